From an optimization exercise on the open Yosys and OpenROAD flow, aimed at small area, a short achievable clock period and few clock cycles per item; shortcuts taken in it are not production practice.
The RTL was checked by simulation tests, not by an equivalence proof against the original design.
The runs stand in the order in which they began. Some may have run side by side, so a run need not build on the results above it, and the first need not be the original design.
Not every run is shown, and edits may drop behaviour that the tests do not exercise.
No activity file was given, so power comes from the tool's default toggle rates.

--- run.sh ---
#!/bin/bash
# synth_recipe.tcl (not shown) runs the flow's synth.tcl, then flattens the netlist and writes it again
# the make line also repeats each setting of config.mk as NAME=value (left out here)
make -C /OpenROAD-flow-scripts/flow DESIGN_CONFIG=/design/flow/config.mk WORK_HOME=/design/flow/orfs CLKGATE_MAP_FILE= SYNTH_SCRIPT=/design/flow/synth_recipe.tcl finish
--- config.mk ---
export PLATFORM = sky130hd
export DESIGN_NAME = trk_loop
export DESIGN_NICKNAME = trk_loop
export VERILOG_FILES = /design/flow/design.v
export SDC_FILE = /design/flow/constraint.sdc
export NUM_CORES = 4
export LEC_CHECK = 0
export CAP_MARGIN = 20
export CORE_MARGIN = 2
export CORE_UTILIZATION = 40
export PLACE_DENSITY = 0.6
export SLEW_MARGIN = 20
--- constraint.sdc ---
create_clock -name core_clock -period 40.0 [get_ports {clk}]
set_input_delay 8.0000 -clock core_clock [delete_from_list [all_inputs] [get_ports {clk}]]
set_output_delay 8.0000 -clock core_clock [all_outputs]
set_load 0.01 [all_outputs]
--- design.v ---
module trk_loop (
    input  wire        clk,
    input  wire        rst,
    input  wire        cfg_we,
    input  wire [5:0]  cfg_addr,
    input  wire [31:0] cfg_wdata,
    input  wire        stg_mode,
    input  wire [2:0]  stg_fix,
    input  wire [2:0]  stg_min,
    input  wire [2:0]  stg_max,
    input  wire [7:0]  stg_dwell,
    input  wire        in_valid,
    output wire        in_ready,
    input  wire        in_acq,
    input  wire        in_freeze,
    input  wire [31:0] in_x,
    input  wire [63:0] in_p,
    output reg         out_valid,
    output reg  [63:0] out_p,
    output reg  [39:0] out_v,
    output reg  [31:0] out_ac,
    output reg  [2:0]  out_code,
    output reg         out_vsat,
    output reg         out_stch
);
    localparam [31:0] KCONV = 32'd879609;
    reg        cw_v;
    reg [5:0]  cw_a;
    reg [31:0] cw_d;
    always @(posedge clk) begin
        cw_v <= cfg_we & ~rst;
        cw_a <= cfg_addr;
        cw_d <= cfg_wdata;
    end
    wire [2:0] cw_e = cw_a[5:3];
    wire [2:0] cw_w = cw_a[2:0];
    reg [31:0] k1 [0:6];
    reg [31:0] k2 [0:6];
    reg [31:0] k3 [0:6];
    reg [4:0]  sh1 [0:6];
    reg [4:0]  sh2 [0:6];
    reg [4:0]  sh3 [0:6];
    reg [38:0] vlim [0:6];    
    reg [39:0] upv  [0:6];    
    reg [39:0] dnv  [0:6];    
    reg        rdy;           
    reg        stall2;        
    reg [2:0]  code;          
    reg [2:0]  msel;          
    reg        stch_nx;       
    reg        g_mode;
    reg [2:0]  g_min, g_max;
    reg [7:0]  g_dwell;
    reg [7:0]  up_cnt, dn_cnt;
    reg        rv, r_acq, r_frz, r_flag;
    reg [31:0] r_x;
    reg [63:0] r_p;
    reg        r_mode;
    reg [2:0]  r_fix, r_min, r_max;
    reg [7:0]  r_dwell;
    reg        q1v, q1_acq, q1_frz, q1_flag, q1_stch;
    reg [2:0]  q1_code;
    reg [63:0] q1_t1;         
    reg [41:0] q1_t2;
    reg [32:0] q1_t3;
    reg        q1_u1, q1_u2, q1_u3;
    reg        q2v, q2_acq, q2_frz, q2_flag, q2_stch, q2_vsat;
    reg [2:0]  q2_code;
    reg [63:0] q2_t1;
    reg        q2_u1;
    reg [39:0] v_st;
    reg [31:0] ac_st;
    assign in_ready = rdy;
    wire [7:0] cnt_mx = (up_cnt > dn_cnt) ? up_cnt : dn_cnt;
    wire [9:0] cnt_bd = {2'b00, cnt_mx} + 10'd1 + {9'd0, rv} + {9'd0, q1v} + {9'd0, q2v};
    wire       p_gov  = r_acq & rv ? (~r_mode & (r_dwell[7:1] == 7'd0))
                                   : (~g_mode & (cnt_bd >= {2'b00, g_dwell}));
    wire       p_off  = ~in_acq & ~in_freeze & p_gov;
    wire        conv = (msel == 3'd7);
    wire [31:0] m1 = conv ? cw_d : k1[msel];
    wire [31:0] m2 = k2[msel];
    wire [31:0] m3 = k3[msel];
    wire [4:0]  s1 = sh1[msel];
    wire [4:0]  s2 = sh2[msel];
    wire [4:0]  s3 = sh3[msel];
    wire [5:0] k1sh = conv ? (6'd5 + {2'b00, cw_e, 1'b0}) : (6'd8 + {1'b0, s1});
    wire [5:0] k2sh = 6'd13 + {1'b0, s2} + {2'b00, msel, 1'b0};
    wire [5:0] k3sh = 6'd13 + {1'b0, s3} + {2'b00, msel, 1'b0};
    wire signed [31:0] xs = r_x;
    wire signed [63:0] a1 = $signed({1'b0, m1}) * xs;
    wire signed [63:0] a2 = $signed({1'b0, m2}) * xs;
    wire signed [63:0] a3 = $signed({1'b0, m3}) * xs;
    function [5:0] tz32(input [31:0] v);
        integer i;
        begin
            tz32 = 6'd32;
            for (i = 31; i >= 0; i = i - 1)
                if (v[i]) tz32 = i;
        end
    endfunction
    wire [5:0] tzx = tz32(r_x);
    wire [6:0] tzs1 = {1'b0, tz32(m1)} + {1'b0, tzx};
    wire [6:0] tzs2 = {1'b0, tz32(m2)} + {1'b0, tzx};
    wire [6:0] tzs3 = {1'b0, tz32(m3)} + {1'b0, tzx};
    wire nzx = |r_x;
    wire st1 = nzx & (|m1) & (tzs1 < ({1'b0, k1sh} - 7'd1));
    wire st2 = nzx & (|m2) & (tzs2 < ({1'b0, k2sh} - 7'd1));
    wire st3 = nzx & (|m3) & (tzs3 < ({1'b0, k3sh} - 7'd1));
    wire signed [63:0] b1 = a1 >>> (k1sh - 6'd1);
    wire signed [63:0] b2 = a2 >>> (k2sh - 6'd1);
    wire signed [63:0] b3 = a3 >>> (k3sh - 6'd1);
    wire signed [62:0] f1 = b1[63:1];
    wire signed [62:0] f2 = b2[63:1];
    wire signed [62:0] f3 = b3[63:1];
    wire u1 = ~conv & b1[0] & (st1 | b1[1]);
    wire u2 = b2[0] & (st2 | b2[1]);
    wire u3 = b3[0] & (st3 | b3[1]);
    wire f2_ok = (f2[62:41] == {22{f2[41]}});
    wire f3_ok = (f3[62:32] == {31{f3[32]}});
    wire [41:0] f2s = f2_ok ? f2[41:0] : {f2[62], {41{~f2[62]}}};
    wire [32:0] f3s = f3_ok ? f3[32:0] : {f3[62], {32{~f3[62]}}};
    wire        cv_big39 = |f1[62:39];
    wire [38:0] cv_vlim = cv_big39 ? {39{1'b1}} : f1[38:0];
    wire [39:0] cv_thr  = cv_big39 ? 40'h80_0000_0000 : {1'b0, f1[38:0]};
    wire [2:0] a_fix   = (r_fix == 3'd7) ? 3'd6 : r_fix;
    wire [2:0] a_max   = (r_max == 3'd7) ? 3'd6 : r_max;
    wire [2:0] a_min   = (r_min == 3'd7) ? 3'd6 : r_min;
    wire [7:0] a_dwell = (r_dwell == 8'd0) ? 8'd1 : r_dwell;
    wire [2:0] a_code  = r_mode ? a_fix : a_max;
    wire signed [34:0] ac_sum = $signed({{3{ac_st[31]}}, ac_st}) + $signed({{2{q1_t3[32]}}, q1_t3})
                              + $signed({34'd0, q1_u3});
    wire               ac_hi  = ~ac_sum[34] & (ac_sum[33:31] != 3'b000);
    wire               ac_lo  =  ac_sum[34] & (ac_sum[33:31] != 3'b111);
    wire [31:0]        ac_new = ac_hi ? 32'h7FFF_FFFF : ac_lo ? 32'h8000_0000 : ac_sum[31:0];
    wire [38:0]        vl     = vlim[q1_code];
    wire signed [42:0] v_sum  = $signed({{3{v_st[39]}}, v_st}) + $signed({{11{ac_new[31]}}, ac_new})
                              + $signed({q1_t2[41], q1_t2}) + $signed({42'd0, q1_u2});
    wire signed [42:0] vl_p   = $signed({4'd0, vl});
    wire signed [42:0] vl_n   = -vl_p;
    wire               v_hi   = v_sum > vl_p;
    wire               v_lo   = v_sum < vl_n;
    wire [39:0]        v_new  = v_hi ? {1'b0, vl} : v_lo ? vl_n[39:0] : v_sum[39:0];
    wire [63:0] v_ext = {{24{v_st[39]}}, v_st};
    wire [4:0]  pshift = 5'd5 + {1'b0, q2_code, 1'b0};
    wire [63:0] p_sum = out_p + (v_ext << pshift) + q2_t1 + {63'd0, q2_u1};
    wire [39:0] spd   = v_st[39] ? -v_st : v_st;
    wire        up_ok = (q2_code < g_max) && ({1'b0, spd} >= upv[q2_code]);
    wire        dn_ok = (q2_code > g_min) && ({1'b0, spd} <  dnv[q2_code]);
    wire [7:0]  up_nx = up_ok ? up_cnt + 8'd1 : 8'd0;
    wire [7:0]  dn_nx = dn_ok ? dn_cnt + 8'd1 : 8'd0;
    wire        gov   = q2v & ~q2_acq & ~g_mode & ~q2_frz;
    wire        go_up = gov & (up_nx >= g_dwell);
    wire        go_dn = gov & ~go_up & (dn_nx >= g_dwell);
    wire        chg   = q2_flag & (go_up | go_dn);
    wire [39:0] v_rs  = {{2{v_st[39]}}, v_st[39:2]} + {39'd0, v_st[1] & (v_st[0] | v_st[2])};
    wire [31:0] ac_rs = {{2{ac_st[31]}}, ac_st[31:2]} + {31'd0, ac_st[1] & (ac_st[0] | ac_st[2])};
    wire        v_ovf  = (v_st[39:37] != {3{v_st[39]}});
    wire        ac_ovf = (ac_st[31:29] != {3{ac_st[31]}});
    wire [39:0] v_ls  = v_ovf  ? {v_st[39], {39{~v_st[39]}}}   : {v_st[37:0], 2'b00};
    wire [31:0] ac_ls = ac_ovf ? {ac_st[31], {31{~ac_st[31]}}} : {ac_st[29:0], 2'b00};
    function [31:0] rsel32(input [31:0] rv_, input [31:0] d0, input [31:0] d1);
        rsel32 = (rv_ & d1) | (~rv_ & d0);
    endfunction
    wire [31:0] wd0 = cw_d & {32{~rst}};
    wire [31:0] wd1 = cw_d | {32{rst}};
    wire [39:0] cvt0 = cv_thr & {40{~rst}};
    wire [39:0] cvt1 = cv_thr | {40{rst}};
    wire [38:0] cvl0 = cv_vlim & {39{~rst}};
    wire [38:0] cvl1 = cv_vlim | {39{rst}};
    function [31:0] rk1(input integer e);
        case (e)
            0: rk1 = 32'hC000_0000; 1: rk1 = 32'hC000_0000; 2: rk1 = 32'h9000_0000;
            3: rk1 = 32'hC000_0000; 4: rk1 = 32'h9000_0000; 5: rk1 = 32'hC000_0000;
            default: rk1 = 32'h9000_0000;
        endcase
    endfunction
    function [31:0] rk2(input integer e);
        case (e)
            0: rk2 = 32'hC000_0000; 1: rk2 = 32'hC000_0000; 2: rk2 = 32'hD800_0000;
            3: rk2 = 32'hC000_0000; 4: rk2 = 32'hD800_0000; 5: rk2 = 32'hC000_0000;
            default: rk2 = 32'hD800_0000;
        endcase
    endfunction
    function [31:0] rk3(input integer e);
        case (e)
            0: rk3 = 32'h0800_0000; 1: rk3 = 32'h4000_0000; 2: rk3 = 32'hD800_0000;
            3: rk3 = 32'h8000_0000; 4: rk3 = 32'hD800_0000; 5: rk3 = 32'h8000_0000;
            default: rk3 = 32'hD800_0000;
        endcase
    endfunction
    function [4:0] rs1(input integer e);
        case (e)
            0: rs1 = 5'd10; 1: rs1 = 5'd9; 2: rs1 = 5'd8; 3: rs1 = 5'd8;
            4: rs1 = 5'd7;  5: rs1 = 5'd7; default: rs1 = 5'd6;
        endcase
    endfunction
    function [4:0] rs2(input integer e);
        case (e)
            0: rs2 = 5'd22; 1: rs2 = 5'd20; 2: rs2 = 5'd19; 3: rs2 = 5'd18;
            4: rs2 = 5'd17; 5: rs2 = 5'd16; default: rs2 = 5'd15;
        endcase
    endfunction
    function [4:0] rs3(input integer e);
        case (e)
            0: rs3 = 5'd31; 1: rs3 = 5'd31; 2: rs3 = 5'd31; 3: rs3 = 5'd29;
            4: rs3 = 5'd28; 5: rs3 = 5'd26; default: rs3 = 5'd25;
        endcase
    endfunction
    function [38:0] rvl(input integer e);
        case (e)
            0: rvl = 39'h68_db89_5000; 1: rvl = 39'h68_db89_5000; 2: rvl = 39'h34_6dc4_a800;
            3: rvl = 39'h13_a929_bf00; 4: rvl = 39'h06_8db8_9500; 5: rvl = 39'h02_0c49_ae90;
            default: rvl = 39'h00_9d49_4df8;
        endcase
    endfunction
    function [39:0] rup(input integer e);
        case (e)
            0: rup = 40'h5e_5f2e_c800; 1: rup = 40'h5e_5f2e_c800; 2: rup = 40'h2f_2f97_6400;
            3: rup = 40'h11_b1d8_c580; 4: rup = 40'h05_e5f2_ec80; 5: rup = 40'h01_d7db_e9e8;
            default: rup = 40'h00_0000_0000;
        endcase
    endfunction
    function [39:0] rdn(input integer e);
        case (e)
            0: rdn = 40'h00_0000_0000; 1: rdn = 40'h10_83db_6300; 2: rdn = 40'h10_83db_6300;
            3: rdn = 40'h08_41ed_b180; 4: rdn = 40'h03_18b9_2290; 5: rdn = 40'h01_083d_b630;
            default: rdn = 40'h00_5293_48ef;
        endcase
    endfunction
    genvar ge;
    generate
        for (ge = 0; ge < 7; ge = ge + 1) begin : g_tab
            wire hit = cw_v & (cw_e == ge);
            always @(posedge clk) begin
                if (rst | (hit & (cw_w == 3'd0))) k1[ge] <= rsel32(rk1(ge), wd0, wd1);
                if (rst | (hit & (cw_w == 3'd1))) k2[ge] <= rsel32(rk2(ge), wd0, wd1);
                if (rst | (hit & (cw_w == 3'd2))) k3[ge] <= rsel32(rk3(ge), wd0, wd1);
                if (rst | (hit & (cw_w == 3'd3))) begin
                    sh1[ge] <= (rs1(ge) & wd1[4:0])   | (~rs1(ge) & wd0[4:0]);
                    sh2[ge] <= (rs2(ge) & wd1[12:8])  | (~rs2(ge) & wd0[12:8]);
                    sh3[ge] <= (rs3(ge) & wd1[20:16]) | (~rs3(ge) & wd0[20:16]);
                end
                if (rst | (hit & (cw_w == 3'd4))) vlim[ge] <= (rvl(ge) & cvl1) | (~rvl(ge) & cvl0);
                if (rst | (hit & (cw_w == 3'd5))) upv[ge]  <= (rup(ge) & cvt1) | (~rup(ge) & cvt0);
                if (rst | (hit & (cw_w == 3'd6))) dnv[ge]  <= (rdn(ge) & cvt1) | (~rdn(ge) & cvt0);
            end
        end
    endgenerate
    wire acc = in_valid & rdy;
    always @(posedge clk) begin
        rv      <= acc & ~rst;
        r_acq   <= in_acq;
        r_frz   <= in_freeze;
        r_flag  <= p_off;
        r_x     <= cfg_we ? KCONV : in_x;
        r_p     <= in_p;
        r_mode  <= stg_mode;
        r_fix   <= stg_fix;
        r_min   <= stg_min;
        r_max   <= stg_max;
        r_dwell <= stg_dwell;
        q1v     <= rv & ~rst;
        q1_acq  <= r_acq;
        q1_frz  <= r_frz;
        q1_flag <= r_flag;
        q1_stch <= stch_nx;
        q1_code <= r_acq ? a_code : code;
        q1_t1   <= r_acq ? r_p : {f1[62], f1};
        q1_t2   <= f2s;
        q1_t3   <= f3s;
        q1_u1   <= u1 & ~r_acq;
        q1_u2   <= u2;
        q1_u3   <= u3;
        q2v     <= q1v & ~rst;
        q2_acq  <= q1_acq;
        q2_frz  <= q1_frz;
        q2_flag <= q1_flag;
        q2_stch <= q1_stch & ~q1_acq;
        q2_vsat <= ~q1_acq & (v_hi | v_lo);
        q2_code <= q1_code;
        q2_t1   <= q1_t1;
        q2_u1   <= q1_u1;
        out_valid <= q2v & ~rst;
        out_p     <= rst ? 64'd0 : (q2v ? (q2_acq ? q2_t1 : p_sum) : out_p);
        out_v     <= v_st;
        out_ac    <= ac_st;
        out_code  <= q2_code;
        out_vsat  <= q2_vsat;
        out_stch  <= q2_stch;
    end
    always @(posedge clk) begin
        if (rst) begin
            v_st    <= 40'd0;
            ac_st   <= 32'd0;
            code    <= 3'd6;
            msel    <= 3'd6;
            stch_nx <= 1'b0;
            g_mode  <= 1'b0;
            g_min   <= 3'd0;
            g_max   <= 3'd6;
            g_dwell <= 8'd16;
            up_cnt  <= 8'd0;
            dn_cnt  <= 8'd0;
            rdy     <= 1'b1;
            stall2  <= 1'b0;
        end else begin
            rdy    <= ~((p_off & acc) | stall2);
            stall2 <= p_off & acc;
            if (q1v) begin
                v_st  <= q1_acq ? 40'd0 : v_new;
                ac_st <= q1_acq ? 32'd0 : ac_new;
            end else if (chg) begin
                v_st  <= go_up ? v_rs  : v_ls;
                ac_st <= go_up ? ac_rs : ac_ls;
            end
            if (rv & r_acq) begin
                code    <= a_code;
                g_mode  <= r_mode;
                g_min   <= a_min;
                g_max   <= a_max;
                g_dwell <= a_dwell;
            end else if (chg) begin
                code <= go_up ? code + 3'd1 : code - 3'd1;
            end
            if (cfg_we)
                msel <= 3'd7;
            else if (rv & r_acq)
                msel <= a_code;
            else if (chg)
                msel <= go_up ? code + 3'd1 : code - 3'd1;
            else
                msel <= code;
            if (rv)
                stch_nx <= 1'b0;
            else if (chg)
                stch_nx <= 1'b1;
            if (q2v & q2_acq) begin
                up_cnt <= 8'd0;
                dn_cnt <= 8'd0;
            end else if (gov) begin
                if (go_up | go_dn) begin
                    up_cnt <= 8'd0;
                    dn_cnt <= 8'd0;
                end else begin
                    up_cnt <= up_nx;
                    dn_cnt <= dn_nx;
                end
            end
        end
    end
endmodule
==> metrics.cfg, run 1 <==
[critical_path]
critPathLaunch = msel[0]$_SDFF_PP0_
end_kind = flop
reg2reg_setup_slack_ns = 23.81
crit_type = flop to flop
reg2regPathDepth = 41
critPathMaxFanout = 47
required_ns = 40.77
crit_slowest_cell = a222oi_1
crit_arrival_ns = 16.96
startpoint_type = flop
rr_startpoint = msel[0]$_SDFF_PP0_
worst_path_most_repeated_cell = fa_1
cp_slowest_stage_delay_ns = 0.89
reg2reg_to = q1_t3[28]$_DFF_P_

[yosys]
ys_warn_count = 10
ys_top_cells_by_area = fa_1 25%, edfxtp_1 22%, ha_1 7.2%
syn-cell-area_um2 = 221700
synth_edf_count = 1610
syn_nets = 27330
async_flop_share_pct = 0
yosys.area.top_type = fa_1
ys_types = 124
syn_inst = 23091
ys_seq_area_share_pct = 27.54
synth_top_cell_area_share_pct = 25.35
synthFlopType = edfxtp_1
synth.avg_cell_area_um2 = 9.600
synth_seq_cells = 2245

[grt]
first_global_vias = 176558
grt_util_all_layers_pct = 28.59
met1_usage_pct = 38.92
antenna_found_initial = 54
grtUsageMet3_pct = 6.404
grt_first_pass_wirelength_mm = 1199
grtUsageMet2_pct = 43.82
gr-total-overflow = 0
top_usage_layer = met2
grt_max_degree = 129

[drt]
wl_per_cell_um = 27.05
route.detailed.drc = 0
num_vias = 175556
wl_mm = 815.8
drt-initial-drc-count = 18592
vias_per_cell = 5.822
ant_nets = 0
drtPass1Iterations = 8

[timing]
finalSetupTns_ns = 0
fin_crit_sh_pct = 40.48
fin_skew_ns = 0.1051
slew_headroom_pct = 17.97
max_freq_mhz = 61.76
final.min_clock_period_ns = 16.19
setup_viol = 0
worst_slew_pin_slew_ns = 1.222
drv_slew = 0
final_hold_viol_count = 0
rsz0062_at_grt = no

[floorplan]
die_x_um = 748.4
ioPinCount = 301
coreArea_um2 = 552300
die-area_um2 = 560100
die_y_um = 748.4
start_util_pct = 40.13
row_count = 273

[placement]
hpwl_mm = 588.8
port-buffer-count = 300
routabilityCongestion = 0.9734
dp_cells = 29644

[final_layout]
fin_nets = 26864
fin_cells = 30156
final_cell_mix = 2,979 x inv_1, 2,807 x fa_1, 2,302 x nand2_1
fillers = 52989
areaGrowthSynthToFinish_pct = 8.862
drive_above_1_share_pct = 6.054
final_common_cell = inv_1

[clocking]
postCtsSetupBuffers = 0
cts.path.max_buffers = 4
cts.sinks = 2245
clk_latency_ns = 0.97
cts_tree = built
path_clk_slew_ns = 0.06
cts_resized = 0
cts_hold_buffers = 0
cts_buffers = 262
root_buffer = clkbuf_16
htree_num_levels = 5

[worst_hold_path]
min_from = q1_t1[11]$_DFF_P_
holdPathStages = 0
hp-class = flop to flop
hold_end = q2_t1[11]$_DFF_P_

[run_status]
status = complete, no violations

[run]
drv_cap = 0

critical path: cells and delay by family (launching register included):
kind	cells	cell delay (ns)
fa+ha+maj	9	4.47
compound gates	11	4.38
buf+inv	9	3.44
simple gates	12	2.79
flops	1	0.75
worst max path at each step:
| stage | endpoint | slack, ns | cells past startpoint |
|---|---|---|---|
| floorplan | q1_t2[31]$_DFF_P_ | 27.47 | 47 |
| global placement | q1_t3[28]$_DFF_P_ | 24.11 | 40 |
| detailed placement | q1_t3[28]$_DFF_P_ | 24.09 | 41 |
| CTS | q1_t3[28]$_DFF_P_ | 24.14 | 41 |
| global route | q1_t3[28]$_DFF_P_ | 23.40 | 41 |
| finish | q1_t3[28]$_DFF_P_ | 23.81 | 41 |
layer usage:
layer	vias to the layer above	part of all wire [%]
met4	22	5.0
li1	75895	-
met5	-	0.016
met1	88851	41
met2	9079	44
met3	1709	10
cell families after synthesis:
logic type / count (synthesis) / share of synthesized area (%)
XOR/XNOR: 453 / 1.793
flip-flops: 2245 / 27.54
multiplexers: 541 / 2.685
AND/OR/NAND/NOR: 6872 / 15.02
buffers and inverters: 4504 / 7.700
AO/OA/AOI/OAI: 4395 / 12.72
adder cells (fa/ha/maj): 4081 / 32.54
area by class of cell:
type	count	area [um^2]	area share, %
inverter	3013	11320	4.691
clock inverter	105	1060	0.4392
antenna	43	107.6	0.04459
timing repair buffer	761	6589	2.730
clock buffer	360	7288	3.020
sequential	2245	61210	25.37
tap	7287	9117	3.778
multi-input combinational	16342	144600	59.93
registers in the layout, indices dropped and copies added, names as in the netlist, 33 cells and up:
register	cells
dnv	280
k1	224
sh2	35
q1_t3	33
v_st	40
k3	224
vlim	273
out_p	64
q1_t2	42
q2_t1	64
sh3	35
sh1	35
out_v	40
r_p	64
upv	280
k2	224
q1_t1	64
metrics by stage:
stage | setup slack (ns) | cell area (um^2) | hold slack, ns | util, %
final | 23.81 | 241300 | 0.3245 | 43.69
after global routing | 23.40 | 241200 | 0.3263 | 43.67
after CTS | 24.14 | 241100 | 0.3228 | 43.65
after detailed placement | 24.09 | 232700 | 0.3121 | 42.14
after global placement | 24.11 | 232700 | 0.3098 | 42.13
after floorplan | 27.47 | 221700 | 0.3096 | -
cells in the mapped netlist, types with 53 or more instances:
master,count
o31ai_1,70
a31oi_1,144
nor3_1,250
nor2b_1,145
fa_1,2807
o21ai_0,1083
nand4_1,149
a22o_1,53
a221oi_1,138
buf_1,139
o22ai_1,208
nand3_1,284
xnor2_1,298
nand2b_1,157
xor2_1,154
and2_1,1771
mux2i_1,414
nor4_1,55
a21oi_1,1139
o221ai_1,68
o21a_1,117
o21bai_1,98
a22oi_1,57
clkbuf_1,1280
edfxtp_1,1610
dfxtp_1,635
ha_1,1274
mux2_2,90
nor2_1,1361
nand2_1,2342
or3_1,58
and3_1,127
inv_1,2988
o211ai_1,196
buf_2,57
a211oi_1,220
a21o_1,263
or2_2,64
Testbench counts, summed over its fixed seeds: cycles 32,224, items 32,000.
Power of run 1 is left out: the tool's default activity adds up to more than one toggle a clock period on the data nets, which glitch-free logic cannot reach.
## Run 2: large edit since run 1, in outline
design.v: 351 -> 3524 lines; modules unchanged: 0
  trk_loop: edited, 351 -> 450 lines, not shown
  trk_bmul: new, 1658 lines, shown in part
  trk_benc: new, 16 lines
  trk_add64: new, 399 lines, not shown
  trk_add44: new, 270 lines, not shown
  trk_add43: new, 266 lines
  trk_add40: new, 247 lines
  trk_add35: new, 218 lines
==> module trk_bmul as of run 2, first 24 of 1658 lines <==
module trk_bmul (
    input  wire [31:0] m,
    input  wire [15:0] bneg,
    input  wire [15:0] bone,
    input  wire [15:0] btwo,
    output wire [63:0] r0,
    output wire [63:0] r1
);
    wire w1, w2, w3, w4, w5, w6, w7, w8, w9, w10, w11, w12, w13, w14, w15, w16;
    wire w17, w18, w19, w20, w21, w22, w23, w24, w25, w26, w27, w28, w29, w30, w31, w32;
    wire w33, w34, w35, w36, w37, w38, w39, w40, w41, w42, w43, w44, w45, w46, w47, w48;
    wire w49, w50, w51, w52, w53, w54, w55, w56, w57, w58, w59, w60, w61, w62, w63, w64;
    wire w65, w66, w67, w68, w69, w70, w71, w72, w73, w74, w75, w76, w77, w78, w79, w80;
    wire w81, w82, w83, w84, w85, w86, w87, w88, w89, w90, w91, w92, w93, w94, w95, w96;
    wire w97, w98, w99, w100, w101, w102, w103, w104, w105, w106, w107, w108, w109, w110, w111, w112;
    wire w113, w114, w115, w116, w117, w118, w119, w120, w121, w122, w123, w124, w125, w126, w127, w128;
    wire w129, w130, w131, w132, w133, w134, w135, w136, w137, w138, w139, w140, w141, w142, w143, w144;
    wire w145, w146, w147, w148, w149, w150, w151, w152, w153, w154, w155, w156, w157, w158, w159, w160;
    wire w161, w162, w163, w164, w165, w166, w167, w168, w169, w170, w171, w172, w173, w174, w175, w176;
    wire w177, w178, w179, w180, w181, w182, w183, w184, w185, w186, w187, w188, w189, w190, w191, w192;
    wire w193, w194, w195, w196, w197, w198, w199, w200, w201, w202, w203, w204, w205, w206, w207, w208;
    wire w209, w210, w211, w212, w213, w214, w215, w216, w217, w218, w219, w220, w221, w222, w223, w224;
    wire w225, w226, w227, w228, w229, w230, w231, w232, w233, w234, w235, w236, w237, w238, w239, w240;
    wire w241, w242, w243, w244, w245, w246, w247, w248, w249, w250, w251, w252, w253, w254, w255, w256;
==> module trk_benc as of run 2 <==
module trk_benc (
    input  wire [31:0] x,
    output wire [15:0] bneg,
    output wire [15:0] bone,
    output wire [15:0] btwo
);
    wire [32:0] xe = {x, 1'b0};
    genvar j;
    generate
        for (j = 0; j < 16; j = j + 1) begin : g_d
            assign bneg[j] = xe[2*j+2];
            assign bone[j] = xe[2*j+1] ^ xe[2*j];
            assign btwo[j] = (xe[2*j+2] & ~xe[2*j+1] & ~xe[2*j]) | (~xe[2*j+2] & xe[2*j+1] & xe[2*j]);
        end
    endgenerate
endmodule
==> module trk_add43 as of run 2 <==
module trk_add43 (
    input  wire [42:0] a,
    input  wire [42:0] b,
    input  wire        ci,
    output wire [42:0] s,
    output wire        co
);
    wire g1, p2, g3, p4, g5, p6, g7, p8, g9, p10, g11, p12, g13, p14, g15, p16;
    wire g17, p18, g19, p20, g21, p22, g23, p24, g25, p26, g27, p28, g29, p30, g31, p32;
    wire g33, p34, g35, p36, g37, p38, g39, p40, g41, p42, g43, p44, g45, p46, g47, p48;
    wire g49, p50, g51, p52, g53, p54, g55, p56, g57, p58, g59, p60, g61, p62, g63, p64;
    wire g65, p66, g67, p68, g69, p70, g71, p72, g73, p74, g75, p76, g77, p78, g79, p80;
    wire g81, p82, g83, p84, g85, p86, g87, g88, p89, g90, p91, g92, p93, g94, p95, g96;
    wire p97, g98, p99, g100, p101, g102, p103, g104, p105, g106, p107, g108, p109, g110, p111, g112;
    wire p113, g114, p115, g116, p117, g118, p119, g120, p121, g122, p123, g124, p125, g126, p127, g128;
    wire p129, g130, g131, p132, g133, p134, g135, p136, g137, p138, g139, p140, g141, p142, g143, p144;
    wire g145, p146, g147, p148, g149, p150, g151, g152, p153, g154, p155, g156, p157, g158, p159, g160;
    wire g161, p162, g163, g164, g165, g166, g167, g168, g169, g170, g171, g172, g173, g174, g175, g176;
    wire g177, g178, g179, g180, g181, g182, g183, g184, g185, g186, g187, g188, g189, g190, g191, g192;
    wire g193, g194, g195, g196, g197, g198, g199, g200, g201;
    assign g1 = a[0] & b[0];
    assign p2 = a[0] ^ b[0];
    assign g3 = a[1] & b[1];
    assign p4 = a[1] ^ b[1];
    assign g5 = a[2] & b[2];
    assign p6 = a[2] ^ b[2];
    assign g7 = a[3] & b[3];
    assign p8 = a[3] ^ b[3];
    assign g9 = a[4] & b[4];
    assign p10 = a[4] ^ b[4];
    assign g11 = a[5] & b[5];
    assign p12 = a[5] ^ b[5];
    assign g13 = a[6] & b[6];
    assign p14 = a[6] ^ b[6];
    assign g15 = a[7] & b[7];
    assign p16 = a[7] ^ b[7];
    assign g17 = a[8] & b[8];
    assign p18 = a[8] ^ b[8];
    assign g19 = a[9] & b[9];
    assign p20 = a[9] ^ b[9];
    assign g21 = a[10] & b[10];
    assign p22 = a[10] ^ b[10];
    assign g23 = a[11] & b[11];
    assign p24 = a[11] ^ b[11];
    assign g25 = a[12] & b[12];
    assign p26 = a[12] ^ b[12];
    assign g27 = a[13] & b[13];
    assign p28 = a[13] ^ b[13];
    assign g29 = a[14] & b[14];
    assign p30 = a[14] ^ b[14];
    assign g31 = a[15] & b[15];
    assign p32 = a[15] ^ b[15];
    assign g33 = a[16] & b[16];
    assign p34 = a[16] ^ b[16];
    assign g35 = a[17] & b[17];
    assign p36 = a[17] ^ b[17];
    assign g37 = a[18] & b[18];
    assign p38 = a[18] ^ b[18];
    assign g39 = a[19] & b[19];
    assign p40 = a[19] ^ b[19];
    assign g41 = a[20] & b[20];
    assign p42 = a[20] ^ b[20];
    assign g43 = a[21] & b[21];
    assign p44 = a[21] ^ b[21];
    assign g45 = a[22] & b[22];
    assign p46 = a[22] ^ b[22];
    assign g47 = a[23] & b[23];
    assign p48 = a[23] ^ b[23];
    assign g49 = a[24] & b[24];
    assign p50 = a[24] ^ b[24];
    assign g51 = a[25] & b[25];
    assign p52 = a[25] ^ b[25];
    assign g53 = a[26] & b[26];
    assign p54 = a[26] ^ b[26];
    assign g55 = a[27] & b[27];
    assign p56 = a[27] ^ b[27];
    assign g57 = a[28] & b[28];
    assign p58 = a[28] ^ b[28];
    assign g59 = a[29] & b[29];
    assign p60 = a[29] ^ b[29];
    assign g61 = a[30] & b[30];
    assign p62 = a[30] ^ b[30];
    assign g63 = a[31] & b[31];
    assign p64 = a[31] ^ b[31];
    assign g65 = a[32] & b[32];
    assign p66 = a[32] ^ b[32];
    assign g67 = a[33] & b[33];
    assign p68 = a[33] ^ b[33];
    assign g69 = a[34] & b[34];
    assign p70 = a[34] ^ b[34];
    assign g71 = a[35] & b[35];
    assign p72 = a[35] ^ b[35];
    assign g73 = a[36] & b[36];
    assign p74 = a[36] ^ b[36];
    assign g75 = a[37] & b[37];
    assign p76 = a[37] ^ b[37];
    assign g77 = a[38] & b[38];
    assign p78 = a[38] ^ b[38];
    assign g79 = a[39] & b[39];
    assign p80 = a[39] ^ b[39];
    assign g81 = a[40] & b[40];
    assign p82 = a[40] ^ b[40];
    assign g83 = a[41] & b[41];
    assign p84 = a[41] ^ b[41];
    assign g85 = a[42] & b[42];
    assign p86 = a[42] ^ b[42];
    assign g87 = g1 | (p2 & ci);
    assign g88 = g5 | (p6 & g3);
    assign p89 = p6 & p4;
    assign g90 = g9 | (p10 & g7);
    assign p91 = p10 & p8;
    assign g92 = g13 | (p14 & g11);
    assign p93 = p14 & p12;
    assign g94 = g17 | (p18 & g15);
    assign p95 = p18 & p16;
    assign g96 = g21 | (p22 & g19);
    assign p97 = p22 & p20;
    assign g98 = g25 | (p26 & g23);
    assign p99 = p26 & p24;
    assign g100 = g29 | (p30 & g27);
    assign p101 = p30 & p28;
    assign g102 = g33 | (p34 & g31);
    assign p103 = p34 & p32;
    assign g104 = g37 | (p38 & g35);
    assign p105 = p38 & p36;
    assign g106 = g41 | (p42 & g39);
    assign p107 = p42 & p40;
    assign g108 = g45 | (p46 & g43);
    assign p109 = p46 & p44;
    assign g110 = g49 | (p50 & g47);
    assign p111 = p50 & p48;
    assign g112 = g53 | (p54 & g51);
    assign p113 = p54 & p52;
    assign g114 = g57 | (p58 & g55);
    assign p115 = p58 & p56;
    assign g116 = g61 | (p62 & g59);
    assign p117 = p62 & p60;
    assign g118 = g65 | (p66 & g63);
    assign p119 = p66 & p64;
    assign g120 = g69 | (p70 & g67);
    assign p121 = p70 & p68;
    assign g122 = g73 | (p74 & g71);
    assign p123 = p74 & p72;
    assign g124 = g77 | (p78 & g75);
    assign p125 = p78 & p76;
    assign g126 = g81 | (p82 & g79);
    assign p127 = p82 & p80;
    assign g128 = g85 | (p86 & g83);
    assign p129 = p86 & p84;
    assign g130 = g88 | (p89 & g87);
    assign g131 = g92 | (p93 & g90);
    assign p132 = p93 & p91;
    assign g133 = g96 | (p97 & g94);
    assign p134 = p97 & p95;
    assign g135 = g100 | (p101 & g98);
    assign p136 = p101 & p99;
    assign g137 = g104 | (p105 & g102);
    assign p138 = p105 & p103;
    assign g139 = g108 | (p109 & g106);
    assign p140 = p109 & p107;
    assign g141 = g112 | (p113 & g110);
    assign p142 = p113 & p111;
    assign g143 = g116 | (p117 & g114);
    assign p144 = p117 & p115;
    assign g145 = g120 | (p121 & g118);
    assign p146 = p121 & p119;
    assign g147 = g124 | (p125 & g122);
    assign p148 = p125 & p123;
    assign g149 = g128 | (p129 & g126);
    assign p150 = p129 & p127;
    assign g151 = g131 | (p132 & g130);
    assign g152 = g135 | (p136 & g133);
    assign p153 = p136 & p134;
    assign g154 = g139 | (p140 & g137);
    assign p155 = p140 & p138;
    assign g156 = g143 | (p144 & g141);
    assign p157 = p144 & p142;
    assign g158 = g147 | (p148 & g145);
    assign p159 = p148 & p146;
    assign g160 = g152 | (p153 & g151);
    assign g161 = g156 | (p157 & g154);
    assign p162 = p157 & p155;
    assign g163 = g161 | (p162 & g160);
    assign g164 = g154 | (p155 & g160);
    assign g165 = g158 | (p159 & g163);
    assign g166 = g133 | (p134 & g151);
    assign g167 = g137 | (p138 & g160);
    assign g168 = g141 | (p142 & g164);
    assign g169 = g145 | (p146 & g163);
    assign g170 = g149 | (p150 & g165);
    assign g171 = g90 | (p91 & g130);
    assign g172 = g94 | (p95 & g151);
    assign g173 = g98 | (p99 & g166);
    assign g174 = g102 | (p103 & g160);
    assign g175 = g106 | (p107 & g167);
    assign g176 = g110 | (p111 & g164);
    assign g177 = g114 | (p115 & g168);
    assign g178 = g118 | (p119 & g163);
    assign g179 = g122 | (p123 & g169);
    assign g180 = g126 | (p127 & g165);
    assign g181 = g3 | (p4 & g87);
    assign g182 = g7 | (p8 & g130);
    assign g183 = g11 | (p12 & g171);
    assign g184 = g15 | (p16 & g151);
    assign g185 = g19 | (p20 & g172);
    assign g186 = g23 | (p24 & g166);
    assign g187 = g27 | (p28 & g173);
    assign g188 = g31 | (p32 & g160);
    assign g189 = g35 | (p36 & g174);
    assign g190 = g39 | (p40 & g167);
    assign g191 = g43 | (p44 & g175);
    assign g192 = g47 | (p48 & g164);
    assign g193 = g51 | (p52 & g176);
    assign g194 = g55 | (p56 & g168);
    assign g195 = g59 | (p60 & g177);
    assign g196 = g63 | (p64 & g163);
    assign g197 = g67 | (p68 & g178);
    assign g198 = g71 | (p72 & g169);
    assign g199 = g75 | (p76 & g179);
    assign g200 = g79 | (p80 & g165);
    assign g201 = g83 | (p84 & g180);
    assign s[0] = p2 ^ ci;
    assign s[1] = p4 ^ g87;
    assign s[2] = p6 ^ g181;
    assign s[3] = p8 ^ g130;
    assign s[4] = p10 ^ g182;
    assign s[5] = p12 ^ g171;
    assign s[6] = p14 ^ g183;
    assign s[7] = p16 ^ g151;
    assign s[8] = p18 ^ g184;
    assign s[9] = p20 ^ g172;
    assign s[10] = p22 ^ g185;
    assign s[11] = p24 ^ g166;
    assign s[12] = p26 ^ g186;
    assign s[13] = p28 ^ g173;
    assign s[14] = p30 ^ g187;
    assign s[15] = p32 ^ g160;
    assign s[16] = p34 ^ g188;
    assign s[17] = p36 ^ g174;
    assign s[18] = p38 ^ g189;
    assign s[19] = p40 ^ g167;
    assign s[20] = p42 ^ g190;
    assign s[21] = p44 ^ g175;
    assign s[22] = p46 ^ g191;
    assign s[23] = p48 ^ g164;
    assign s[24] = p50 ^ g192;
    assign s[25] = p52 ^ g176;
    assign s[26] = p54 ^ g193;
    assign s[27] = p56 ^ g168;
    assign s[28] = p58 ^ g194;
    assign s[29] = p60 ^ g177;
    assign s[30] = p62 ^ g195;
    assign s[31] = p64 ^ g163;
    assign s[32] = p66 ^ g196;
    assign s[33] = p68 ^ g178;
    assign s[34] = p70 ^ g197;
    assign s[35] = p72 ^ g169;
    assign s[36] = p74 ^ g198;
    assign s[37] = p76 ^ g179;
    assign s[38] = p78 ^ g199;
    assign s[39] = p80 ^ g165;
    assign s[40] = p82 ^ g200;
    assign s[41] = p84 ^ g180;
    assign s[42] = p86 ^ g201;
    assign co = g170;
endmodule
==> module trk_add40 as of run 2 <==
module trk_add40 (
    input  wire [39:0] a,
    input  wire [39:0] b,
    input  wire        ci,
    output wire [39:0] s,
    output wire        co
);
    wire g1, p2, g3, p4, g5, p6, g7, p8, g9, p10, g11, p12, g13, p14, g15, p16;
    wire g17, p18, g19, p20, g21, p22, g23, p24, g25, p26, g27, p28, g29, p30, g31, p32;
    wire g33, p34, g35, p36, g37, p38, g39, p40, g41, p42, g43, p44, g45, p46, g47, p48;
    wire g49, p50, g51, p52, g53, p54, g55, p56, g57, p58, g59, p60, g61, p62, g63, p64;
    wire g65, p66, g67, p68, g69, p70, g71, p72, g73, p74, g75, p76, g77, p78, g79, p80;
    wire g81, g82, p83, g84, p85, g86, p87, g88, p89, g90, p91, g92, p93, g94, p95, g96;
    wire p97, g98, p99, g100, p101, g102, p103, g104, p105, g106, p107, g108, p109, g110, p111, g112;
    wire p113, g114, p115, g116, p117, g118, p119, g120, g121, p122, g123, p124, g125, p126, g127, p128;
    wire g129, p130, g131, p132, g133, p134, g135, p136, g137, p138, g139, g140, p141, g142, p143, g144;
    wire p145, g146, p147, g148, g149, p150, g151, g152, g153, g154, g155, g156, g157, g158, g159, g160;
    wire g161, g162, g163, g164, g165, g166, g167, g168, g169, g170, g171, g172, g173, g174, g175, g176;
    wire g177, g178, g179, g180, g181, g182, g183, g184, g185, g186;
    assign g1 = a[0] & b[0];
    assign p2 = a[0] ^ b[0];
    assign g3 = a[1] & b[1];
    assign p4 = a[1] ^ b[1];
    assign g5 = a[2] & b[2];
    assign p6 = a[2] ^ b[2];
    assign g7 = a[3] & b[3];
    assign p8 = a[3] ^ b[3];
    assign g9 = a[4] & b[4];
    assign p10 = a[4] ^ b[4];
    assign g11 = a[5] & b[5];
    assign p12 = a[5] ^ b[5];
    assign g13 = a[6] & b[6];
    assign p14 = a[6] ^ b[6];
    assign g15 = a[7] & b[7];
    assign p16 = a[7] ^ b[7];
    assign g17 = a[8] & b[8];
    assign p18 = a[8] ^ b[8];
    assign g19 = a[9] & b[9];
    assign p20 = a[9] ^ b[9];
    assign g21 = a[10] & b[10];
    assign p22 = a[10] ^ b[10];
    assign g23 = a[11] & b[11];
    assign p24 = a[11] ^ b[11];
    assign g25 = a[12] & b[12];
    assign p26 = a[12] ^ b[12];
    assign g27 = a[13] & b[13];
    assign p28 = a[13] ^ b[13];
    assign g29 = a[14] & b[14];
    assign p30 = a[14] ^ b[14];
    assign g31 = a[15] & b[15];
    assign p32 = a[15] ^ b[15];
    assign g33 = a[16] & b[16];
    assign p34 = a[16] ^ b[16];
    assign g35 = a[17] & b[17];
    assign p36 = a[17] ^ b[17];
    assign g37 = a[18] & b[18];
    assign p38 = a[18] ^ b[18];
    assign g39 = a[19] & b[19];
    assign p40 = a[19] ^ b[19];
    assign g41 = a[20] & b[20];
    assign p42 = a[20] ^ b[20];
    assign g43 = a[21] & b[21];
    assign p44 = a[21] ^ b[21];
    assign g45 = a[22] & b[22];
    assign p46 = a[22] ^ b[22];
    assign g47 = a[23] & b[23];
    assign p48 = a[23] ^ b[23];
    assign g49 = a[24] & b[24];
    assign p50 = a[24] ^ b[24];
    assign g51 = a[25] & b[25];
    assign p52 = a[25] ^ b[25];
    assign g53 = a[26] & b[26];
    assign p54 = a[26] ^ b[26];
    assign g55 = a[27] & b[27];
    assign p56 = a[27] ^ b[27];
    assign g57 = a[28] & b[28];
    assign p58 = a[28] ^ b[28];
    assign g59 = a[29] & b[29];
    assign p60 = a[29] ^ b[29];
    assign g61 = a[30] & b[30];
    assign p62 = a[30] ^ b[30];
    assign g63 = a[31] & b[31];
    assign p64 = a[31] ^ b[31];
    assign g65 = a[32] & b[32];
    assign p66 = a[32] ^ b[32];
    assign g67 = a[33] & b[33];
    assign p68 = a[33] ^ b[33];
    assign g69 = a[34] & b[34];
    assign p70 = a[34] ^ b[34];
    assign g71 = a[35] & b[35];
    assign p72 = a[35] ^ b[35];
    assign g73 = a[36] & b[36];
    assign p74 = a[36] ^ b[36];
    assign g75 = a[37] & b[37];
    assign p76 = a[37] ^ b[37];
    assign g77 = a[38] & b[38];
    assign p78 = a[38] ^ b[38];
    assign g79 = a[39] & b[39];
    assign p80 = a[39] ^ b[39];
    assign g81 = g1 | (p2 & ci);
    assign g82 = g5 | (p6 & g3);
    assign p83 = p6 & p4;
    assign g84 = g9 | (p10 & g7);
    assign p85 = p10 & p8;
    assign g86 = g13 | (p14 & g11);
    assign p87 = p14 & p12;
    assign g88 = g17 | (p18 & g15);
    assign p89 = p18 & p16;
    assign g90 = g21 | (p22 & g19);
    assign p91 = p22 & p20;
    assign g92 = g25 | (p26 & g23);
    assign p93 = p26 & p24;
    assign g94 = g29 | (p30 & g27);
    assign p95 = p30 & p28;
    assign g96 = g33 | (p34 & g31);
    assign p97 = p34 & p32;
    assign g98 = g37 | (p38 & g35);
    assign p99 = p38 & p36;
    assign g100 = g41 | (p42 & g39);
    assign p101 = p42 & p40;
    assign g102 = g45 | (p46 & g43);
    assign p103 = p46 & p44;
    assign g104 = g49 | (p50 & g47);
    assign p105 = p50 & p48;
    assign g106 = g53 | (p54 & g51);
    assign p107 = p54 & p52;
    assign g108 = g57 | (p58 & g55);
    assign p109 = p58 & p56;
    assign g110 = g61 | (p62 & g59);
    assign p111 = p62 & p60;
    assign g112 = g65 | (p66 & g63);
    assign p113 = p66 & p64;
    assign g114 = g69 | (p70 & g67);
    assign p115 = p70 & p68;
    assign g116 = g73 | (p74 & g71);
    assign p117 = p74 & p72;
    assign g118 = g77 | (p78 & g75);
    assign p119 = p78 & p76;
    assign g120 = g82 | (p83 & g81);
    assign g121 = g86 | (p87 & g84);
    assign p122 = p87 & p85;
    assign g123 = g90 | (p91 & g88);
    assign p124 = p91 & p89;
    assign g125 = g94 | (p95 & g92);
    assign p126 = p95 & p93;
    assign g127 = g98 | (p99 & g96);
    assign p128 = p99 & p97;
    assign g129 = g102 | (p103 & g100);
    assign p130 = p103 & p101;
    assign g131 = g106 | (p107 & g104);
    assign p132 = p107 & p105;
    assign g133 = g110 | (p111 & g108);
    assign p134 = p111 & p109;
    assign g135 = g114 | (p115 & g112);
    assign p136 = p115 & p113;
    assign g137 = g118 | (p119 & g116);
    assign p138 = p119 & p117;
    assign g139 = g121 | (p122 & g120);
    assign g140 = g125 | (p126 & g123);
    assign p141 = p126 & p124;
    assign g142 = g129 | (p130 & g127);
    assign p143 = p130 & p128;
    assign g144 = g133 | (p134 & g131);
    assign p145 = p134 & p132;
    assign g146 = g137 | (p138 & g135);
    assign p147 = p138 & p136;
    assign g148 = g140 | (p141 & g139);
    assign g149 = g144 | (p145 & g142);
    assign p150 = p145 & p143;
    assign g151 = g149 | (p150 & g148);
    assign g152 = g142 | (p143 & g148);
    assign g153 = g146 | (p147 & g151);
    assign g154 = g123 | (p124 & g139);
    assign g155 = g127 | (p128 & g148);
    assign g156 = g131 | (p132 & g152);
    assign g157 = g135 | (p136 & g151);
    assign g158 = g84 | (p85 & g120);
    assign g159 = g88 | (p89 & g139);
    assign g160 = g92 | (p93 & g154);
    assign g161 = g96 | (p97 & g148);
    assign g162 = g100 | (p101 & g155);
    assign g163 = g104 | (p105 & g152);
    assign g164 = g108 | (p109 & g156);
    assign g165 = g112 | (p113 & g151);
    assign g166 = g116 | (p117 & g157);
    assign g167 = g3 | (p4 & g81);
    assign g168 = g7 | (p8 & g120);
    assign g169 = g11 | (p12 & g158);
    assign g170 = g15 | (p16 & g139);
    assign g171 = g19 | (p20 & g159);
    assign g172 = g23 | (p24 & g154);
    assign g173 = g27 | (p28 & g160);
    assign g174 = g31 | (p32 & g148);
    assign g175 = g35 | (p36 & g161);
    assign g176 = g39 | (p40 & g155);
    assign g177 = g43 | (p44 & g162);
    assign g178 = g47 | (p48 & g152);
    assign g179 = g51 | (p52 & g163);
    assign g180 = g55 | (p56 & g156);
    assign g181 = g59 | (p60 & g164);
    assign g182 = g63 | (p64 & g151);
    assign g183 = g67 | (p68 & g165);
    assign g184 = g71 | (p72 & g157);
    assign g185 = g75 | (p76 & g166);
    assign g186 = g79 | (p80 & g153);
    assign s[0] = p2 ^ ci;
    assign s[1] = p4 ^ g81;
    assign s[2] = p6 ^ g167;
    assign s[3] = p8 ^ g120;
    assign s[4] = p10 ^ g168;
    assign s[5] = p12 ^ g158;
    assign s[6] = p14 ^ g169;
    assign s[7] = p16 ^ g139;
    assign s[8] = p18 ^ g170;
    assign s[9] = p20 ^ g159;
    assign s[10] = p22 ^ g171;
    assign s[11] = p24 ^ g154;
    assign s[12] = p26 ^ g172;
    assign s[13] = p28 ^ g160;
    assign s[14] = p30 ^ g173;
    assign s[15] = p32 ^ g148;
    assign s[16] = p34 ^ g174;
    assign s[17] = p36 ^ g161;
    assign s[18] = p38 ^ g175;
    assign s[19] = p40 ^ g155;
    assign s[20] = p42 ^ g176;
    assign s[21] = p44 ^ g162;
    assign s[22] = p46 ^ g177;
    assign s[23] = p48 ^ g152;
    assign s[24] = p50 ^ g178;
    assign s[25] = p52 ^ g163;
    assign s[26] = p54 ^ g179;
    assign s[27] = p56 ^ g156;
    assign s[28] = p58 ^ g180;
    assign s[29] = p60 ^ g164;
    assign s[30] = p62 ^ g181;
    assign s[31] = p64 ^ g151;
    assign s[32] = p66 ^ g182;
    assign s[33] = p68 ^ g165;
    assign s[34] = p70 ^ g183;
    assign s[35] = p72 ^ g157;
    assign s[36] = p74 ^ g184;
    assign s[37] = p76 ^ g166;
    assign s[38] = p78 ^ g185;
    assign s[39] = p80 ^ g153;
    assign co = g186;
endmodule
==> module trk_add35 as of run 2 <==
module trk_add35 (
    input  wire [34:0] a,
    input  wire [34:0] b,
    input  wire        ci,
    output wire [34:0] s,
    output wire        co
);
    wire g1, p2, g3, p4, g5, p6, g7, p8, g9, p10, g11, p12, g13, p14, g15, p16;
    wire g17, p18, g19, p20, g21, p22, g23, p24, g25, p26, g27, p28, g29, p30, g31, p32;
    wire g33, p34, g35, p36, g37, p38, g39, p40, g41, p42, g43, p44, g45, p46, g47, p48;
    wire g49, p50, g51, p52, g53, p54, g55, p56, g57, p58, g59, p60, g61, p62, g63, p64;
    wire g65, p66, g67, p68, g69, p70, g71, g72, p73, g74, p75, g76, p77, g78, p79, g80;
    wire p81, g82, p83, g84, p85, g86, p87, g88, p89, g90, p91, g92, p93, g94, p95, g96;
    wire p97, g98, p99, g100, p101, g102, p103, g104, p105, g106, g107, p108, g109, p110, g111, p112;
    wire g113, p114, g115, p116, g117, p118, g119, p120, g121, p122, g123, g124, p125, g126, p127, g128;
    wire p129, g130, g131, p132, g133, g134, g135, g136, g137, g138, g139, g140, g141, g142, g143, g144;
    wire g145, g146, g147, g148, g149, g150, g151, g152, g153, g154, g155, g156, g157, g158, g159, g160;
    wire g161, g162, g163;
    assign g1 = a[0] & b[0];
    assign p2 = a[0] ^ b[0];
    assign g3 = a[1] & b[1];
    assign p4 = a[1] ^ b[1];
    assign g5 = a[2] & b[2];
    assign p6 = a[2] ^ b[2];
    assign g7 = a[3] & b[3];
    assign p8 = a[3] ^ b[3];
    assign g9 = a[4] & b[4];
    assign p10 = a[4] ^ b[4];
    assign g11 = a[5] & b[5];
    assign p12 = a[5] ^ b[5];
    assign g13 = a[6] & b[6];
    assign p14 = a[6] ^ b[6];
    assign g15 = a[7] & b[7];
    assign p16 = a[7] ^ b[7];
    assign g17 = a[8] & b[8];
    assign p18 = a[8] ^ b[8];
    assign g19 = a[9] & b[9];
    assign p20 = a[9] ^ b[9];
    assign g21 = a[10] & b[10];
    assign p22 = a[10] ^ b[10];
    assign g23 = a[11] & b[11];
    assign p24 = a[11] ^ b[11];
    assign g25 = a[12] & b[12];
    assign p26 = a[12] ^ b[12];
    assign g27 = a[13] & b[13];
    assign p28 = a[13] ^ b[13];
    assign g29 = a[14] & b[14];
    assign p30 = a[14] ^ b[14];
    assign g31 = a[15] & b[15];
    assign p32 = a[15] ^ b[15];
    assign g33 = a[16] & b[16];
    assign p34 = a[16] ^ b[16];
    assign g35 = a[17] & b[17];
    assign p36 = a[17] ^ b[17];
    assign g37 = a[18] & b[18];
    assign p38 = a[18] ^ b[18];
    assign g39 = a[19] & b[19];
    assign p40 = a[19] ^ b[19];
    assign g41 = a[20] & b[20];
    assign p42 = a[20] ^ b[20];
    assign g43 = a[21] & b[21];
    assign p44 = a[21] ^ b[21];
    assign g45 = a[22] & b[22];
    assign p46 = a[22] ^ b[22];
    assign g47 = a[23] & b[23];
    assign p48 = a[23] ^ b[23];
    assign g49 = a[24] & b[24];
    assign p50 = a[24] ^ b[24];
    assign g51 = a[25] & b[25];
    assign p52 = a[25] ^ b[25];
    assign g53 = a[26] & b[26];
    assign p54 = a[26] ^ b[26];
    assign g55 = a[27] & b[27];
    assign p56 = a[27] ^ b[27];
    assign g57 = a[28] & b[28];
    assign p58 = a[28] ^ b[28];
    assign g59 = a[29] & b[29];
    assign p60 = a[29] ^ b[29];
    assign g61 = a[30] & b[30];
    assign p62 = a[30] ^ b[30];
    assign g63 = a[31] & b[31];
    assign p64 = a[31] ^ b[31];
    assign g65 = a[32] & b[32];
    assign p66 = a[32] ^ b[32];
    assign g67 = a[33] & b[33];
    assign p68 = a[33] ^ b[33];
    assign g69 = a[34] & b[34];
    assign p70 = a[34] ^ b[34];
    assign g71 = g1 | (p2 & ci);
    assign g72 = g5 | (p6 & g3);
    assign p73 = p6 & p4;
    assign g74 = g9 | (p10 & g7);
    assign p75 = p10 & p8;
    assign g76 = g13 | (p14 & g11);
    assign p77 = p14 & p12;
    assign g78 = g17 | (p18 & g15);
    assign p79 = p18 & p16;
    assign g80 = g21 | (p22 & g19);
    assign p81 = p22 & p20;
    assign g82 = g25 | (p26 & g23);
    assign p83 = p26 & p24;
    assign g84 = g29 | (p30 & g27);
    assign p85 = p30 & p28;
    assign g86 = g33 | (p34 & g31);
    assign p87 = p34 & p32;
    assign g88 = g37 | (p38 & g35);
    assign p89 = p38 & p36;
    assign g90 = g41 | (p42 & g39);
    assign p91 = p42 & p40;
    assign g92 = g45 | (p46 & g43);
    assign p93 = p46 & p44;
    assign g94 = g49 | (p50 & g47);
    assign p95 = p50 & p48;
    assign g96 = g53 | (p54 & g51);
    assign p97 = p54 & p52;
    assign g98 = g57 | (p58 & g55);
    assign p99 = p58 & p56;
    assign g100 = g61 | (p62 & g59);
    assign p101 = p62 & p60;
    assign g102 = g65 | (p66 & g63);
    assign p103 = p66 & p64;
    assign g104 = g69 | (p70 & g67);
    assign p105 = p70 & p68;
    assign g106 = g72 | (p73 & g71);
    assign g107 = g76 | (p77 & g74);
    assign p108 = p77 & p75;
    assign g109 = g80 | (p81 & g78);
    assign p110 = p81 & p79;
    assign g111 = g84 | (p85 & g82);
    assign p112 = p85 & p83;
    assign g113 = g88 | (p89 & g86);
    assign p114 = p89 & p87;
    assign g115 = g92 | (p93 & g90);
    assign p116 = p93 & p91;
    assign g117 = g96 | (p97 & g94);
    assign p118 = p97 & p95;
    assign g119 = g100 | (p101 & g98);
    assign p120 = p101 & p99;
    assign g121 = g104 | (p105 & g102);
    assign p122 = p105 & p103;
    assign g123 = g107 | (p108 & g106);
    assign g124 = g111 | (p112 & g109);
    assign p125 = p112 & p110;
    assign g126 = g115 | (p116 & g113);
    assign p127 = p116 & p114;
    assign g128 = g119 | (p120 & g117);
    assign p129 = p120 & p118;
    assign g130 = g124 | (p125 & g123);
    assign g131 = g128 | (p129 & g126);
    assign p132 = p129 & p127;
    assign g133 = g131 | (p132 & g130);
    assign g134 = g126 | (p127 & g130);
    assign g135 = g109 | (p110 & g123);
    assign g136 = g113 | (p114 & g130);
    assign g137 = g117 | (p118 & g134);
    assign g138 = g121 | (p122 & g133);
    assign g139 = g74 | (p75 & g106);
    assign g140 = g78 | (p79 & g123);
    assign g141 = g82 | (p83 & g135);
    assign g142 = g86 | (p87 & g130);
    assign g143 = g90 | (p91 & g136);
    assign g144 = g94 | (p95 & g134);
    assign g145 = g98 | (p99 & g137);
    assign g146 = g102 | (p103 & g133);
    assign g147 = g3 | (p4 & g71);
    assign g148 = g7 | (p8 & g106);
    assign g149 = g11 | (p12 & g139);
    assign g150 = g15 | (p16 & g123);
    assign g151 = g19 | (p20 & g140);
    assign g152 = g23 | (p24 & g135);
    assign g153 = g27 | (p28 & g141);
    assign g154 = g31 | (p32 & g130);
    assign g155 = g35 | (p36 & g142);
    assign g156 = g39 | (p40 & g136);
    assign g157 = g43 | (p44 & g143);
    assign g158 = g47 | (p48 & g134);
    assign g159 = g51 | (p52 & g144);
    assign g160 = g55 | (p56 & g137);
    assign g161 = g59 | (p60 & g145);
    assign g162 = g63 | (p64 & g133);
    assign g163 = g67 | (p68 & g146);
    assign s[0] = p2 ^ ci;
    assign s[1] = p4 ^ g71;
    assign s[2] = p6 ^ g147;
    assign s[3] = p8 ^ g106;
    assign s[4] = p10 ^ g148;
    assign s[5] = p12 ^ g139;
    assign s[6] = p14 ^ g149;
    assign s[7] = p16 ^ g123;
    assign s[8] = p18 ^ g150;
    assign s[9] = p20 ^ g140;
    assign s[10] = p22 ^ g151;
    assign s[11] = p24 ^ g135;
    assign s[12] = p26 ^ g152;
    assign s[13] = p28 ^ g141;
    assign s[14] = p30 ^ g153;
    assign s[15] = p32 ^ g130;
    assign s[16] = p34 ^ g154;
    assign s[17] = p36 ^ g142;
    assign s[18] = p38 ^ g155;
    assign s[19] = p40 ^ g136;
    assign s[20] = p42 ^ g156;
    assign s[21] = p44 ^ g143;
    assign s[22] = p46 ^ g157;
    assign s[23] = p48 ^ g134;
    assign s[24] = p50 ^ g158;
    assign s[25] = p52 ^ g144;
    assign s[26] = p54 ^ g159;
    assign s[27] = p56 ^ g137;
    assign s[28] = p58 ^ g160;
    assign s[29] = p60 ^ g145;
    assign s[30] = p62 ^ g161;
    assign s[31] = p64 ^ g133;
    assign s[32] = p66 ^ g162;
    assign s[33] = p68 ^ g146;
    assign s[34] = p70 ^ g163;
    assign co = g138;
endmodule
--- a/config.mk
+++ b/config.mk
@@ -5,6 +5,7 @@
 export SDC_FILE = /design/flow/constraint.sdc
 export NUM_CORES = 4
 export LEC_CHECK = 0
+export ABC_AREA = 1
 export CAP_MARGIN = 20
 export CORE_MARGIN = 2
 export CORE_UTILIZATION = 40
==> run 2 against run 1 <==
Against the previous run:
- area after synthesis down 11%
- clock skew rose by 0.022 ns
- design area shrank 9.6%
- global-route usage increased by 1.7 points
- clock-buffer cell count grew 57
- routed wire length down 4.6%
- worst setup slack gained 5.8 ns
- hold slack lost 0.069 ns
- die area is 11% lower
- sequential share of layout area is 8.7 points higher
- via count is 7.4% lower
- utilization rose by 0.61 points
- critical path type is now flop to output port
==> metrics.cfg, run 2 <==
[run_status]
status = complete, no violations

[drt]
drtPass1Iterations = 8
wl_per_cell_um = 28.26
vias_per_cell = 5.903
drt-initial-drc-count = 21557
ant_nets = 0
num_vias = 162514
wl_mm = 778.1
route.detailed.drc = 0

[floorplan]
die_x_um = 706.7
start_util_pct = 40.09
die-area_um2 = 499400
row_count = 258
ioPinCount = 301
coreArea_um2 = 492600
die_y_um = 706.7

[critical_path]
reg2reg_to = q3_d[41]$_DFF_P_
reg2regPathDepth = 40
cp_slowest_stage_delay_ns = 0.71
end_kind = output port
crit_chain = clkdlybuf4s50_1
crit_family = flip-flops
startpoint_type = flop
required_ns = 32.00
crit_slowest_cell = dfxtp_4
critPathMaxFanout = 37
crit_type = flop to output port
rr_startpoint = ac_st[2]$_SDFFE_PP0P_
crit_arrival_ns = 2.34
reg2reg_setup_slack_ns = 30.77
crit_buf_inv = 1

[power_and_ir_drop]
internal_power_mw = 9.951
power_mw = 19.38
switching_share_pct = 48.66
power_leakage_nw = 93.40
seq_power_share_pct = 21.6
clkPwrFrac_pct = 15.8
p_switching_mw = 9.431
power.density_nw_per_um2 = 88.83
combinationalPowerShare_pct = 62.6
peakVddDrop_v = 0.0001302

[worst_hold_path]
holdPathStages = 0
min_from = q3_t1[20]$_DFF_P_
hold_end = q4_t1[20]$_DFF_P_
hp-class = flop to flop

[grt]
grt_util_all_layers_pct = 30.29
grt_first_pass_wirelength_mm = 1117
gr-total-overflow = 0
grt_max_degree = 97
antenna_found_initial = 57
first_global_vias = 158886

[yosys]
async_flop_share_pct = 0
synth_edf_count = 1668
syn_inst = 21117
synth_top_cell_area_share_pct = 25.36
yosys.area_share.simple_pct = 11.63
synth.avg_cell_area_um2 = 9.352
synth_comb_area_leader = adder cells
ys_seq_area_share_pct = 37.57
synth_compound_area_share_pct = 13.73
ys_top_cells_by_area = edfxtp_1 25%, fa_1 16%, dfxtp_1 12%
ys_types = 78
synth_adder_area_share_pct = 20.78
synthXorXnorAreaFrac_pct = 8.041
syn-cell-area_um2 = 197500
yosys.area.top_type = edfxtp_1
synthFlopType = edfxtp_1
syn_nets = 23635
synth_common_cells = 3,529 x nand2_1, 2,545 x inv_1, 1,705 x xor2_1
synth_most_common_cell = nand2_1
synth_mux_area_share_pct = 0.3700
ys_warn_count = 10
synth_seq_cells = 2872

[placement]
routabilityCongestion = 0.9769
placed_area_um2 = 207200
hpwl_mm = 518.5
port-buffer-count = 300

[clocking]
cts_buffers = 320
cts_resized = 0
postCtsSetupBuffers = 0
root_buffer = clkbuf_16
htree_num_levels = 5
path_clk_slew_ns = 0.06
cts_hold_buffers = 0
cts.path.max_buffers = 4
cts.sinks = 2872
clk_latency_ns = 1.03
cts_tree = built

[timing]
max_freq_mhz = 96.69
worst_slew_pin_slew_ns = 1.329
finalSetupTns_ns = 0
rsz0062_at_grt = no
fin_skew_ns = 0.1274
final.min_clock_period_ns = 10.34
slew_headroom_pct = 10.44
fin_crit_sh_pct = 25.86
final_hold_viol_count = 0
drv_slew = 0
setup_viol = 0

[final_layout]
drive_above_1_share_pct = 6.508
multi_input_area_um2 = 108500
final_common_cell = nand2_1
fin_nets = 23241
final_cell_mix = 3,525 x nand2_1, 2,487 x inv_1, 1,705 x xor2_1
fillers = 47102
areaGrowthSynthToFinish_pct = 10.49
register_area_um2 = 74260
reg_top3 = dnv (271), upv (271), vlim (267)
final_cell_area_um2 = 218200

[run]
drv_cap = 0

## run 2: cell count changes after synthesis, sizes merged, moves of 446 or more
| cell | before | now |
|---|---|---|
| ha | 1274 | 828 |
| a21oi | 1145 | 589 |
| dfxtp | 635 | 1204 |
| nand2 | 2342 | 3565 |
| o22ai | 208 | 1522 |
| fa | 2807 | 1532 |
| and2 | 1772 | 4 |
| xor2 | 154 | 1705 |
| nor2 | 1364 | 835 |
## run 2: worst max-delay path by stage
stage / start / to / slack [ns] / depth (start not counted)
after floorplan: rdy$_SDFF_PP0_ / in_ready / 29.86 / 0
after detailed placement: rdy$_SDFF_PP0_ / in_ready / 30.59 / 1
after CTS: rdy$_SDFF_PP0_ / in_ready / 29.55 / 1
after global routing: rdy$_SDFF_PP0_ / in_ready / 29.57 / 1
final: rdy$_SDFF_PP0_ / in_ready / 29.66 / 1
after global placement: rdy$_SDFF_PP0_ / in_ready / 30.61 / 1
## run 2: power by group through the flow
stage | Combinational [mW] | Sequential [mW] | Clock [mW]
2_1_floorplan | 7.49 | 4.07 | 0
3_3_place_gp | 11.6 | 4.24 | 0
3_5_place_dp | 11.8 | 4.24 | 0
4_1_cts | 11.8 | 4.18 | 3.10
5_1_grt | 13.5 | 4.22 | 3.21
6_report | 12.1 | 4.19 | 3.07
## run 2: kinds of logic (layout without fill, tap and decap cells)
logic type	after synthesis	count (layout)
and+or+nand+nor	5519	5519
AOI/OAI and AO/OA	4401	4401
muxes	73	73
xor gates and xnor gates	1813	1813
adders and majority gates	2360	2360
DFF	2872	2872
buffers and inverters	4079	3951
other	0	42
## run 2: layout make-up
cell class,instances,share of cell area (%)
timing repair buffer,735,2.901
antenna,42,0.04817
clock buffer,417,4.062
sequential,2872,34.03
clock inverter,171,0.9278
tap,6500,3.727
inverter,2628,4.568
multi-input combinational,14166,49.73
## run 2: layer usage
metal | GRT usage, % | part of all wire [%] | vias to the layer above
met3 | 8.860 | 13 | 2376
met5 | 0.1538 | 0.045 | -
met2 | 44.40 | 42 | 10756
met1 | 40.32 | 39 | 79037
met4 | 16.15 | 6.4 | 40
li1 | - | - | 70305
## run 2: metrics by stage
| step | hold WS [ns] | setup WS [ns] | std cells | util [%] |
|---|---|---|---|---|
| after global placement | 0.3103 | 30.61 | 26900 | 42.05 |
| after detailed placement | 0.3121 | 30.59 | 26900 | 42.05 |
| after floorplan | 0.3096 | 29.86 | 21117 | - |
| after CTS | 0.2791 | 29.55 | 27488 | 44.26 |
| after global routing | 0.2898 | 29.57 | 27506 | 44.28 |
| final | 0.2554 | 29.66 | 27531 | 44.30 |
Testbench counts for the RTL of run 2, summed over its fixed seeds: cycles 32,424, items 32,000.
==> run 3: changes to the inputs <==
--- a/design.v
+++ b/design.v
@@ -54,6 +54,7 @@
     reg [39:0] upv  [0:6];    
     reg [39:0] dnv  [0:6];    
     reg        rdy;           
+    reg        hold;          
     reg [2:0]  scnt;          
     reg [2:0]  code;          
     reg        stch_nx;       
@@ -89,6 +90,7 @@
     reg        q4_u1;
     reg [31:0] q4_ac;
     reg [39:0] v_st;
+    reg [63:0] p_st;          
     reg        q5v, q5_acq, q5_frz, q5_flag, q5_upok, q5_dnok;
     assign in_ready = rdy;
     wire [7:0] cnt_mx = (up_cnt > dn_cnt) ? up_cnt : dn_cnt;
@@ -96,7 +98,7 @@
                       + {9'd0, q3v} + {9'd0, q4v} + {9'd0, q5v};
     wire       p_gov  = ~g_mode & (cnt_bd >= {2'b00, g_dwell});
     wire       p_off  = ~in_acq & ~in_freeze & p_gov;
-    wire       acc    = in_valid & rdy;
+    wire       acc    = in_valid & ~hold;
     wire       conv_ld = cw_v & (cw_w == 3'd4 || cw_w == 3'd5 || cw_w == 3'd6) & (cw_e != 3'd7);
     always @(posedge clk) begin
         cur_conv <= conv_ld;
@@ -182,8 +184,8 @@
     wire [4:0]  pshift = 5'd5 + {1'b0, code, 1'b0};
     wire [63:0] p_vs   = v_ext << pshift;
     wire [63:0] p_t1   = {{8{q4_t1[55]}}, q4_t1};
-    wire [63:0] p_cs   = out_p ^ p_vs ^ p_t1;
-    wire [63:0] p_cc   = (out_p & p_vs) | (p_t1 & (out_p ^ p_vs));
+    wire [63:0] p_cs   = p_st ^ p_vs ^ p_t1;
+    wire [63:0] p_cc   = (p_st & p_vs) | (p_t1 & (p_st ^ p_vs));
     wire [63:0] p_sum;
     wire        nc9;
     trk_add64 u_psum (.a(p_cs), .b({p_cc[62:0], 1'b0}), .ci(q4_u1), .s(p_sum), .co(nc9));
@@ -311,7 +313,7 @@
         r_frz   <= in_freeze;
         r_flag  <= p_off;
         r_x     <= cw_v ? KCONV : in_x;
-        if (rdy) begin
+        if (~hold) begin
             r_p     <= in_p;
             r_mode  <= stg_mode;
             r_fix   <= stg_fix;
@@ -378,25 +380,32 @@
         out_vsat  <= q4_vsat;
         out_stch  <= q4_stch;
         if (rst_r)
-            out_p <= 64'd0;
+            p_st <= 64'd0;
         else if (q4v)
+            p_st <= q4_acq ? r_p : p_sum;
+        if (q4v)
             out_p <= q4_acq ? r_p : p_sum;
     end
     always @(posedge clk) begin
         if (rst) begin
             rdy  <= 1'b0;
+            hold <= 1'b1;
             scnt <= 3'd3;
         end else if (acc & (in_acq | p_off)) begin
             rdy  <= 1'b0;
+            hold <= 1'b1;
             scnt <= 3'd5;
         end else if (cfg_we) begin
             rdy  <= 1'b0;
+            hold <= 1'b1;
             scnt <= 3'd2;
         end else if (scnt != 3'd0) begin
             rdy  <= 1'b0;
+            hold <= 1'b1;
             scnt <= scnt - 3'd1;
         end else begin
             rdy  <= 1'b1;
+            hold <= 1'b0;
         end
     end
     always @(posedge clk) begin
--- a/config.mk
+++ b/config.mk
@@ -8,6 +8,8 @@
 export ABC_AREA = 1
 export CAP_MARGIN = 20
 export CORE_MARGIN = 2
-export CORE_UTILIZATION = 40
+export CORE_UTILIZATION = 55
+export CTS_CLUSTER_DIAMETER = 60
+export CTS_CLUSTER_SIZE = 25
 export PLACE_DENSITY = 0.6
 export SLEW_MARGIN = 20
==> run 3 against run 2 <==
Against the previous run:
- still clean on timing, DRC and antenna
- via count decreased by 0.50%
- combinational power about the same
- clock power decreased by 9.1%
- design area decreased by 0.89%
- synthesized cell count increased by 0.19%
- clock-buffer cell count decreased by 129
- critical path type unchanged
- largest cell class unchanged
==> metrics.cfg, run 3 <==
[clocking]
cts_resized = 0
htree_num_levels = 5
cts.sinks = 2937
cts.path.max_buffers = 4
cts_hold_buffers = 0
cts_tree = built
root_buffer = clkbuf_16
postCtsSetupBuffers = 0
clk_latency_ns = 0.97
cts_buffers = 263
path_clk_slew_ns = 0.09

[drt]
ant_nets = 0
drt-initial-drc-count = 20629
wl_per_cell_um = 29.02
wl_mm = 746.5
route.detailed.drc = 0
num_vias = 161703
drtPass1Iterations = 7
vias_per_cell = 6.286

[timing]
max_freq_mhz = 101.5
slew_headroom_pct = 12.16
final.min_clock_period_ns = 9.857
worst_hold_slack_ns = 0.3205
finalSetupTns_ns = 0
rsz0062_at_grt = no
fin_crit_sh_pct = 24.64
drv_slew = 0
final_hold_viol_count = 0
setup_viol = 0
fin_skew_ns = 0.08840
worst_slew_pin_slew_ns = 1.318

[placement]
placed_area_um2 = 206500
routabilityCongestion = 0.9712
port-buffer-count = 300
hpwl_mm = 491.2

[critical_path]
crit_type = flop to output port
crit_family = buffers and inverters
crit_slowest_cell = clkdlybuf4s50_1
crit_buf_inv = 1
reg2regPathDepth = 44
startpoint_type = flop
reg2reg_to = q3_d[41]$_DFF_P_
reg2reg_setup_slack_ns = 30.85
critPathMaxFanout = 3
end_kind = output port
crit_chain = clkdlybuf4s50_1
cp_slowest_stage_delay_ns = 0.55
required_ns = 32.00
crit_arrival_ns = 1.86
rr_startpoint = ac_st[6]$_SDFFE_PP0P_

[yosys]
synth.avg_cell_area_um2 = 9.406
syn_nets = 23676
syn-cell-area_um2 = 199000
synth_most_common_cell = nand2_1
synth_top_cell_area_share_pct = 26.13
synth_common_cells = 3,498 x nand2_1, 2,528 x inv_1, 1,732 x edfxtp_1
ys_types = 74
yosys.area.top_type = edfxtp_1
ys_warn_count = 10
async_flop_share_pct = 0
synth_seq_cells = 2937
syn_inst = 21158
ys_top_cells_by_area = edfxtp_1 26%, fa_1 15%, dfxtp_1 12%
ys_seq_area_share_pct = 38.25
synth_edf_count = 1732
synthFlopType = edfxtp_1

[final_layout]
drive_above_1_share_pct = 6.206
fin_nets = 23216
final_common_cell = nand2_1
final_cell_mix = 3,494 x nand2_1, 2,452 x inv_1, 1,732 x edfxtp_1
fin_util_pct = 60.11
final_cell_area_um2 = 216300
reg_top3 = dnv (271), upv (271), vlim (267)
areaGrowthSynthToFinish_pct = 8.670

[power_and_ir_drop]
seq_power_share_pct = 21.9
internal_power_mw = 9.740
power.density_nw_per_um2 = 89.96
peakVddDrop_v = 0.0001352
power_leakage_nw = 93.12
p_switching_mw = 9.716
combinationalPowerShare_pct = 63.7
switching_share_pct = 49.94
clkPwrFrac_pct = 14.4

[run_status]
status = complete, no violations

[worst_hold_path]
hp-class = flop to flop
hold_end = q4_t1[53]$_DFF_P_
holdPathStages = 0
min_from = q3_t1[53]$_DFF_P_

[floorplan]
die_y_um = 605.5
coreArea_um2 = 359800
die-area_um2 = 366700
row_count = 220
ioPinCount = 301
start_util_pct = 55.32
die_x_um = 605.5

[grt]
grt_max_degree = 118
grt_util_all_layers_pct = 39.94
grt_first_pass_wirelength_mm = 1070
gr-total-overflow = 0
first_global_vias = 155876
antenna_found_initial = 51

[run]
drv_cap = 0

run 3: how the worst max path moves through the flow:
stage,from,end,slack (ns),cells past startpoint
after floorplan,in_freeze,scnt[1]$_SDFFE_PP1P_,31.34,4
after global placement,in_freeze,scnt[1]$_SDFFE_PP1P_,30.45,5
after detailed placement,in_freeze,scnt[1]$_SDFFE_PP1P_,30.44,5
after CTS,out_valid$_DFF_P_,out_valid,30.09,1
after global routing,ac_st[6]$_SDFFE_PP0P_,q3_d[41]$_DFF_P_,29.94,44
final,out_valid$_DFF_P_,out_valid,30.14,1
run 3: cells by family (layout without fill, tap and decap cells):
kind of cell | count (synthesis) | after routing | share of synthesized area, %
AOI/OAI and AO/OA | 4318 | 4318 | 13.30
xor gates and xnor gates | 1848 | 1848 | 8.133
adders and majority gates | 2360 | 2360 | 20.62
buffers and inverters | 4056 | 3813 | 7.750
DFF | 2937 | 2937 | 38.25
muxes | 53 | 53 | 0.2666
other | 0 | 37 | 0
and+or+nand+nor | 5586 | 5586 | 11.68
run 3: power by group through the flow:
stage | registers [mW] | logic [mW] | clock network, mW
6_report | 4.27 | 12.4 | 2.79
5_1_grt | 4.30 | 13.6 | 2.93
4_1_cts | 4.26 | 12.0 | 2.82
3_5_place_dp | 4.33 | 12.0 | 0
3_3_place_gp | 4.32 | 11.8 | 0
2_1_floorplan | 4.15 | 7.40 | 0
run 3: cell type report:
class                      count  area, um^2
antenna                       37       92.59
clock buffer                 288        6937
clock inverter               194        2649
fill                       31041      143500
inverter                    2605        9886
multi-input combinational  14165      108200
sequential                  2937       76190
tap                         4773        5972
timing repair buffer         726        6325
run 3: per-layer routing:
metal	track usage, %	share of wire, %	routed length, um
met1	52.29	38	284100
met2	59.12	42	315200
met3	11.69	13	94470
met4	22.91	7.0	52470
met5	0.03920	0.035	261
run 3: metrics by stage:
stage / cells / power (mW) / setup slack [ns]
finish: 25725 / 19.46 / 30.14
global route: 25693 / 20.81 / 29.94
CTS: 25687 / 19.07 / 30.09
detailed placement: 25205 / 16.28 / 30.44
global placement: 25204 / 16.09 / 30.45
floorplan: 21158 / 11.55 / 31.34
Testbench counts for the RTL of run 3, summed over its fixed seeds: cycles 32,424, items 32,000.
==> run 4: changes to the inputs <==
--- a/design.v
+++ b/design.v
@@ -93,22 +93,12 @@
     reg [63:0] p_st;          
     reg        q5v, q5_acq, q5_frz, q5_flag, q5_upok, q5_dnok;
     assign in_ready = rdy;
-    wire [7:0] cnt_mx = (up_cnt > dn_cnt) ? up_cnt : dn_cnt;
     wire [9:0] cnt_bd = {2'b00, cnt_mx} + 10'd1 + {9'd0, rv} + {9'd0, q1v} + {9'd0, q2v}
-                      + {9'd0, q3v} + {9'd0, q4v} + {9'd0, q5v};
-    wire       p_gov  = ~g_mode & (cnt_bd >= {2'b00, g_dwell});
+                      + {9'd0, q3v} + {9'd0, q4v};
+    wire       p_gov  = (q5v & q5_acq) ? (~r_mode & (r_dwell[7:1] == 7'd0))
+                                       : (~g_mode & (cnt_bd >= {2'b00, g_dwell}));
     wire       p_off  = ~in_acq & ~in_freeze & p_gov;
     wire       acc    = in_valid & ~hold;
-    wire       conv_ld = cw_v & (cw_w == 3'd4 || cw_w == 3'd5 || cw_w == 3'd6) & (cw_e != 3'd7);
-    always @(posedge clk) begin
-        cur_conv <= conv_ld;
-        cur_m1   <= conv_ld ? cw_d : k1[code];
-        cur_m2   <= k2[code];
-        cur_m3   <= k3[code];
-        cur_s1   <= conv_ld ? (6'd4 + {2'b00, cw_e, 1'b0}) : (6'd7 + {1'b0, sh1[code]});
-        cur_s2   <= 6'd12 + {1'b0, sh2[code]} + {2'b00, code, 1'b0};
-        cur_s3   <= 6'd12 + {1'b0, sh3[code]} + {2'b00, code, 1'b0};
-    end
     wire [15:0] bneg, bone, btwo;
     trk_benc u_benc (.x(r_x), .bneg(bneg), .bone(bone), .btwo(btwo));
     wire [63:0] r01, r11, r02, r12, r03, r13;
@@ -203,6 +193,10 @@
     wire        go_up = gov & (up_nx >= g_dwell);
     wire        go_dn = gov & ~go_up & (dn_nx >= g_dwell);
     wire        chg   = q5_flag & (go_up | go_dn);
+    wire        cnt_z  = (q5v & q5_acq) | go_up | go_dn;
+    wire [7:0]  up_nxt = cnt_z ? 8'd0 : gov ? up_nx : up_cnt;
+    wire [7:0]  dn_nxt = cnt_z ? 8'd0 : gov ? dn_nx : dn_cnt;
+    wire [7:0]  cnt_mx = (up_nxt > dn_nxt) ? up_nxt : dn_nxt;
     wire [39:0] v_rs  = {{2{v_st[39]}}, v_st[39:2]} + {39'd0, v_st[1] & (v_st[0] | v_st[2])};
     wire [31:0] ac_rs = {{2{ac_st[31]}}, ac_st[31:2]} + {31'd0, ac_st[1] & (ac_st[0] | ac_st[2])};
     wire        v_ovf  = (v_st[39:37] != {3{v_st[39]}});
@@ -214,6 +208,18 @@
     wire [2:0] a_min   = (r_min == 3'd7) ? 3'd6 : r_min;
     wire [7:0] a_dwell = (r_dwell == 8'd0) ? 8'd1 : r_dwell;
     wire [2:0] a_code  = r_mode ? a_fix : a_max;
+    wire [2:0] code_nx = rst_r ? 3'd6 : (q5v & q5_acq) ? a_code :
+                         chg ? (go_up ? code + 3'd1 : code - 3'd1) : code;
+    wire       conv_ld = cw_v & (cw_w == 3'd4 || cw_w == 3'd5 || cw_w == 3'd6) & (cw_e != 3'd7);
+    always @(posedge clk) begin
+        cur_conv <= conv_ld;
+        cur_m1   <= conv_ld ? cw_d : k1[code_nx];
+        cur_m2   <= k2[code_nx];
+        cur_m3   <= k3[code_nx];
+        cur_s1   <= conv_ld ? (6'd4 + {2'b00, cw_e, 1'b0}) : (6'd7 + {1'b0, sh1[code_nx]});
+        cur_s2   <= 6'd12 + {1'b0, sh2[code_nx]} + {2'b00, code_nx, 1'b0};
+        cur_s3   <= 6'd12 + {1'b0, sh3[code_nx]} + {2'b00, code_nx, 1'b0};
+    end
     wire [31:0] wd0 = cw_d & {32{~rst_r}};
     wire [31:0] wd1 = cw_d | {32{rst_r}};
     wire [39:0] cvt0 = cv_thr & {40{~rst_r}};
@@ -394,7 +400,7 @@
         end else if (acc & (in_acq | p_off)) begin
             rdy  <= 1'b0;
             hold <= 1'b1;
-            scnt <= 3'd5;
+            scnt <= 3'd4;
         end else if (cfg_we) begin
             rdy  <= 1'b0;
             hold <= 1'b1;
==> run 4 against run 3 <==
Against the previous run:
- synthesized cell count grew 1.1%
- critical path depth unchanged
- critical endpoint unchanged
- sequential cell count is the same
- still clean on timing, DRC and antenna
- largest cell class unchanged
- design area increased by 0.49%
- combinational power fell by 5%
- routed wire length is 1.1% higher
==> metrics.cfg, run 4 <==
[timing]
rsz0062_at_grt = no
max_freq_mhz = 100.9
final_hold_viol_count = 0
setup_viol = 0
fin_skew_ns = 0.08994
slew_headroom_pct = 13.89
worst_slew_pin_slew_ns = 1.292
drv_slew = 0
finalSetupTns_ns = 0
worst_hold_slack_ns = 0.2923
fin_crit_sh_pct = 24.77
final.min_clock_period_ns = 9.909

[critical_path]
critPathLaunch = out_valid$_DFF_P_
critPathMaxFanout = 3
crit_family = buffers and inverters
required_ns = 32.00
end_kind = output port
reg2regPathDepth = 28
reg2reg_to = v_st[16]$_SDFFE_PP0P_
crit_buf_inv = 1
crit_type = flop to output port
rr_startpoint = code[1]$_DFF_P_
reg2reg_setup_slack_ns = 31.04
crit_chain = clkdlybuf4s50_1
crit_arrival_ns = 1.91
startpoint_type = flop
crit_slowest_cell = clkdlybuf4s50_1
cp_slowest_stage_delay_ns = 0.60

[yosys]
synth_mux_area_share_pct = 0.3054
synthFlopType = edfxtp_1
yosys.area_share.simple_pct = 12.09
synth_top_cell_area_share_pct = 26.02
synthXorXnorAreaFrac_pct = 8.140
synth_seq_cells = 2937
synth_adder_area_share_pct = 20.49
ys_top_cells_by_area = edfxtp_1 26%, fa_1 15%, dfxtp_1 12%
yosys.area.top_type = edfxtp_1
synth.avg_cell_area_um2 = 9.346
ys_types = 75
synth_compound_area_share_pct = 13.06
ys_seq_area_share_pct = 38.08
synth_comb_area_leader = adder cells
synth_edf_count = 1732
syn_inst = 21391
synth_common_cells = 3,563 x nand2_1, 2,574 x inv_1, 1,732 x edfxtp_1
synth_most_common_cell = nand2_1
syn_nets = 23903
syn-cell-area_um2 = 199900
ys_warn_count = 10
async_flop_share_pct = 0

[worst_hold_path]
hold_end = out_vsat$_DFF_P_
hp-class = flop to flop
min_from = q4_vsat$_DFF_P_
holdPathStages = 0

[placement]
port-buffer-count = 300
routabilityCongestion = 0.9718
hpwl_mm = 495.4

[grt]
gr-total-overflow = 0
grt_util_all_layers_pct = 40.29
first_global_vias = 156761
grt_first_pass_wirelength_mm = 1083
grt_max_degree = 112
antenna_found_initial = 47

[clocking]
cts_tree = built
clk_latency_ns = 0.99
root_buffer = clkbuf_16
htree_num_levels = 5
cts.sinks = 2937
cts.path.max_buffers = 4
path_clk_slew_ns = 0.09
cts_resized = 0
cts_hold_buffers = 0
postCtsSetupBuffers = 0
cts_buffers = 266

[drt]
wl_mm = 754.7
route.detailed.drc = 0
wl_per_cell_um = 29.05
drtPass1Iterations = 9
drt-initial-drc-count = 20544
num_vias = 162453
ant_nets = 0
vias_per_cell = 6.253

[run_status]
status = complete, no violations

[floorplan]
die_x_um = 606.9
start_util_pct = 55.23
coreArea_um2 = 362000
die_y_um = 606.9
die-area_um2 = 368300
row_count = 221
ioPinCount = 301

[power_and_ir_drop]
peakVddDrop_v = 0.0001202
power.density_nw_per_um2 = 86.76
power_leakage_nw = 94.05

[final_layout]
fin_nets = 23454
multi_input_area_um2 = 108900
areaGrowthSynthToFinish_pct = 8.714
fillers = 31348
drive_above_1_share_pct = 6.195
reg_top3 = dnv (271), upv (271), vlim (267)
final_common_cell = nand2_1
final_cell_mix = 3,557 x nand2_1, 2,517 x inv_1, 1,732 x edfxtp_1
register_area_um2 = 76190

[run]
drv_cap = 0

run 4: metal layers:
metal | GRT usage [%] | share of wire, % | vias up
li1 | - | - | 70796
met1 | 51.25 | 38 | 78691
met2 | 60.15 | 43 | 10135
met3 | 11.47 | 12 | 2793
met4 | 26.25 | 8.0 | 38
met5 | 0.3136 | 0.040 | -
run 4: per-stage QoR:
| step | power (mW) | cells | area, um^2 | utilization [%] | setup slack [ns] |
|---|---|---|---|---|---|
| 2_1_floorplan | 11.67 | 21391 | 199900 | - | 31.10 |
| 3_3_place_gp | 15.64 | 25466 | 207500 | 57.33 | 30.16 |
| 3_5_place_dp | 15.82 | 25466 | 207500 | 57.34 | 30.18 |
| 4_1_cts | 18.64 | 25954 | 217200 | 60.01 | 30.04 |
| 5_1_grt | 20.40 | 25960 | 217300 | 60.03 | 30.05 |
| 6_report | 18.86 | 25980 | 217300 | 60.05 | 30.09 |
run 4: worst max-delay path by stage:
stage,end,slack [ns],depth (start not counted)
2_1_floorplan,scnt[1]$_SDFFE_PP1P_,31.10,6
3_3_place_gp,scnt[1]$_SDFFE_PP1P_,30.16,7
3_5_place_dp,scnt[1]$_SDFFE_PP1P_,30.18,7
4_1_cts,out_valid,30.04,1
5_1_grt,out_valid,30.05,1
6_report,out_valid,30.09,1
run 4: cells by family (layout without fill, tap and decap cells):
kind of cell | Yosys count | after routing
simple gates | 5805 | 5805
compound gates | 4268 | 4268
buf+inv | 4108 | 3879
flops | 2937 | 2937
fa+ha+maj | 2354 | 2354
xor+xnor | 1858 | 1858
mux | 61 | 61
other cells | 0 | 24
run 4: cell type report:
cell class | instances | share of cell area [%]
inverters | 2650 | 4.618
diodes | 24 | 0.02763
clock buffers | 294 | 3.173
multi-input cells | 14346 | 50.12
well taps | 4794 | 2.760
clock inverters | 194 | 1.283
flip-flops and latches | 2937 | 35.06
repair buffers | 741 | 2.965
run 4: where the power goes:
group          internal, mW  switching, mW
logic                  4.28           7.52
clock network          1.44           1.37
registers              3.94          0.300
total                  9.66           9.20
Testbench counts for the RTL of run 4, summed over its fixed seeds: cycles 32,350, items 32,000.

afterwards: timing with drivers on the ports:
How much do the figures lean on ideal ports? The routed layouts below were timed once more, with nothing changed but the port constraints.
Step 1 sets driving cells, clkbuf_16 on the clock port and buf_2 on the other inputs (assumed; they add their load-dependent delay and slew).
Step 2 also shifts input and output timing later by t, the mid clock arrival at the registers, as if the neighbouring blocks saw the same clock.
Slacks: ideal / step 1 / step 2; pairs: ideal / step 1.
run | shift t [ns] | setup WS [ns] | clock arrival spread, ns
run 1 | 1.037 | 23.808 / 23.808 / 23.808 | 0.106 / 0.106
run 2 | 1.111 | 29.657 / 29.511 / 30.613 | 0.129 / 0.128
run 3 | 1.044 | 30.143 / 30.017 / 30.590 | 0.095 / 0.095
run 4 | 1.071 | 30.091 / 29.965 / 30.102 | 0.092 / 0.092
After both steps setup and hold are still met in every run listed.
